This design comes from an exercise in tuning for small area, a short achievable clock period and few clock cycles per item on the open sky130 flow, not from production work.
The RTL was checked by simulation tests, not by an equivalence proof against the original design.
The runs stand in the order in which they began. Some may have run side by side, so a run need not build on the results above it, and the first need not be the original design.
Not every run is shown, and edits may drop behaviour that the tests do not exercise.
Power and IR drop assume default switching activity.

===== design/flow/run.sh =====
#!/bin/bash
# synth_recipe.tcl (not shown) runs the flow's synth.tcl, then flattens the netlist and writes it again
# the make line also repeats each setting of config.mk as NAME=value (left out here)
make -C /OpenROAD-flow-scripts/flow DESIGN_CONFIG=/design/flow/config.mk WORK_HOME=/design/flow/orfs CLKGATE_MAP_FILE= SYNTH_SCRIPT=/design/flow/synth_recipe.tcl finish

===== design/flow/config.mk =====
export PLATFORM = sky130hd
export DESIGN_NAME = sha256_engine
export DESIGN_NICKNAME = sha256_engine
export VERILOG_FILES = /design/flow/design.v
export SDC_FILE = /design/flow/constraint.sdc
export NUM_CORES = 4
export LEC_CHECK = 0
export CAP_MARGIN = 20
export CORE_MARGIN = 2
export CORE_UTILIZATION = 40
export SLEW_MARGIN = 20

===== design/flow/constraint.sdc =====
create_clock -name core_clock -period 20.0 [get_ports {clk}]
set_input_delay 4.0000 -clock core_clock [delete_from_list [all_inputs] [get_ports {clk}]]
set_output_delay 4.0000 -clock core_clock [all_outputs]
set_load 0.01 [all_outputs]

===== design/flow/design.v =====
module sha256_engine (
    input  wire         clk,
    input  wire         rst,         
    input  wire         msg_valid,
    output wire         msg_ready,
    input  wire [31:0]  msg_data,
    input  wire         msg_first,
    output reg          dig_valid,
    output wire [255:0] dig_data
);
    localparam [1:0] S_LOAD = 2'd0, S_RUN = 2'd1, S_FIN = 2'd2;
    localparam [255:0] IV = {
        32'h6a09e667, 32'hbb67ae85, 32'h3c6ef372, 32'ha54ff53a,
        32'h510e527f, 32'h9b05688c, 32'h1f83d9ab, 32'h5be0cd19
    };
    reg  [1:0]   state;
    reg  [5:0]   cnt;           
    reg  [255:0] h;             
    reg  [31:0]  w [0:15];      
    reg  [31:0]  a, b, c, d, e, f, g, hh;
    reg [31:0] k_t;
    always @(*) begin
        case (cnt)
            6'd0:  k_t = 32'h428a2f98; 6'd1:  k_t = 32'h71374491;
            6'd2:  k_t = 32'hb5c0fbcf; 6'd3:  k_t = 32'he9b5dba5;
            6'd4:  k_t = 32'h3956c25b; 6'd5:  k_t = 32'h59f111f1;
            6'd6:  k_t = 32'h923f82a4; 6'd7:  k_t = 32'hab1c5ed5;
            6'd8:  k_t = 32'hd807aa98; 6'd9:  k_t = 32'h12835b01;
            6'd10: k_t = 32'h243185be; 6'd11: k_t = 32'h550c7dc3;
            6'd12: k_t = 32'h72be5d74; 6'd13: k_t = 32'h80deb1fe;
            6'd14: k_t = 32'h9bdc06a7; 6'd15: k_t = 32'hc19bf174;
            6'd16: k_t = 32'he49b69c1; 6'd17: k_t = 32'hefbe4786;
            6'd18: k_t = 32'h0fc19dc6; 6'd19: k_t = 32'h240ca1cc;
            6'd20: k_t = 32'h2de92c6f; 6'd21: k_t = 32'h4a7484aa;
            6'd22: k_t = 32'h5cb0a9dc; 6'd23: k_t = 32'h76f988da;
            6'd24: k_t = 32'h983e5152; 6'd25: k_t = 32'ha831c66d;
            6'd26: k_t = 32'hb00327c8; 6'd27: k_t = 32'hbf597fc7;
            6'd28: k_t = 32'hc6e00bf3; 6'd29: k_t = 32'hd5a79147;
            6'd30: k_t = 32'h06ca6351; 6'd31: k_t = 32'h14292967;
            6'd32: k_t = 32'h27b70a85; 6'd33: k_t = 32'h2e1b2138;
            6'd34: k_t = 32'h4d2c6dfc; 6'd35: k_t = 32'h53380d13;
            6'd36: k_t = 32'h650a7354; 6'd37: k_t = 32'h766a0abb;
            6'd38: k_t = 32'h81c2c92e; 6'd39: k_t = 32'h92722c85;
            6'd40: k_t = 32'ha2bfe8a1; 6'd41: k_t = 32'ha81a664b;
            6'd42: k_t = 32'hc24b8b70; 6'd43: k_t = 32'hc76c51a3;
            6'd44: k_t = 32'hd192e819; 6'd45: k_t = 32'hd6990624;
            6'd46: k_t = 32'hf40e3585; 6'd47: k_t = 32'h106aa070;
            6'd48: k_t = 32'h19a4c116; 6'd49: k_t = 32'h1e376c08;
            6'd50: k_t = 32'h2748774c; 6'd51: k_t = 32'h34b0bcb5;
            6'd52: k_t = 32'h391c0cb3; 6'd53: k_t = 32'h4ed8aa4a;
            6'd54: k_t = 32'h5b9cca4f; 6'd55: k_t = 32'h682e6ff3;
            6'd56: k_t = 32'h748f82ee; 6'd57: k_t = 32'h78a5636f;
            6'd58: k_t = 32'h84c87814; 6'd59: k_t = 32'h8cc70208;
            6'd60: k_t = 32'h90befffa; 6'd61: k_t = 32'ha4506ceb;
            6'd62: k_t = 32'hbef9a3f7; default: k_t = 32'hc67178f2;
        endcase
    end
    assign msg_ready = (state == S_LOAD);
    assign dig_data  = h;
    wire [31:0] w1  = w[1];
    wire [31:0] w14 = w[14];
    wire [31:0] s0w = {w1[6:0], w1[31:7]} ^ {w1[17:0], w1[31:18]} ^ (w1 >> 3);
    wire [31:0] s1w = {w14[16:0], w14[31:17]} ^ {w14[18:0], w14[31:19]} ^ (w14 >> 10);
    wire [31:0] w_next = s1w + w[9] + s0w + w[0];
    wire [31:0] big_s1 = {e[5:0], e[31:6]} ^ {e[10:0], e[31:11]} ^ {e[24:0], e[31:25]};
    wire [31:0] big_s0 = {a[1:0], a[31:2]} ^ {a[12:0], a[31:13]} ^ {a[21:0], a[31:22]};
    wire [31:0] ch     = (e & f) ^ (~e & g);
    wire [31:0] maj    = (a & b) ^ (a & c) ^ (b & c);
    wire [31:0] t1     = hh + big_s1 + ch + k_t + w[0];
    wire [31:0] t2     = big_s0 + maj;
    integer i;
    always @(posedge clk) begin
        if (rst) begin
            state     <= S_LOAD;
            cnt       <= 6'd0;
            h         <= IV;
            dig_valid <= 1'b0;
        end else begin
            dig_valid <= 1'b0;
            case (state)
                S_LOAD: begin
                    if (msg_valid) begin
                        for (i = 0; i < 15; i = i + 1)
                            w[i] <= w[i+1];
                        w[15] <= msg_data;
                        if (cnt == 6'd0 && msg_first)
                            h <= IV;
                        if (cnt == 6'd15) begin
                            cnt   <= 6'd0;
                            state <= S_RUN;
                        end else begin
                            cnt <= cnt + 6'd1;
                        end
                    end
                end
                S_RUN: begin
                    for (i = 0; i < 15; i = i + 1)
                        w[i] <= w[i+1];
                    w[15] <= w_next;
                    if (cnt == 6'd63) begin
                        cnt   <= 6'd0;
                        state <= S_FIN;
                    end else begin
                        cnt <= cnt + 6'd1;
                    end
                end
                default: begin   
                    h <= { h[255:224] + a, h[223:192] + b,
                           h[191:160] + c, h[159:128] + d,
                           h[127:96]  + e, h[95:64]   + f,
                           h[63:32]   + g, h[31:0]    + hh };
                    dig_valid <= 1'b1;
                    state     <= S_LOAD;
                end
            endcase
        end
    end
    always @(posedge clk) begin
        if (state == S_LOAD && msg_valid && cnt == 6'd15) begin
            {a, b, c, d, e, f, g, hh} <= h;
        end else if (state == S_RUN) begin
            hh <= g;
            g  <= f;
            f  <= e;
            e  <= d + t1;
            d  <= c;
            c  <= b;
            b  <= a;
            a  <= t1 + t2;
        end
    end
endmodule

==> results.yml, run 1 <==
clocking:
  cts_tree: "built"
  ctsResizeCount: 0
  numCtsBuffers: 119
  cts.sink_count: 1065
  cts_buffer_depth: 3
  clock_tree.root_cell: "clkbuf_16"
  post_cts_buffers: 0
  htreeDepth: 3
  clk_pin_slew_ps: 60
  worstSkewPairLatency_ps: 760
  holdBufCountCts: 0
setup_path:
  crit_path_max_incr_delay_ps: 640
  required_ps: 20470
  start_kind: "flip-flop"
  crit_fanout: 6
  cp-end-kind: "flip-flop"
  worst_path_most_repeated_cell: "fa_1"
  slowest_stage: "edfxtp_1"
  worstSetupPathType: "reg2reg"
  arrival_ps: 8770
yosys:
  yosysSeqAreaShare_pct: 45.3
  yosysTopAreaCellShare_pct: 36.0
  synth_top_cell_by_area: "edfxtp_1"
  yosys_register_bits: 1065
  synthCells: 6325
  synth.most_common_cell: "nand2_1"
  synth.top_cells.by_count: "nand2_1 (927), edfxtp_1 (768), a21oi_1 (443)"
  synthArstFlopShare_pct: 0
  synth.avg_cell_area_um2: 10.1
  synth.distinct_cells: 112
  synth_ff_type: "edfxtp_1"
  syn_area_um2: 64100
  yosysWarnings: 2
  synth-edff-count: 768
  syn-num-nets: 6947
  synthTopCellsByArea: "edfxtp_1 (36%), dfxtp_1 (9.3%), ha_1 (7.6%)"
layout:
  num-fill-cells: 14900
  area_delta_synth_final_pct: 14.3
  ff_latch_area_um2: 29000
  drive_above_1_share_pct: 5.89
  multi_input_area_um2: 32700
  nNetsFinal: 7141
floorplan:
  coreArea_um2: 159000
  dieArea_um2: 163000
  die_y_um: 404
  die_w_um: 404
  io_pins: 294
  start_util_pct: 40.4
  num_rows: 146
placement:
  io_buffers: 293
  place_hpwl_um: 162000
  gp_congestion: 0.951
timing:
  rsz0062_at_grt: "no"
  skew_ps: 50.8
  max_freq_mhz: 121
  setup_viol: 0
  drv_slew: 0
  fin_tns_setup_ps: 0
  slew-limit-headroom_pct: 25.2
  timing.hold.ws_ps: 397
  period_share_pct: 41.5
  tightest_slew_ps: 1120
  min_period_ps: 8300
  hold_viol_final: 0
global_routing:
  grt_max_degree: 220
  antenna_found_initial: 6
  overflow: 0
  grt_usage_pct: 26.1
  grt_pass1_wl_um: 317000
  grt_pass1_vias: 46800
pwr:
  power.density_nw_per_um2: 90.6
  p_leak_nw: 28.5
  power_mw: 6.64
  peakVddDrop_v: 0.0000816
run:
  maxCapViolCount: 0
detailed_routing:
  routed_wirelength_um: 217000
  drtIter0Drc: 4574
  avgRoutedWirePerCell_um: 25.0
  ant_nets: 0
  vias_per_cell: 5.62
  drt_first_pass_iters: 6
  vias: 48900
  remaining_drc_errors: 0
run_status:
  run_status: "complete, no violations"
min_path:
  hold_class: "reg2reg"
==> worst paths after layout <==
path,from,to,slack [ps],depth (start not counted)
setup / recovery,e[26],a[31],11700,29
hold / removal,w[5][31],w[4][31],400,0
setup reg to reg,e[26],a[31],11700,29
hold reg to reg,w[5][31],w[4][31],400,0
==> per-layer routing <==
layer	routed length, µm	share of wire (%)	vias up	track usage [%]
li1	-	-	22800	-
met1	94700	44	24100	35.9
met2	98700	45	1662	41.1
met3	16300	7.5	309	5.03
met4	7520	3.5	2	9.07
met5	7	0.0032	-	0
==> flip-flops by register name, summed over array words and instances (netlist names) <==
signal,cells
state,2
a,32
k_t,32
f,32
dig_valid,1
c,32
cnt,6
h,256
d,32
g,32
b,32
hh,32
e,32
w,512
==> report_power, final <==
| group | internal [mW] | switching [mW] | total [mW] |
|---|---|---|---|
| clock network | 1.35 | 0.974 | 2.33 |
| logic | 0.728 | 1.06 | 1.79 |
| registers | 2.48 | 0.0391 | 2.52 |
==> logic make-up (layout without fill, tap and decap cells) <==
logic type      Yosys count  in the layout  share of synthesized area (%)
xor+xnor                565            565                           7.72
buf+inv                 629            929                           3.77
fa+ha+maj               608            608                           14.1
mux                      35             35                          0.603
simple gates           1838           1838                           12.6
other cells               0              3                              0
flops                  1065           1065                           45.3
compound gates         1585           1585                           16.0
==> per-stage QoR <==
stage	std cells	worst slack (ps)	util, %	instance area [µm²]
after floorplan	6325	1370	-	64100
after global placement	8468	11640	43.5	69000
after detailed placement	8468	11600	43.5	69000
after CTS	8695	11870	46.1	73200
after global routing	8698	11370	46.1	73300
final	8700	11700	46.1	73300
==> placed cells by master, fill, tap and decap left out, types with 15 or more instances in the layout <==
master	synthesis	layout
a211oi_1	57	57
clkinv_1	4	21
dfxtp_1	297	296
o31ai_1	17	17
o21a_1	58	58
and3_1	26	26
ha_1	391	391
xnor2_1	377	377
nand4_1	21	21
nor2b_1	37	37
a22oi_1	54	54
mux2_2	29	29
inv_1	348	346
clkbuf_16	0	121
edfxtp_1	768	768
o21bai_1	58	58
nand2_1	927	926
clkdlybuf4s50_1	0	292
and2_1	21	21
maj3_1	22	22
a21o_1	181	181
or2_2	42	41
o211ai_1	49	49
nor3_1	77	75
nor2_1	404	401
bufinv_16	0	17
a31oi_1	40	40
or3_1	25	25
clkbuf_1	232	22
o311ai_0	16	15
buf_4	6	50
nand3_1	89	88
xor2_1	188	188
o21ai_1	23	22
o22ai_1	43	43
a21oi_1	443	443
o21ai_0	357	357
nand2b_1	110	107
fa_1	195	195
==> layout make-up <==
class	instances	share of cell area (%)
Clock inverter	80	1.36
Antenna cell	3	0.0102
Clock buffer	147	4.32
Inverter	354	1.81
Timing Repair Buffer	348	4.67
Sequential cell	1065	39.6
Tap cell	2072	3.54
Multi-Input combinational cell	4631	44.7
==> critical path: cells and delay by family (launching register included) <==
family	cells	cell delay, ps
fa+ha+maj	7	2950
compound gates	9	2040
xor+xnor	4	1120
simple gates	7	1080
flops	1	640
buf+inv	2	140
Testbench counts, summed over its fixed seeds: cycles 129,608, items 1,600.
==> inputs of run 2 (changes only) <==
==> design/flow/design.v (replaced) <==
module sha256_engine (
    input  wire         clk,
    input  wire         rst,         
    input  wire         msg_valid,
    output reg          msg_ready,
    input  wire [31:0]  msg_data,
    input  wire         msg_first,
    output reg          dig_valid,
    output wire [255:0] dig_data
);
    localparam [1:0] S_IDLE = 2'd0,   
                     S_PREP = 2'd1,   
                     S_RUN  = 2'd2,   
                     S_FF   = 2'd3;   
    localparam [31:0] IV0 = 32'h6a09e667, IV1 = 32'hbb67ae85,
                      IV2 = 32'h3c6ef372, IV3 = 32'ha54ff53a,
                      IV4 = 32'h510e527f, IV5 = 32'h9b05688c,
                      IV6 = 32'h1f83d9ab, IV7 = 32'h5be0cd19;
    reg  [1:0]   st;
    reg  [5:0]   t;             
    reg          w0;            
    reg          fst_nxt;       
    reg          fst_cur;       
    reg          hiv;           
    reg  [31:0]  w [0:15];      
    reg  [31:0]  a, b, c, d, e, f, g, hh;
    reg  [31:0]  p;             
    reg  [31:0]  ha [0:3];      
    reg  [31:0]  he [0:3];      
    function [31:0] kconst(input [5:0] i);
        case (i)
            6'd0:  kconst = 32'h428a2f98; 6'd1:  kconst = 32'h71374491;
            6'd2:  kconst = 32'hb5c0fbcf; 6'd3:  kconst = 32'he9b5dba5;
            6'd4:  kconst = 32'h3956c25b; 6'd5:  kconst = 32'h59f111f1;
            6'd6:  kconst = 32'h923f82a4; 6'd7:  kconst = 32'hab1c5ed5;
            6'd8:  kconst = 32'hd807aa98; 6'd9:  kconst = 32'h12835b01;
            6'd10: kconst = 32'h243185be; 6'd11: kconst = 32'h550c7dc3;
            6'd12: kconst = 32'h72be5d74; 6'd13: kconst = 32'h80deb1fe;
            6'd14: kconst = 32'h9bdc06a7; 6'd15: kconst = 32'hc19bf174;
            6'd16: kconst = 32'he49b69c1; 6'd17: kconst = 32'hefbe4786;
            6'd18: kconst = 32'h0fc19dc6; 6'd19: kconst = 32'h240ca1cc;
            6'd20: kconst = 32'h2de92c6f; 6'd21: kconst = 32'h4a7484aa;
            6'd22: kconst = 32'h5cb0a9dc; 6'd23: kconst = 32'h76f988da;
            6'd24: kconst = 32'h983e5152; 6'd25: kconst = 32'ha831c66d;
            6'd26: kconst = 32'hb00327c8; 6'd27: kconst = 32'hbf597fc7;
            6'd28: kconst = 32'hc6e00bf3; 6'd29: kconst = 32'hd5a79147;
            6'd30: kconst = 32'h06ca6351; 6'd31: kconst = 32'h14292967;
            6'd32: kconst = 32'h27b70a85; 6'd33: kconst = 32'h2e1b2138;
            6'd34: kconst = 32'h4d2c6dfc; 6'd35: kconst = 32'h53380d13;
            6'd36: kconst = 32'h650a7354; 6'd37: kconst = 32'h766a0abb;
            6'd38: kconst = 32'h81c2c92e; 6'd39: kconst = 32'h92722c85;
            6'd40: kconst = 32'ha2bfe8a1; 6'd41: kconst = 32'ha81a664b;
            6'd42: kconst = 32'hc24b8b70; 6'd43: kconst = 32'hc76c51a3;
            6'd44: kconst = 32'hd192e819; 6'd45: kconst = 32'hd6990624;
            6'd46: kconst = 32'hf40e3585; 6'd47: kconst = 32'h106aa070;
            6'd48: kconst = 32'h19a4c116; 6'd49: kconst = 32'h1e376c08;
            6'd50: kconst = 32'h2748774c; 6'd51: kconst = 32'h34b0bcb5;
            6'd52: kconst = 32'h391c0cb3; 6'd53: kconst = 32'h4ed8aa4a;
            6'd54: kconst = 32'h5b9cca4f; 6'd55: kconst = 32'h682e6ff3;
            6'd56: kconst = 32'h748f82ee; 6'd57: kconst = 32'h78a5636f;
            6'd58: kconst = 32'h84c87814; 6'd59: kconst = 32'h8cc70208;
            6'd60: kconst = 32'h90befffa; 6'd61: kconst = 32'ha4506ceb;
            6'd62: kconst = 32'hbef9a3f7; default: kconst = 32'hc67178f2;
        endcase
    endfunction
    wire run     = (st == S_RUN);
    wire ff      = (st == S_FF);
    wire prep    = (st == S_PREP);
    wire xfer    = msg_valid & msg_ready;
    wire early   = (t <= 6'd13);             
    wire adv     = run & (~early | xfer);    
    wire sched   = run & (t >= 6'd14) & (t <= 6'd61);
    wire hstep   = (run & (t >= 6'd61)) | ff;
    wire ivload  = fst_nxt & (prep | (ff & w0));
    wire [31:0] w1  = w[1];
    wire [31:0] w14 = w[14];
    wire [31:0] s0w = {w1[6:0], w1[31:7]} ^ {w1[17:0], w1[31:18]} ^ (w1 >> 3);
    wire [31:0] s1w = {w14[16:0], w14[31:17]} ^ {w14[18:0], w14[31:19]} ^ (w14 >> 10);
    wire [31:0] w_next = s1w + w[9] + s0w + w[0];
    wire [31:0] big_s1 = {e[5:0], e[31:6]} ^ {e[10:0], e[31:11]} ^ {e[24:0], e[31:25]};
    wire [31:0] big_s0 = {a[1:0], a[31:2]} ^ {a[12:0], a[31:13]} ^ {a[21:0], a[31:22]};
    wire [31:0] ch     = (e & f) ^ (~e & g);
    wire [31:0] maj    = (a & b) ^ (a & c) ^ (b & c);
    wire [31:0] a_rnd  = p + big_s1 + ch + big_s0 + maj;
    wire [31:0] e_rnd  = p + big_s1 + ch + d;
    reg  [31:0] iva, ive;
    always @(*) begin
        case (t[1:0])
            2'd0: begin iva = IV0; ive = IV4; end    
            2'd1: begin iva = IV3; ive = IV7; end    
            2'd2: begin iva = IV2; ive = IV6; end    
            default: begin iva = IV1; ive = IV5; end  
        endcase
    end
    wire [31:0] sum_a = (fst_cur ? iva : ha[3]) + a;
    wire [31:0] sum_e = (fst_cur ? ive : he[3]) + e;
    wire [31:0] hn    = run ? g : (ff ? he[2] : hh);
    wire [31:0] p_next = (ivload ? IV7 : hn) + kconst(run ? t + 6'd1 : 6'd0) + w[15];
    assign dig_data = {ha[0], ha[1], ha[2], ha[3], he[0], he[1], he[2], he[3]};
    integer i;
    reg [1:0] st_n;
    reg [5:0] t_n;
    always @(*) begin
        st_n = st;
        t_n  = t;
        case (st)
            S_IDLE: if (xfer) st_n = S_PREP;
            S_PREP: if (xfer) begin st_n = S_RUN; t_n = 6'd0; end
            S_RUN:  if (adv) begin
                        t_n = t + 6'd1;
                        if (t == 6'd63) st_n = S_FF;
                    end
            default: begin   
                if (w0) begin
                    if (xfer) begin st_n = S_RUN; t_n = 6'd0; end
                    else st_n = S_PREP;
                end else begin
                    st_n = xfer ? S_PREP : S_IDLE;
                end
            end
        endcase
    end
    always @(posedge clk) begin
        if (rst) begin
            st        <= S_IDLE;
            t         <= 6'd0;
            w0        <= 1'b0;
            hiv       <= 1'b1;
            dig_valid <= 1'b0;
            msg_ready <= 1'b1;
        end else begin
            st        <= st_n;
            t         <= t_n;
            dig_valid <= ff;
            msg_ready <= (st_n != S_RUN) | (t_n <= 6'd13) | (t_n == 6'd63);
            if (xfer && ((st == S_IDLE) || (run && t == 6'd63) || (ff && !w0))) begin
                fst_nxt <= msg_first | hiv;
                hiv     <= 1'b0;
            end
            w0 <= run & (t == 6'd63) & xfer;
            if (xfer && (prep || (ff && w0)))
                fst_cur <= fst_nxt;
        end
    end
    always @(posedge clk) begin
        if (sched | xfer) begin
            for (i = 0; i < 15; i = i + 1)
                w[i] <= w[i+1];
            w[15] <= sched ? w_next : msg_data;
        end
    end
    always @(posedge clk)
        if (~run | adv)
            p <= p_next;
    always @(posedge clk) begin
        if (hstep) begin
            ha[0] <= sum_a; ha[1] <= ha[0]; ha[2] <= ha[1]; ha[3] <= ha[2];
            he[0] <= sum_e; he[1] <= he[0]; he[2] <= he[1]; he[3] <= he[2];
        end
    end
    always @(posedge clk) begin
        if (ivload) begin
            {a, b, c, d, e, f, g, hh} <= {IV0, IV1, IV2, IV3, IV4, IV5, IV6, IV7};
        end else if (ff) begin
            {a, b, c, d} <= {sum_a, ha[0], ha[1], ha[2]};
            {e, f, g, hh} <= {sum_e, he[0], he[1], he[2]};
        end else if (adv) begin
            hh <= g;
            g  <= f;
            f  <= e;
            e  <= e_rnd;
            d  <= c;
            c  <= b;
            b  <= a;
            a  <= a_rnd;
        end
    end
endmodule
==> run 2 against run 1 <==
  * Clock-buffer cell count is 1 higher
  * Clock skew is 45 ps higher
  * Die area is 10% lower
  * Via count is 12% lower
  * Highest routed layer is now met4
==> results.yml, run 2 <==
setup_path:
  arrival_ps: 8320
  slowest_stage: "ha_1"
  r2r_cells: 28
  required_ps: 20520
  timing.rr.start: "t[0]"
  start_kind: "flip-flop"
  cp-end-kind: "flip-flop"
  startpoint: "t[0]"
  crit_path_max_incr_delay_ps: 660
  worstSetupPathType: "reg2reg"
  r2r_slack_ps: 12200
  crit_fanout: 36
global_routing:
  antenna_found_initial: 4
  grt_usage_pct: 25.8
  overflow: 0
  grt_pass1_wl_um: 279000
  grt_pass1_vias: 40400
  grt_max_degree: 187
yosys:
  yosysWarnings: 4
  synth.avg_cell_area_um2: 10.6
  syn_area_um2: 57300
  synth_ff_type: "edfxtp_1"
  synth-edff-count: 802
  yosys_register_bits: 1070
  synthCells: 5383
  synthArstFlopShare_pct: 0
  yosysTopAreaCellShare_pct: 42.0
  synth.top_cells.by_count: "edfxtp_1 (802), nand2_1 (704), o21ai_0 (382)"
  syn-num-nets: 5818
  synth.most_common_cell: "edfxtp_1"
  yosysSeqAreaShare_pct: 51.4
  synthTopCellsByArea: "edfxtp_1 (42%), dfxtp_1 (9.4%), fa_1 (5.6%)"
  synth_top_cell_by_area: "edfxtp_1"
  synth.distinct_cells: 81
layout:
  final_cell_mix: "edfxtp_1 (802), nand2_1 (699), o21ai_0 (381), nor2_1 (357), a21oi_1 (316)"
  multi_input_area_um2: 25600
  top_register: "w"
  ff_latch_area_um2: 29500
  reg_top3: "w (512), ha (128), he (128)"
  layout_commonest_cell: "edfxtp_1"
  final_cells: 7537
  largest_register_ffs: 512
  area_delta_synth_final_pct: 15.3
  num-fill-cells: 13200
  nNetsFinal: 5977
  drive_above_1_share_pct: 5.42
clocking:
  post_cts_buffers: 0
  clock_tree.root_cell: "clkbuf_16"
  holdBufCountCts: 0
  ctsResizeCount: 0
  clk_pin_slew_ps: 70
  cts_buffer_depth: 3
  cts.sink_count: 1070
  cts_tree: "built"
  worstSkewPairLatency_ps: 800
  numCtsBuffers: 116
  htreeDepth: 3
placement:
  place_hpwl_um: 141000
  dp.cells: 7314
  post-place-ws_ps: 11400
  io_buffers: 293
  gp_congestion: 0.974
timing:
  rsz0062_at_grt: "no"
  period_share_pct: 39.0
  setup_slack_ps: 12200
  min_period_ps: 7800
  fin_tns_setup_ps: 0
  hold_viol_final: 0
  setup_viol: 0
  max_freq_mhz: 128
  tightest_slew_ps: 1160
  drv_slew: 0
  slew-limit-headroom_pct: 22.4
  skew_ps: 95.9
detailed_routing:
  routed_wirelength_um: 192000
  drtIter0Drc: 4988
  drt_first_pass_iters: 9
  ant_nets: 0
  remaining_drc_errors: 0
  avgRoutedWirePerCell_um: 25.5
  vias: 42900
  vias_per_cell: 5.69
floorplan:
  dieArea_um2: 146000
  die_y_um: 383
  start_util_pct: 40.4
  num_rows: 138
  coreArea_um2: 142000
  io_pins: 294
  die_w_um: 383
min_path:
  hold_class: "reg2reg"
  hp-start: "w[7][8]"
  holdPathStages: 0
run_status:
  run_status: "complete, no violations"
run:
  maxCapViolCount: 0
==> run 2: per-stage QoR <==
step	cell area (µm²)	hold slack (ps)	utilization [%]
floorplan	57300	400	-
global placement	62000	400	43.7
detailed placement	62000	405	43.7
CTS	66100	329	46.6
global route	66100	342	46.6
finish	66100	342	46.6
==> run 2: worst paths after layout <==
kind	endpoint
worst max-delay path	p[31]
worst min-delay path	w[6][8]
worst max register to register	p[31]
worst min register to register	w[6][8]
==> run 2: routing by layer <==
layer	GRT usage, %	vias up	part of all wire (%)
met5	0	-	0
met4	9.26	0	3.7
met3	4.02	281	7.8
met2	38.1	1858	43
met1	38.1	21300	45
li1	-	19500	-
==> run 2: worst max-delay path: cells and delay by family, from the launching register on <==
kind / cells / cell delay (ps)
simple gates: 4 / 990
compound gates: 11 / 2530
buf+inv: 7 / 1580
fa+ha+maj: 5 / 2030
flops: 1 / 310
xor+xnor: 1 / 120
==> run 2: logic make-up after synthesis <==
logic type | synth area share [%]
AO/OA/AOI/OAI | 14.6
XOR/XNOR | 6.73
adder cells (fa/ha/maj) | 11.2
buffers and inverters | 4.05
flip-flops | 51.4
multiplexers | 1.31
AND/OR/NAND/NOR | 10.7
==> run 2: area by class of cell <==
class	count	share of cell area, %
Timing Repair Buffer	360	5.22
Inverter	299	1.70
Multi-Input combinational cell	3695	38.8
Clock inverter	71	1.37
Sequential cell	1070	44.6
Clock buffer	148	4.79
Antenna cell	4	0.0151
Tap cell	1890	3.58
Testbench counts for the RTL of run 2, summed over its fixed seeds: cycles 104,024, items 1,600.
Power of run 2 is not shown: default switching activity piles up to over one toggle a cycle in this logic, so the estimate is an artifact.
==> inputs of run 3 (changes only) <==
==> design/flow/design.v (replaced) <==
module sha256_engine (
    input  wire         clk,
    input  wire         rst,         
    input  wire         msg_valid,
    output reg          msg_ready,
    input  wire [31:0]  msg_data,
    input  wire         msg_first,
    output reg          dig_valid,
    output wire [255:0] dig_data
);
    localparam [1:0] S_IDLE = 2'd0,   
                     S_PREP = 2'd1,   
                     S_RUN  = 2'd2,   
                     S_FF   = 2'd3;   
    localparam [31:0] IV0 = 32'h6a09e667, IV1 = 32'hbb67ae85,
                      IV2 = 32'h3c6ef372, IV3 = 32'ha54ff53a,
                      IV4 = 32'h510e527f, IV5 = 32'h9b05688c,
                      IV6 = 32'h1f83d9ab, IV7 = 32'h5be0cd19;
    reg  [1:0]   st;
    reg  [5:0]   t;             
    reg          w0;            
    reg          fst_nxt;       
    reg          fst_cur;       
    reg          hiv;           
    reg  [31:0]  w [0:15];      
    reg  [31:0]  a, b, c, d, e, f, g, hh;
    reg  [31:0]  p;             
    reg  [31:0]  ha [0:3];      
    reg  [31:0]  he [0:3];      
    reg  [31:0]  kr;            
    reg          sel_g, sel_he, sel_iv;  
    reg  [31:0]  dq;            
    reg          fq;            
    reg          vq;            
    localparam [2047:0] KT2 = {
        32'h71374491, 32'h428a2f98, 32'hc67178f2, 32'hbef9a3f7,
        32'ha4506ceb, 32'h90befffa, 32'h8cc70208, 32'h84c87814,
        32'h78a5636f, 32'h748f82ee, 32'h682e6ff3, 32'h5b9cca4f,
        32'h4ed8aa4a, 32'h391c0cb3, 32'h34b0bcb5, 32'h2748774c,
        32'h1e376c08, 32'h19a4c116, 32'h106aa070, 32'hf40e3585,
        32'hd6990624, 32'hd192e819, 32'hc76c51a3, 32'hc24b8b70,
        32'ha81a664b, 32'ha2bfe8a1, 32'h92722c85, 32'h81c2c92e,
        32'h766a0abb, 32'h650a7354, 32'h53380d13, 32'h4d2c6dfc,
        32'h2e1b2138, 32'h27b70a85, 32'h14292967, 32'h06ca6351,
        32'hd5a79147, 32'hc6e00bf3, 32'hbf597fc7, 32'hb00327c8,
        32'ha831c66d, 32'h983e5152, 32'h76f988da, 32'h5cb0a9dc,
        32'h4a7484aa, 32'h2de92c6f, 32'h240ca1cc, 32'h0fc19dc6,
        32'hefbe4786, 32'he49b69c1, 32'hc19bf174, 32'h9bdc06a7,
        32'h80deb1fe, 32'h72be5d74, 32'h550c7dc3, 32'h243185be,
        32'h12835b01, 32'hd807aa98, 32'hab1c5ed5, 32'h923f82a4,
        32'h59f111f1, 32'h3956c25b, 32'he9b5dba5, 32'hb5c0fbcf
    };
    wire [31:0] k_t2 = KT2[{t, 5'd0} +: 32];
    wire run     = (st == S_RUN);
    wire ff      = (st == S_FF);
    wire prep    = (st == S_PREP);
    wire idle    = (st == S_IDLE);
    wire xfer    = msg_valid & msg_ready;
    wire early   = (t <= 6'd13);             
    wire want    = idle | prep | ff | (run & (early | (t == 6'd63)));
    wire cons    = want & vq;
    wire adv     = run & (~early | vq);      
    wire sched   = run & (t >= 6'd14) & (t <= 6'd61);
    wire hstep   = (run & (t >= 6'd61)) | ff;
    wire ivload  = fst_nxt & (prep | (ff & w0));
    wire [31:0] w1  = w[1];
    wire [31:0] w14 = w[14];
    wire [31:0] s0w = {w1[6:0], w1[31:7]} ^ {w1[17:0], w1[31:18]} ^ (w1 >> 3);
    wire [31:0] s1w = {w14[16:0], w14[31:17]} ^ {w14[18:0], w14[31:19]} ^ (w14 >> 10);
    wire [31:0] w_next = s1w + w[9] + s0w + w[0];
    wire [31:0] big_s1 = {e[5:0], e[31:6]} ^ {e[10:0], e[31:11]} ^ {e[24:0], e[31:25]};
    wire [31:0] big_s0 = {a[1:0], a[31:2]} ^ {a[12:0], a[31:13]} ^ {a[21:0], a[31:22]};
    wire [31:0] ch     = (e & f) ^ (~e & g);
    wire [31:0] maj    = (a & b) ^ (a & c) ^ (b & c);
    wire [31:0] ea_s = p ^ ch ^ d;
    wire [31:0] ea_c = ((p & ch) | (p & d) | (ch & d)) << 1;
    wire [31:0] eb_s = ea_s ^ ea_c ^ big_s1;
    wire [31:0] eb_c = ((ea_s & ea_c) | (ea_s & big_s1) | (ea_c & big_s1)) << 1;
    wire [31:0] aa_s = p ^ ch ^ maj;
    wire [31:0] aa_c = ((p & ch) | (p & maj) | (ch & maj)) << 1;
    wire [31:0] ab_s = aa_s ^ aa_c ^ big_s0;
    wire [31:0] ab_c = ((aa_s & aa_c) | (aa_s & big_s0) | (aa_c & big_s0)) << 1;
    wire [31:0] ac_s = ab_s ^ ab_c ^ big_s1;
    wire [31:0] ac_c = ((ab_s & ab_c) | (ab_s & big_s1) | (ab_c & big_s1)) << 1;
    wire [31:0] a_rnd  = ac_s + ac_c;
    wire [31:0] e_rnd  = eb_s + eb_c;
    reg  [31:0] iva, ive;
    always @(*) begin
        case (t[1:0])
            2'd0: begin iva = IV0; ive = IV4; end    
            2'd1: begin iva = IV3; ive = IV7; end    
            2'd2: begin iva = IV2; ive = IV6; end    
            default: begin iva = IV1; ive = IV5; end  
        endcase
    end
    wire [31:0] sum_a = (fst_cur ? iva : ha[3]) + a;
    wire [31:0] sum_e = (fst_cur ? ive : he[3]) + e;
    wire [31:0] hn    = sel_iv ? IV7 : sel_g ? g : sel_he ? he[2] : hh;
    wire [31:0] p_next = hn + kr + w[15];
    assign dig_data = {ha[0], ha[1], ha[2], ha[3], he[0], he[1], he[2], he[3]};
    integer i;
    reg [1:0] st_n;
    reg [5:0] t_n;
    always @(*) begin
        st_n = st;
        t_n  = t;
        case (st)
            S_IDLE: if (cons) st_n = S_PREP;
            S_PREP: if (cons) begin st_n = S_RUN; t_n = 6'd0; end
            S_RUN:  if (adv) begin
                        t_n = t + 6'd1;
                        if (t == 6'd63) st_n = S_FF;
                    end
            default: begin   
                if (w0) begin
                    if (cons) begin st_n = S_RUN; t_n = 6'd0; end
                    else st_n = S_PREP;
                end else begin
                    st_n = cons ? S_PREP : S_IDLE;
                end
            end
        endcase
    end
    always @(posedge clk) begin
        if (rst) begin
            st        <= S_IDLE;
            t         <= 6'd0;
            w0        <= 1'b0;
            hiv       <= 1'b1;
            dig_valid <= 1'b0;
            msg_ready <= 1'b1;
            vq        <= 1'b0;
        end else begin
            st        <= st_n;
            t         <= t_n;
            dig_valid <= ff;
            msg_ready <= ~(xfer | (vq & ~cons)) | (st_n != S_RUN) |
                         (t_n <= 6'd13) | (t_n == 6'd63);
            if (xfer)
                vq <= 1'b1;
            else if (cons)
                vq <= 1'b0;
            fst_nxt <= fst_nxt_n;
            if (take0)
                hiv <= 1'b0;
            w0 <= run & (t == 6'd63) & vq;
            if (cons && (prep || (ff && w0)))
                fst_cur <= fst_nxt;
        end
    end
    wire take0 = cons & (idle | (run & (t == 6'd63)) | (ff & ~w0));
    wire fst_nxt_n = take0 ? (fq | hiv) : fst_nxt;
    always @(posedge clk) begin
        if (st_n != S_RUN)
            kr <= 32'h428a2f98;          
        else if (!run)
            kr <= 32'h71374491;          
        else if (adv)
            kr <= k_t2;
        sel_g  <= (st_n == S_RUN);
        sel_he <= (st_n == S_FF);
        sel_iv <= fst_nxt_n & ((st_n == S_PREP) | ((st_n == S_FF) & vq));
    end
    always @(posedge clk) begin
        if (xfer) begin
            dq <= msg_data;
            fq <= msg_first;
        end
    end
    always @(posedge clk) begin
        if (sched | cons) begin
            for (i = 0; i < 15; i = i + 1)
                w[i] <= w[i+1];
            w[15] <= sched ? w_next : dq;
        end
    end
    always @(posedge clk)
        if (~run | adv)
            p <= p_next;
    always @(posedge clk) begin
        if (hstep) begin
            ha[0] <= sum_a; ha[1] <= ha[0]; ha[2] <= ha[1]; ha[3] <= ha[2];
            he[0] <= sum_e; he[1] <= he[0]; he[2] <= he[1]; he[3] <= he[2];
        end
    end
    always @(posedge clk) begin
        if (ivload) begin
            {a, b, c, d, e, f, g, hh} <= {IV0, IV1, IV2, IV3, IV4, IV5, IV6, IV7};
        end else if (ff) begin
            {a, b, c, d} <= {sum_a, ha[0], ha[1], ha[2]};
            {e, f, g, hh} <= {sum_e, he[0], he[1], he[2]};
        end else if (adv) begin
            hh <= g;
            g  <= f;
            f  <= e;
            e  <= e_rnd;
            d  <= c;
            c  <= b;
            b  <= a;
            a  <= a_rnd;
        end
    end
endmodule
==> design/flow/flow/run.sh (new file) <==
#!/bin/bash
# The standard layout, with timing repair aimed at a setup slack margin far
# above zero so that the resizer works on the paths that set the achieved
# period. The clock, constraints and every other step are the standard ones.
set -o pipefail
bash standard.sh SETUP_SLACK_MARGIN=14.5 finish > standard.log 2>&1
==> design/flow/standard.sh (new file) <==
#!/bin/bash
# synth_recipe.tcl (not shown) runs the flow's synth.tcl, then flattens the netlist and writes it again
# the make line also repeats each setting of config.mk as NAME=value (left out here)
make -C /OpenROAD-flow-scripts/flow DESIGN_CONFIG=/design/flow/config.mk WORK_HOME=/design/flow/orfs CLKGATE_MAP_FILE= SYNTH_SCRIPT=/design/flow/synth_recipe.tcl "${@:-finish}"
--- a/design/flow/config.mk
+++ b/design/flow/config.mk
@@ -8,4 +8,4 @@
 export CAP_MARGIN = 20
 export CORE_MARGIN = 2
-export CORE_UTILIZATION = 40
+export CORE_UTILIZATION = 60
 export SLEW_MARGIN = 20
removed: design/flow/run.sh
==> run 3 against run 2 <==
  * Non-clock buffer count increased by 181
  * Final cell count is 7.0% lower
  * Hold slack better by 22 ps
  * Clock-buffer cell count grew 6
  * Area after synthesis up 4.2%
  * Synthesized cell count down 2.7%
  * Wire length down 1.4%
  * Utilization increased by 23 points
  * Register-to-register slack improved by 2400 ps
  * Worst setup slack gained 2300 ps
  * Critical endpoint is now dig_data[170]
  * Via count grew 2.7%
  * Sequential share of layout area grew 0.66 points
==> results.yml, run 3 <==
detailed_routing:
  routed_wirelength_um: 190000
  remaining_drc_errors: 0
  vias_per_cell: 6.29
  ant_nets: 0
  avgRoutedWirePerCell_um: 27.1
  vias: 44100
  drtIter0Drc: 6520
  drt_first_pass_iters: 6
clocking:
  cts_tree: "built"
  cts_buffer_depth: 3
  htreeDepth: 3
  cts.sink_count: 1139
  holdBufCountCts: 0
  clock_tree.root_cell: "clkbuf_16"
  worstSkewPairLatency_ps: 760
  numCtsBuffers: 114
  clk_pin_slew_ps: 70
setup_path:
  crit_path_max_incr_delay_ps: 490
  worstSetupPathType: "reg2out"
  required_ps: 16000
  arrival_ps: 1500
  crit_chain: "clkdlybuf4s15_1"
  cpLargestDelayFamily: "flip-flops"
  timing.rr.start: "e[2]"
  r2r_cells: 17
  r2r_slack_ps: 14640
  startpoint: "ha[2][10]"
  worst-path-buf-inv: 1
  cp.depth: 1
  cp-end-kind: "primary output"
  reg2reg_to: "a[30]"
  crit_fanout: 2
  critPathCapture: "dig_data[170]"
  start_kind: "flip-flop"
  slowest_stage: "edfxtp_1"
yosys:
  syn_area_um2: 59700
  yosysWarnings: 4
  syn-num-nets: 5742
  yosys_register_bits: 1139
  synth_ff_type: "edfxtp_1"
  yosysTopAreaCellShare_pct: 42.0
  synth.distinct_cells: 98
  synth-edff-count: 835
  synthArstFlopShare_pct: 0
  synth.top_cells.by_count: "edfxtp_1 (835), nand2_1 (509), inv_1 (476)"
  synth.avg_cell_area_um2: 11.4
  synth_top_cell_by_area: "edfxtp_1"
  synth.most_common_cell: "edfxtp_1"
  synthTopCellsByArea: "edfxtp_1 (42%), dfxtp_1 (10%), fa_1 (8.5%)"
  synthCells: 5238
  yosysSeqAreaShare_pct: 52.2
floorplan:
  die_w_um: 320
  die_y_um: 320
  coreArea_um2: 98600
  io_pins: 294
  start_util_pct: 60.6
  dieArea_um2: 102000
  num_rows: 115
global_routing:
  grt_usage_pct: 36.5
  grt_pass1_vias: 40500
  antenna_found_initial: 8
  overflow: 0
  grt_pass1_wl_um: 273000
  grt_max_degree: 196
placement:
  gp_congestion: 0.995
  dp.cells: 6590
  post-place-ws_ps: 13700
  place_hpwl_um: 137000
  io_buffers: 293
timing:
  hold_viol_final: 0
  tightest_slew_ps: 1240
  fin_tns_setup_ps: 0
  skew_ps: 76.0
  setup_slack_ps: 14500
  rsz0062_at_grt: "yes"
  period_share_pct: 27.5
  setup_viol: 0
  drv_slew: 0
  min_period_ps: 5500
  slew-limit-headroom_pct: 17.3
  max_freq_mhz: 182
layout:
  top_register: "w"
  final_cell_mix: "edfxtp_1 (835), nand2_1 (504), inv_1 (474), nor2_1 (327), a21oi_1 (324)"
  largest_register_ffs: 512
  multi_input_area_um2: 25800
  ff_latch_area_um2: 31200
  final_cells: 7010
  drive_above_1_share_pct: 10.8
  area_delta_synth_final_pct: 15.5
  reg_top3: "w (512), ha (128), he (128)"
  nNetsFinal: 6123
  num-fill-cells: 6992
  layout_commonest_cell: "edfxtp_1"
run:
  maxCapViolCount: 0
run_status:
  run_status: "complete, no violations"
min_path:
  hold_class: "reg2reg"
## run 3: changes by cell type in the layout (fill, tap and decap cells not counted), sizes merged, moves of 101 or more
cell	previous run	this run
o21ai	388	269
dlygate4sd2	0	175
a221oi	11	126
nand2	704	510
nand3	155	54
buf	67	256
inv	302	482
clkdlybuf4s50	293	35
## run 3: cell type report
cell class,instances,area share [%]
sequential,1139,45.2
antenna,3,0.0109
inverter,477,2.61
clock buffer,154,4.57
clock inverter,63,1.18
multi-input combinational,3346,37.4
tap,1287,2.33
timing repair buffer,541,6.66
## run 3: timing repair
| action | 4_1_cts | 5_1_grt |
|---|---|---|
| pin swaps | 0 | 1 |
| setup buffers | 143 | 56 |
| resized for setup | 346 | 70 |
| setup endpoints to repair | 359 | 280 |
| cloned | 0 | 1 |
## run 3: routing by layer
layer,up-vias,GRT usage [%],wire (µm)
met5,-,0,48
met4,8,11.0,6700
met3,356,9.00,24200
met2,2849,50.8,78100
met1,21500,56.5,80700
li1,19300,-,-
## run 3: worst min path at each step
stage | startpoint | slack (ps) | endpoint | depth (start not counted)
floorplan | w[11][0] | 400 | w[10][0] | 0
global placement | w[8][6] | 400 | w[7][6] | 0
detailed placement | w[11][12] | 400 | w[10][12] | 0
CTS | w[4][1] | 360 | w[3][1] | 0
global route | w[12][20] | 380 | w[11][20] | 0
finish | w[4][1] | 360 | w[3][1] | 0
## run 3: per-stage QoR
step	util (%)	hold WS [ps]	instance area [µm²]
final	70.0	363	69000
after global routing	70.0	376	69000
after CTS	69.4	361	68500
after detailed placement	64.6	405	63700
after global placement	64.6	400	63700
after floorplan	-	400	59800
## run 3: worst register-to-register path, stage by stage, from the launching register on
cell	delay [ps]
dfxtp_1	560
mux2_2	450
fa_1	510
inv_1	50
fa_1	480
inv_1	50
fa_1	480
ha_1	310
a21oi_1	250
o22ai_2	160
o211ai_2	320
a2111oi_4	140
a211oi_4	400
or4_4	220
nand3_2	70
and3_1	190
mux2_4	280
a221o_1	340
## run 3: cell families after synthesis
logic type	count (synthesis)	share of synthesized area (%)
flops	1139	52.2
compound gates	1231	13.6
xor+xnor	414	6.07
fa+ha+maj	498	13.5
mux	100	1.89
buf+inv	754	4.90
simple gates	1102	7.85
Testbench counts for the RTL of run 3, summed over its fixed seeds: cycles 104,032, items 1,600.
Power of run 3 is not shown: the default activity estimate is doubtful for this run.
==> inputs of run 4 (changes only) <==
==> design/flow/design.v (replaced) <==
module sha256_engine (
    input  wire         clk,
    input  wire         rst,         
    input  wire         msg_valid,
    output reg          msg_ready,
    input  wire [31:0]  msg_data,
    input  wire         msg_first,
    output reg          dig_valid,
    output wire [255:0] dig_data
);
    localparam [1:0] S_WAIT = 2'd0,   
                     S_RUN  = 2'd2,   
                     S_FF   = 2'd3;   
    localparam [31:0] IV0 = 32'h6a09e667, IV1 = 32'hbb67ae85,
                      IV2 = 32'h3c6ef372, IV3 = 32'ha54ff53a,
                      IV4 = 32'h510e527f, IV5 = 32'h9b05688c,
                      IV6 = 32'h1f83d9ab, IV7 = 32'h5be0cd19;
    localparam [2047:0] KT1 = {
        32'h428a2f98, 32'hc67178f2, 32'hbef9a3f7, 32'ha4506ceb,
        32'h90befffa, 32'h8cc70208, 32'h84c87814, 32'h78a5636f,
        32'h748f82ee, 32'h682e6ff3, 32'h5b9cca4f, 32'h4ed8aa4a,
        32'h391c0cb3, 32'h34b0bcb5, 32'h2748774c, 32'h1e376c08,
        32'h19a4c116, 32'h106aa070, 32'hf40e3585, 32'hd6990624,
        32'hd192e819, 32'hc76c51a3, 32'hc24b8b70, 32'ha81a664b,
        32'ha2bfe8a1, 32'h92722c85, 32'h81c2c92e, 32'h766a0abb,
        32'h650a7354, 32'h53380d13, 32'h4d2c6dfc, 32'h2e1b2138,
        32'h27b70a85, 32'h14292967, 32'h06ca6351, 32'hd5a79147,
        32'hc6e00bf3, 32'hbf597fc7, 32'hb00327c8, 32'ha831c66d,
        32'h983e5152, 32'h76f988da, 32'h5cb0a9dc, 32'h4a7484aa,
        32'h2de92c6f, 32'h240ca1cc, 32'h0fc19dc6, 32'hefbe4786,
        32'he49b69c1, 32'hc19bf174, 32'h9bdc06a7, 32'h80deb1fe,
        32'h72be5d74, 32'h550c7dc3, 32'h243185be, 32'h12835b01,
        32'hd807aa98, 32'hab1c5ed5, 32'h923f82a4, 32'h59f111f1,
        32'h3956c25b, 32'he9b5dba5, 32'hb5c0fbcf, 32'h71374491
    };
    reg  [1:0]   st;
    reg  [5:0]   t;             
    reg  [3:0]   sc;            
    reg          free;          
    reg          fst_cur;       
    reg          hiv;           
    reg  [31:0]  w [0:15];      
    reg  [31:0]  a, b, c, d, e, f, g, hh;
    reg  [31:0]  kr;            
    reg  [31:0]  ha [0:3];      
    reg  [31:0]  he [0:3];      
    reg          run;           
    reg          ff;            
    reg          sched;         
    reg          hstep;         
    reg          take0;         
    wire xfer   = msg_valid & msg_ready;
    wire ivload = xfer & take0 & (msg_first | hiv);
    wire [31:0] w1  = w[1];
    wire [31:0] w14 = w[14];
    wire [31:0] s0w = {w1[6:0], w1[31:7]} ^ {w1[17:0], w1[31:18]} ^ (w1 >> 3);
    wire [31:0] s1w = {w14[16:0], w14[31:17]} ^ {w14[18:0], w14[31:19]} ^ (w14 >> 10);
    wire [31:0] w_next = s1w + w[9] + s0w + w[0];
    wire [31:0] wt     = w[15];
    wire [31:0] big_s1 = {e[5:0], e[31:6]} ^ {e[10:0], e[31:11]} ^ {e[24:0], e[31:25]};
    wire [31:0] big_s0 = {a[1:0], a[31:2]} ^ {a[12:0], a[31:13]} ^ {a[21:0], a[31:22]};
    wire [31:0] ch     = (e & f) ^ (~e & g);
    wire [31:0] maj    = (a & b) ^ (a & c) ^ (b & c);
    wire [31:0] k_s  = hh ^ kr ^ wt;
    wire [31:0] k_c  = ((hh & kr) | (hh & wt) | (kr & wt)) << 1;
    wire [31:0] ea_s = k_s ^ k_c ^ d;
    wire [31:0] ea_c = ((k_s & k_c) | (k_s & d) | (k_c & d)) << 1;
    wire [31:0] eb_s = ea_s ^ ea_c ^ ch;
    wire [31:0] eb_c = ((ea_s & ea_c) | (ea_s & ch) | (ea_c & ch)) << 1;
    wire [31:0] ec_s = eb_s ^ eb_c ^ big_s1;
    wire [31:0] ec_c = ((eb_s & eb_c) | (eb_s & big_s1) | (eb_c & big_s1)) << 1;
    wire [31:0] aa_s = k_s ^ k_c ^ ch;
    wire [31:0] aa_c = ((k_s & k_c) | (k_s & ch) | (k_c & ch)) << 1;
    wire [31:0] ab_s = big_s0 ^ big_s1 ^ maj;
    wire [31:0] ab_c = ((big_s0 & big_s1) | (big_s0 & maj) | (big_s1 & maj)) << 1;
    wire [31:0] ac_s = aa_s ^ aa_c ^ ab_s;
    wire [31:0] ac_c = ((aa_s & aa_c) | (aa_s & ab_s) | (aa_c & ab_s)) << 1;
    wire [31:0] ad_s = ac_s ^ ac_c ^ ab_c;
    wire [31:0] ad_c = ((ac_s & ac_c) | (ac_s & ab_c) | (ac_c & ab_c)) << 1;
    wire [31:0] a_rnd  = ad_s + ad_c;
    wire [31:0] e_rnd  = ec_s + ec_c;
    reg  [31:0] iva, ive;
    always @(*) begin
        case (t[1:0])
            2'd0: begin iva = IV0; ive = IV4; end    
            2'd1: begin iva = IV3; ive = IV7; end    
            2'd2: begin iva = IV2; ive = IV6; end    
            default: begin iva = IV1; ive = IV5; end  
        endcase
    end
    wire [31:0] sum_a = (fst_cur ? iva : ha[3]) + a;
    wire [31:0] sum_e = (fst_cur ? ive : he[3]) + e;
    assign dig_data = {ha[0], ha[1], ha[2], ha[3], he[0], he[1], he[2], he[3]};
    integer i;
    reg [1:0] st_n;
    reg [5:0] t_n;
    reg [3:0] sc_n;
    reg       free_n;
    always @(*) begin
        st_n   = st;
        t_n    = t;
        sc_n   = sc + 4'd1;
        free_n = free & ~xfer;
        case (st)
            S_RUN: begin
                t_n = t + 6'd1;
                if (t == 6'd63)
                    st_n = S_FF;
                else if (t <= 6'd14 && !xfer)
                    st_n = S_WAIT;
            end
            S_FF: st_n = xfer ? S_RUN : S_WAIT;
            default: if (xfer) st_n = S_RUN;   
        endcase
        if (st_n == S_WAIT && st != S_WAIT)
            sc_n = 4'd0;
        if (free_n)
            sc_n = 4'd15;
        if (rst) begin
            st_n   = S_WAIT;
            t_n    = 6'd0;
            free_n = 1'b1;
            sc_n   = 4'd15;
        end
    end
    wire run_n = (st_n == S_RUN);
    always @(posedge clk) begin
        st      <= st_n;
        t       <= t_n;
        sc      <= sc_n;
        free    <= free_n;
        run     <= run_n;
        ff      <= (st_n == S_FF);
        sched   <= run_n & (t_n >= 6'd15) & (t_n <= 6'd62);
        hstep   <= (run_n & (t_n >= 6'd61)) | (st_n == S_FF);
        take0   <= (st_n == S_FF) | ((st_n == S_WAIT) & (t_n == 6'd0));
        msg_ready <= (run_n & (t_n <= 6'd14)) | (st_n == S_FF) |
                     ((st_n == S_WAIT) & (sc_n == 4'd15));
        dig_valid <= ~rst & ff;
        if (xfer & take0)
            fst_cur <= msg_first | hiv;
        if (rst)
            hiv <= 1'b1;
        else if (xfer & take0)
            hiv <= 1'b0;
        if (rst || ff)
            kr <= 32'h428a2f98;          
        else if (run)
            kr <= KT1[{t, 5'd0} +: 32];
    end
    always @(posedge clk) begin
        for (i = 0; i < 15; i = i + 1)
            w[i] <= w[i+1];
        w[15] <= sched ? w_next : xfer ? msg_data : w[0];
    end
    always @(posedge clk) begin
        if (hstep) begin
            ha[0] <= sum_a; ha[1] <= ha[0]; ha[2] <= ha[1]; ha[3] <= ha[2];
            he[0] <= sum_e; he[1] <= he[0]; he[2] <= he[1]; he[3] <= he[2];
        end
    end
    always @(posedge clk) begin
        if (ivload) begin
            {a, b, c, d, e, f, g, hh} <= {IV0, IV1, IV2, IV3, IV4, IV5, IV6, IV7};
        end else if (ff) begin
            {a, b, c, d} <= {sum_a, ha[0], ha[1], ha[2]};
            {e, f, g, hh} <= {sum_e, he[0], he[1], he[2]};
        end else begin
            hh <= g;
            g  <= f;
            f  <= e;
            e  <= run ? e_rnd : d;
            d  <= c;
            c  <= b;
            b  <= a;
            a  <= run ? a_rnd : hh;
        end
    end
endmodule
==> run 4 against run 3 <==
  * Area after synthesis down 14%
  * Still clean on timing, DRC and antenna
  * Cell area down 13%
  * Worst setup slack worse by 29 ps
  * Via count down 15%
  * Highest routed layer is now met4
  * Largest cell class is now multi-input combinational cells
==> results.yml, run 4 <==
min_path:
  holdPathStages: 0
  hold_class: "reg2reg"
  hold_path_end: "w[6][15]"
  hp-start: "w[7][15]"
setup_path:
  r2r_cells: 18
  crit_fanout: 2
  reg2reg_to: "a[31]"
  worst-path-buf-inv: 1
  crit_path_max_incr_delay_ps: 570
  r2r_slack_ps: 14490
  worstSetupPathType: "reg2out"
  cpLargestDelayFamily: "flip-flops"
  crit_chain: "clkbuf_2"
  start_kind: "flip-flop"
  required_ps: 16000
  arrival_ps: 1520
  timing.rr.start: "hh[19]"
  slowest_stage: "edfxtp_1"
  cp-end-kind: "primary output"
yosys:
  synth.most_common_cell: "dfxtp_1"
  yosysTopAreaCellShare_pct: 32.1
  yosys_register_bits: 1078
  syn_area_um2: 51200
  synthTopCellsByArea: "dfxtp_1 (32%), edfxtp_1 (15%), fa_1 (11%)"
  synth_ff_type: "dfxtp_1"
  synthCells: 4716
  synthArstFlopShare_pct: 0
  synth.avg_cell_area_um2: 10.9
  synth-edff-count: 257
  synth-xor-area-share_pct: 7.38
  syn-num-nets: 5214
  synth-simple-area-share_pct: 7.18
  synth_comb_area_leader: "adder cells"
  yosys.area_share.adder_pct: 15.9
  synth_compound_area_share_pct: 11.8
  synth.top_cells.by_count: "dfxtp_1 (821), inv_1 (418), nand2_1 (332)"
  yosysWarnings: 4
  yosysSeqAreaShare_pct: 47.2
  synth_top_cell_by_area: "dfxtp_1"
  synth.distinct_cells: 89
  synthMuxAreaShare_pct: 5.81
timing:
  slew-limit-headroom_pct: 24.2
  min_period_ps: 5520
  rsz0062_at_grt: "yes"
  hold_viol_final: 0
  skew_ps: 43.9
  period_share_pct: 27.6
  fin_tns_setup_ps: 0
  max_freq_mhz: 181
  tightest_slew_ps: 1140
  setup_viol: 0
  drv_slew: 0
floorplan:
  num_rows: 107
  dieArea_um2: 87700
  coreArea_um2: 84900
  die_w_um: 296
  start_util_pct: 60.3
  die_y_um: 296
  io_pins: 294
clocking:
  clock_tree.root_cell: "clkbuf_16"
  clk_pin_slew_ps: 100
  worstSkewPairLatency_ps: 730
  numCtsBuffers: 105
  cts_buffer_depth: 3
  cts_tree: "built"
  cts.sink_count: 1078
  htreeDepth: 3
  holdBufCountCts: 0
detailed_routing:
  routed_wirelength_um: 170000
  avgRoutedWirePerCell_um: 27.1
  drt_first_pass_iters: 6
  vias_per_cell: 5.95
  drtIter0Drc: 4311
  vias: 37400
  ant_nets: 0
  remaining_drc_errors: 0
global_routing:
  grt_max_degree: 84
  grt_usage_pct: 38.5
  antenna_found_initial: 2
  grt_pass1_vias: 36000
  grt_pass1_wl_um: 242000
  overflow: 0
layout:
  top_register: "w"
  num-fill-cells: 6386
  final_cell_mix: "dfxtp_1 (777), inv_1 (414), nand2_1 (328), xnor2_1 (296), nor2_1 (289)"
  drive_above_1_share_pct: 10.3
  largest_register_ffs: 512
  area_delta_synth_final_pct: 17.1
  layout_commonest_cell: "dfxtp_1"
  nNetsFinal: 5556
  reg_top3: "w (512), ha (128), he (128)"
placement:
  gp_congestion: 0.986
  place_hpwl_um: 126000
  io_buffers: 293
run:
  maxCapViolCount: 0
run_status:
  run_status: "complete, no violations"
-- run 4: cell types whose count changed in the layout (fill, tap and decap cells not counted), moves of 77 or more --
cell	change
edfxtp_1	-578
dfxtp_1	+492
mux2i_1	+232
nand2_1	-176
a221oi_1	-119
a21oi_1	-91
buf_4	-77
-- run 4: layout make-up --
type,instances,area [µm²],area share (%)
multi-input cells,2994,25000,41.7
inverters,421,1590,2.65
clock inverters,59,774,1.29
well taps,1144,1430,2.39
repair buffers,458,3920,6.54
clock buffers,139,2960,4.94
flip-flops and latches,1078,24200,40.4
diodes,1,2.50,0.00418
-- run 4: kinds of logic (layout without fill, tap and decap cells) --
logic type,after synthesis,after routing
flops,1078,1078
compound gates,937,937
simple gates,847,851
buf+inv,648,1077
fa+ha+maj,487,487
xor+xnor,431,431
mux,288,288
other cells,0,1
-- run 4: worst max path at each step --
stage,from,to,slack [ps],cells after the start
after floorplan,msg_valid,a[3],14660,6
after global placement,msg_valid,e[28],12720,7
after detailed placement,msg_valid,e[28],12680,7
after CTS,e[27],a[30],14490,20
after global routing,kr[1],e[31],14380,19
final,he[2][16],dig_data[48],14480,1
-- run 4: layer usage --
| layer | vias up | track usage [%] | part of all wire [%] |
|---|---|---|---|
| met5 | - | 0 | 0 |
| met4 | 0 | 20.2 | 6.2 |
| met3 | 419 | 7.75 | 9.6 |
| met2 | 1884 | 59.8 | 45 |
| met1 | 18500 | 51.3 | 39 |
| li1 | 16700 | - | - |
-- run 4: timing repair --
action                     4_1_cts  5_1_grt
setup buffers                   93       32
pin swaps                        8       12
setup endpoints to repair      410       55
cloned                           4        1
gates resized for setup        385       63
-- run 4: metrics by stage --
step	instances	instance area (µm²)	utilization, %	hold slack [ps]	setup WS, ps
after floorplan	4716	51200	-	310	14660
after global placement	5965	55000	64.8	310	12720
after detailed placement	5965	55000	64.8	312	12680
after CTS	6260	59500	70.1	321	14490
after global routing	6293	59900	70.6	317	14380
final	6294	59900	70.6	304	14480
Testbench counts for the RTL of run 4, summed over its fixed seeds: cycles 104,016, items 1,600.
Power of run 4 is left out: the tool's default activity adds up to more than one toggle a clock period on the data nets, which glitch-free logic cannot reach.
==> inputs of run 5 (changes only) <==
--- a/design/flow/design.v
+++ b/design/flow/design.v
@@ -64,12 +64,10 @@
     wire [31:0] k_s  = hh ^ kr ^ wt;
     wire [31:0] k_c  = ((hh & kr) | (hh & wt) | (kr & wt)) << 1;
-    wire [31:0] ea_s = k_s ^ k_c ^ d;
-    wire [31:0] ea_c = ((k_s & k_c) | (k_s & d) | (k_c & d)) << 1;
-    wire [31:0] eb_s = ea_s ^ ea_c ^ ch;
-    wire [31:0] eb_c = ((ea_s & ea_c) | (ea_s & ch) | (ea_c & ch)) << 1;
-    wire [31:0] ec_s = eb_s ^ eb_c ^ big_s1;
-    wire [31:0] ec_c = ((eb_s & eb_c) | (eb_s & big_s1) | (eb_c & big_s1)) << 1;
     wire [31:0] aa_s = k_s ^ k_c ^ ch;
     wire [31:0] aa_c = ((k_s & k_c) | (k_s & ch) | (k_c & ch)) << 1;
+    wire [31:0] ea_s = aa_s ^ aa_c ^ d;
+    wire [31:0] ea_c = ((aa_s & aa_c) | (aa_s & d) | (aa_c & d)) << 1;
+    wire [31:0] eb_s = ea_s ^ ea_c ^ big_s1;
+    wire [31:0] eb_c = ((ea_s & ea_c) | (ea_s & big_s1) | (ea_c & big_s1)) << 1;
     wire [31:0] ab_s = big_s0 ^ big_s1 ^ maj;
     wire [31:0] ab_c = ((big_s0 & big_s1) | (big_s0 & maj) | (big_s1 & maj)) << 1;
@@ -79,5 +77,5 @@
     wire [31:0] ad_c = ((ac_s & ac_c) | (ac_s & ab_c) | (ac_c & ab_c)) << 1;
     wire [31:0] a_rnd  = ad_s + ad_c;
-    wire [31:0] e_rnd  = ec_s + ec_c;
+    wire [31:0] e_rnd  = eb_s + eb_c;
     reg  [31:0] iva, ive;
     always @(*) begin
==> design/flow/flow/run.sh (replaced) <==
#!/bin/bash
# The standard layout, with two changes to how it is made:
#  - timing repair aims at a setup slack margin far above zero, so that the
#    resizer works on the paths that set the achieved period;
#  - the port buffers that the standard flow puts on every input and output
#    are buf_2 cells.
# The clock, constraints and every step are otherwise the standard ones.
set -o pipefail
bash standard.sh SETUP_SLACK_MARGIN=14.5 \
    "BUFFER_PORTS_ARGS=-buffer_cell sky130_fd_sc_hd__buf_2" finish > standard.log 2>&1
==> run 5 against run 4 <==
  * Maximum frequency is 0.87% higher
  * Synthesized cell count decreased by 0.68%
  * Non-clock buffer count fell by 119
  * Critical endpoint is now dig_data[16]
==> results.yml, run 5 <==
run_status:
  run_status: "complete, no violations"
yosys:
  synth_top_cell_by_area: "dfxtp_1"
  yosys_register_bits: 1078
  synth_comb_area_leader: "adder cells"
  synth-xor-area-share_pct: 7.52
  yosysSeqAreaShare_pct: 47.9
  synthCells: 4684
  synth.most_common_cell: "dfxtp_1"
  synth.distinct_cells: 85
  yosysWarnings: 4
  synthMuxAreaShare_pct: 5.94
  synth-simple-area-share_pct: 7.49
  synth.top_cells.by_count: "dfxtp_1 (821), inv_1 (390), nand2_1 (343)"
  yosys.area_share.adder_pct: 14.7
  synth-edff-count: 257
  syn_area_um2: 50400
  synthTopCellsByArea: "dfxtp_1 (33%), edfxtp_1 (15%), fa_1 (10%)"
  synthArstFlopShare_pct: 0
  synth_ff_type: "dfxtp_1"
  synth_compound_area_share_pct: 11.7
  synth.avg_cell_area_um2: 10.8
  syn-num-nets: 5151
  yosysTopAreaCellShare_pct: 32.6
layout:
  post-route-util_pct: 68.1
  nNetsFinal: 5367
  layout_commonest_cell: "dfxtp_1"
  reg_top3: "w (512), ha (128), he (128)"
  drive_above_1_share_pct: 13.3
  largest_register_ffs: 512
  top_register: "w"
  area_delta_synth_final_pct: 12.8
  final_cell_mix: "dfxtp_1 (795), inv_1 (389), nand2_1 (339), xnor2_1 (316), buf_2 (293)"
  final_cells: 6077
global_routing:
  grtUsageMet1_pct: 50.4
  grt_pass1_wl_um: 234000
  antenna_found_initial: 7
  grt_use_met3_pct: 7.36
  grt_usage_pct: 37.2
  grt_pass1_vias: 34900
  overflow: 0
  grt_max_degree: 141
  grt_most_used_layer: "met2"
  met2_usage_pct: 57.7
timing:
  drv_slew: 0
  setup_viol: 0
  timing.hold.ws_ps: 318
  tightest_slew_ps: 1060
  hold_viol_final: 0
  period_share_pct: 27.4
  min_period_ps: 5480
  fin_tns_setup_ps: 0
  slew-limit-headroom_pct: 29.2
  max_freq_mhz: 183
  rsz0062_at_grt: "yes"
  skew_ps: 49.5
floorplan:
  num_rows: 106
  coreArea_um2: 83400
  io_pins: 294
  die_w_um: 294
  dieArea_um2: 86400
  die_y_um: 294
  start_util_pct: 60.4
detailed_routing:
  vias: 36000
  vias_per_cell: 5.93
  drt_first_pass_iters: 6
  drtIter0Drc: 3996
  routed_wirelength_um: 161000
  avgRoutedWirePerCell_um: 26.6
  remaining_drc_errors: 0
  ant_nets: 0
clocking:
  cts_buffer_depth: 3
  clk_pin_slew_ps: 70
  htreeDepth: 3
  holdBufCountCts: 0
  cts_tree: "built"
  cts.sink_count: 1078
  clock_tree.root_cell: "clkbuf_16"
  worstSkewPairLatency_ps: 730
  numCtsBuffers: 106
setup_path:
  arrival_ps: 1480
  worst-path-buf-inv: 1
  worstSetupPathType: "reg2out"
  required_ps: 16000
  cp-end-kind: "primary output"
  r2r_cells: 17
  crit_chain: "buf_2"
  r2r_slack_ps: 14620
  crit_fanout: 2
  cpLargestDelayFamily: "flip-flops"
  reg2reg_to: "e[28]"
  slowest_stage: "edfxtp_1"
  start_kind: "flip-flop"
  timing.rr.start: "hh[10]"
  crit_path_max_incr_delay_ps: 540
min_path:
  holdPathStages: 0
  hold_class: "reg2reg"
  hold_path_end: "w[9][4]"
  hp-start: "w[10][4]"
placement:
  gp_congestion: 1.01
  dp.cells: 5860
  io_buffers: 293
  place_hpwl_um: 122000
run:
  maxCapViolCount: 0
[run 5: changes by cell type after synthesis, moves of 18 or more]
cell	before	now
fa_1	282	252
inv_1	418	390
a211oi_1	53	72
nand3_1	38	56
xnor2_1	314	332
[run 5: layer usage]
layer / up-vias / routed length [µm]
li1: 16300 / -
met1: 17600 / 66400
met2: 1699 / 72200
met3: 353 / 14000
met4: 2 / 8780
met5: - / 13
[run 5: kinds of logic (layout without fill, tap and decap cells)]
kind of cell | count (synthesis) | count (layout)
AOI/OAI and AO/OA | 939 | 939
xor gates and xnor gates | 433 | 433
adders and majority gates | 445 | 445
buffers and inverters | 626 | 933
DFF | 1078 | 1078
muxes | 291 | 291
other | 0 | 4
and+or+nand+nor | 872 | 874
[run 5: worst reg2reg max path, stage by stage (launching register included)]
cell,delay (ps)
dfxtp_1,480
inv_1,130
fa_1,540
fa_2,640
inv_1,60
maj3_1,350
fa_1,460
ha_1,380
a211oi_1,250
o21ai_0,120
a22oi_1,190
o21a_2,230
o21a_1,250
o21a_1,290
nor2_1,90
or4_1,480
and3_1,180
a32oi_1,150
[run 5: area by class of cell]
| cell class | count | area [µm²] |
|---|---|---|
| Fill cell | 6381 | 26600 |
| Multi-Input combinational cell | 2982 | 24200 |
| Sequential cell | 1078 | 24200 |
| Clock buffer | 145 | 3060 |
| Timing Repair Buffer | 339 | 1850 |
| Inverter | 393 | 1480 |
| Tap cell | 1080 | 1350 |
| Clock inverter | 56 | 669 |
| Antenna cell | 4 | 10.0 |
[run 5: how the worst max path moves through the flow]
stage                   endpoint  slack, ps  cells after the start      start
floorplan                   b[1]      14540                      7  msg_valid
global placement           a[30]      13420                      8  msg_valid
detailed placement         a[30]      13410                      8  msg_valid
CTS                 dig_data[84]      14500                      1  he[1][20]
global route               e[31]      14460                     17     hh[13]
finish              dig_data[16]      14520                      1  he[3][16]
[run 5: what timing repair did]
action	in CTS	in global routing
pin swaps	5	10
setup buffers	4	6
cloned	1	1
endpoints found under the setup margin	141	35
resized for setup	27	66
[run 5: stage by stage]
step / setup slack (ps) / area (µm²)
3_5_place_dp: 13410 / 52700
3_3_place_gp: 13420 / 52700
4_1_cts: 14500 / 56500
5_1_grt: 14460 / 56800
6_report: 14520 / 56800
2_1_floorplan: 14540 / 50400
Testbench counts for the RTL of run 5, summed over its fixed seeds: cycles 104,016, items 1,600.
Power of run 5 is left out for the same reason.
==> inputs of run 6 (changes only) <==
--- a/design/flow/design.v
+++ b/design/flow/design.v
@@ -36,5 +36,5 @@
     reg  [1:0]   st;
     reg  [5:0]   t;             
-    reg  [3:0]   sc;            
+    reg  [6:0]   sc;            
     reg          free;          
     reg          fst_cur;       
@@ -43,6 +43,6 @@
     reg  [31:0]  a, b, c, d, e, f, g, hh;
     reg  [31:0]  kr;            
-    reg  [31:0]  ha [0:3];      
-    reg  [31:0]  he [0:3];      
+    reg  [31:0]  ha [0:4];      
+    reg  [31:0]  he [0:4];      
     reg          run;           
     reg          ff;            
@@ -87,16 +87,16 @@
         endcase
     end
-    wire [31:0] sum_a = (fst_cur ? iva : ha[3]) + a;
-    wire [31:0] sum_e = (fst_cur ? ive : he[3]) + e;
+    wire [31:0] sum_a = (fst_cur ? iva : ha[4]) + a;
+    wire [31:0] sum_e = (fst_cur ? ive : he[4]) + e;
     assign dig_data = {ha[0], ha[1], ha[2], ha[3], he[0], he[1], he[2], he[3]};
     integer i;
     reg [1:0] st_n;
     reg [5:0] t_n;
-    reg [3:0] sc_n;
+    reg [6:0] sc_n;
     reg       free_n;
     always @(*) begin
         st_n   = st;
         t_n    = t;
-        sc_n   = sc + 4'd1;
+        sc_n   = (sc == 7'd79) ? 7'd0 : sc + 7'd1;
         free_n = free & ~xfer;
         case (st)
@@ -112,12 +112,12 @@
         endcase
         if (st_n == S_WAIT && st != S_WAIT)
-            sc_n = 4'd0;
+            sc_n = 7'd0;
         if (free_n)
-            sc_n = 4'd15;
+            sc_n = 7'd79;
         if (rst) begin
             st_n   = S_WAIT;
             t_n    = 6'd0;
             free_n = 1'b1;
-            sc_n   = 4'd15;
+            sc_n   = 7'd79;
         end
     end
@@ -134,5 +134,5 @@
         take0   <= (st_n == S_FF) | ((st_n == S_WAIT) & (t_n == 6'd0));
         msg_ready <= (run_n & (t_n <= 6'd14)) | (st_n == S_FF) |
-                     ((st_n == S_WAIT) & (sc_n == 4'd15));
+                     ((st_n == S_WAIT) & (sc_n == 7'd79));
         dig_valid <= ~rst & ff;
         if (xfer & take0)
@@ -153,7 +153,9 @@
     end
     always @(posedge clk) begin
-        if (hstep) begin
-            ha[0] <= sum_a; ha[1] <= ha[0]; ha[2] <= ha[1]; ha[3] <= ha[2];
-            he[0] <= sum_e; he[1] <= he[0]; he[2] <= he[1]; he[3] <= he[2];
+        ha[0] <= hstep ? sum_a : ha[4];
+        he[0] <= hstep ? sum_e : he[4];
+        for (i = 1; i < 5; i = i + 1) begin
+            ha[i] <= ha[i-1];
+            he[i] <= he[i-1];
         end
     end
==> run 6 against run 5 <==
  * Die area decreased by 0.98%
  * First-iteration DRC count decreased by 8.6%
  * Hold slack got worse by 14 ps
  * Via count increased by 1.2%
  * Synthesized cell count increased by 3.9%
  * Maximum frequency about the same
  * Cell area decreased by 1.0%
  * Worst setup slack about the same
  * Critical path type is now in2reg
  * Highest routed layer unchanged
==> results.yml, run 6 <==
run_status:
  run_status: "complete, no violations"
timing:
  setup_viol: 0
  rsz0062_at_grt: "yes"
  tightest_slew_ps: 957
  min_period_ps: 5480
  slew-limit-headroom_pct: 36.2
  skew_ps: 47.0
  fin_tns_setup_ps: 0
  max_freq_mhz: 183
  drv_slew: 0
  hold_viol_final: 0
  period_share_pct: 27.4
floorplan:
  io_pins: 294
  coreArea_um2: 82200
  num_rows: 105
  start_util_pct: 60.7
  die_w_um: 292
  die_y_um: 292
  dieArea_um2: 85500
setup_path:
  start_kind: "input pin"
  cp-end-kind: "flip-flop"
  r2r_cells: 14
  r2r_slack_ps: 14560
  critPathCapture: "e[20]"
  worstSetupPathType: "in2reg"
  slowest_stage: "and2_4"
  timing.rr.start: "t[1]"
  crit_path_max_incr_delay_ps: 450
  arrival_ps: 6070
  crit_fanout: 63
  reg2reg_to: "he[0][31]"
  cpLargestDelayFamily: "simple AND/OR/NAND/NOR gates"
  required_ps: 20590
  startpoint: "msg_valid"
  crit_chain: "buf_2, and3_2, and2_4, buf_12, nor2_1, a22o_1"
  worst-path-buf-inv: 2
  cp.depth: 6
global_routing:
  antenna_found_initial: 8
  overflow: 0
  grt_pass1_vias: 35700
  grt_pass1_wl_um: 230000
  grtUsageMet1_pct: 49.2
  grt_max_degree: 108
  grt_most_used_layer: "met2"
  met2_usage_pct: 58.0
  grt_usage_pct: 36.3
  grt_use_met3_pct: 5.96
detailed_routing:
  drtIter0Drc: 3651
  drt_first_pass_iters: 6
  remaining_drc_errors: 0
  vias_per_cell: 5.85
  vias: 36400
  routed_wirelength_um: 157000
  avgRoutedWirePerCell_um: 25.2
  ant_nets: 0
placement:
  place_hpwl_um: 119000
  dp.cells: 6021
  io_buffers: 293
  gp_congestion: 1.01
clocking:
  clk_pin_slew_ps: 70
  holdBufCountCts: 0
  htreeDepth: 3
  cts_buffer_depth: 3
  cts_tree: "built"
  cts.sink_count: 1145
  worstSkewPairLatency_ps: 710
  clock_tree.root_cell: "clkbuf_16"
  numCtsBuffers: 110
yosys:
  synthArstFlopShare_pct: 0
  synth.distinct_cells: 92
  yosys_register_bits: 1145
  synthCells: 4866
  syn-num-nets: 5325
  synth_ff_type: "dfxtp_1"
  yosysSeqAreaShare_pct: 45.9
  yosysTopAreaCellShare_pct: 45.9
  synth.top_cells.by_count: "dfxtp_1 (1144), inv_1 (390), nand2_1 (375)"
  synth.most_common_cell: "dfxtp_1"
  syn_area_um2: 49900
  yosysWarnings: 4
  synth.avg_cell_area_um2: 10.3
  synthTopCellsByArea: "dfxtp_1 (46%), fa_1 (10%), xnor2_1 (5.8%)"
  synth-edff-count: 1
  synth_top_cell_by_area: "dfxtp_1"
layout:
  area_delta_synth_final_pct: 12.7
  drive_above_1_share_pct: 12.7
  largest_register_ffs: 512
  final_cell_mix: "dfxtp_1 (1127), inv_1 (390), nand2_1 (372), xnor2_1 (319), buf_2 (293)"
  top_register: "w"
  reg_top3: "w (512), ha (160), he (160)"
  nNetsFinal: 5525
  layout_commonest_cell: "dfxtp_1"
  final_cells: 6230
run:
  maxCapViolCount: 0
min_path:
  hold_class: "reg2reg"
[run 6: changes by cell type after synthesis, sizes merged, moves of 11 or more]
cell | previous run | this run
dfxtp | 821 | 1144
edfxtp | 257 | 1
nand2 | 343 | 375
mux2 | 17 | 41
a21o | 95 | 72
o21ai | 275 | 295
nor3 | 41 | 54
nand3 | 56 | 44
a311oi | 7 | 18
[run 6: how the worst min path moves through the flow]
stage	from	endpoint	slack, ps	cells after the start
CTS	he[3][7]	he[4][7]	300	0
global route	he[3][7]	he[4][7]	310	0
floorplan	w[11][0]	w[10][0]	310	0
global placement	w[10][20]	w[9][20]	310	0
detailed placement	w[11][10]	w[10][10]	310	0
finish	he[3][7]	he[4][7]	300	0
[run 6: per-layer routing]
layer / part of all wire, % / up-vias / wire length [µm]
met5: 0.0083 / - / 13
met4: 4.6 / 2 / 7310
met3: 8.3 / 327 / 13000
met2: 45 / 1671 / 71200
met1: 42 / 17700 / 65800
li1: - / 16800 / -
[run 6: cells by family after synthesis]
| group | share of synthesized area [%] |
|---|---|
| AO/OA/AOI/OAI | 12.5 |
| XOR/XNOR | 7.37 |
| adder cells (fa/ha/maj) | 14.7 |
| buffers and inverters | 4.76 |
| flip-flops | 45.9 |
| multiplexers | 6.50 |
| AND/OR/NAND/NOR | 8.24 |
[run 6: layout make-up]
type	count	area, µm²
diodes	1	2.50
clock buffers	139	3040
clock inverters	66	852
fillers	6351	26000
inverters	394	1480
multi-input cells	3089	24800
flip-flops and latches	1145	23000
well taps	1070	1340
repair buffers	326	1740
[run 6: stage by stage]
stage | area, µm² | hold WS, ps | worst slack, ps | util [%]
6_report | 56300 | 305 | 14520 | 68.4
2_1_floorplan | 49900 | 310 | 14600 | -
5_1_grt | 56300 | 314 | 14420 | 68.4
3_3_place_gp | 52100 | 310 | 13220 | 63.3
4_1_cts | 56100 | 305 | 14460 | 68.2
3_5_place_dp | 52100 | 312 | 13150 | 63.3
[run 6: worst reg2reg max path, stage by stage, from the launching register on]
cell       delay (ps)
dfxtp_1           490
inv_2             390
ha_1              570
nand2b_1          740
o21ai_0           250
ha_1              420
nand2_1           130
o21ai_0           120
a221o_1           350
a41oi_2           370
o2111ai_2         200
a211oi_1          530
a21oi_1           280
xnor2_1           320
a21oi_1           130
[run 6: timing repair]
action	CTS	global route
gates resized for setup	20	39
setup buffers	0	2
pin swaps	1	7
endpoints found under the hold margin	0	0
setup endpoints to repair	164	31
cloned	1	0
Testbench counts for the RTL of run 6, summed over its fixed seeds: cycles 104,016, items 1,600.
Power of run 6 is left out for the same reason.
==> inputs of run 7 (changes only) <==
--- a/design/flow/config.mk
+++ b/design/flow/config.mk
@@ -9,3 +9,5 @@
 export CORE_MARGIN = 2
 export CORE_UTILIZATION = 60
+export CTS_CLUSTER_DIAMETER = 150
+export CTS_CLUSTER_SIZE = 20
 export SLEW_MARGIN = 20
==> run 7 against run 6 <==
  * Global-route usage is 0.60 points lower
  * Critical path depth stayed put
  * Synthesized cell count stayed put
  * Largest cell class unchanged
==> results.yml, run 7 <==
layout:
  drive_above_1_share_pct: 10.8
  post-route-util_pct: 65.9
  largest_register_ffs: 512
  final_cell_area_um2: 54200
  nNetsFinal: 5483
  reg_top3: "w (512), ha (160), he (160)"
  layout_commonest_cell: "dfxtp_1"
  top_register: "w"
  final_cell_mix: "dfxtp_1 (1124), inv_1 (390), nand2_1 (372), xnor2_1 (319), buf_2 (293)"
  area_delta_synth_final_pct: 8.65
floorplan:
  die_w_um: 292
  dieArea_um2: 85500
  io_pins: 294
  coreArea_um2: 82200
  start_util_pct: 60.7
  num_rows: 105
  die_y_um: 292
placement:
  place_hpwl_um: 119000
  post-place-ws_ps: 13150
  gp_congestion: 1.01
  placed_cell_area_um2: 52100
  io_buffers: 293
setup_path:
  arrival_ps: 6050
  crit_fanout: 63
  required_ps: 20550
  worstSetupPathType: "in2reg"
  start_kind: "input pin"
  cp-end-kind: "flip-flop"
timing:
  fin_tns_setup_ps: 0
  tightest_slew_ps: 994
  min_period_ps: 5500
  max_freq_mhz: 182
  setup_viol: 0
  drv_slew: 0
  hold_viol_final: 0
  period_share_pct: 27.5
  setup_slack_ps: 14500
  rsz0062_at_grt: "yes"
  skew_ps: 36.8
  slew-limit-headroom_pct: 32.9
yosys:
  synth.most_common_cell: "dfxtp_1"
  synthTopCellsByArea: "dfxtp_1 (46%), fa_1 (10%), xnor2_1 (5.8%)"
  synthMuxAreaShare_pct: 6.50
  synthCells: 4866
  yosysTopAreaCellShare_pct: 45.9
  syn-num-nets: 5325
  yosysWarnings: 4
  synth.avg_cell_area_um2: 10.3
  synth.distinct_cells: 92
  yosys.area_share.adder_pct: 14.7
  synth-edff-count: 1
  synth_ff_type: "dfxtp_1"
  yosysSeqAreaShare_pct: 45.9
  synth_top_cell_by_area: "dfxtp_1"
  yosys_register_bits: 1145
  synth_comb_area_leader: "adder cells"
  synth_compound_area_share_pct: 12.5
  synthArstFlopShare_pct: 0
  synth-simple-area-share_pct: 8.24
  synth.top_cells.by_count: "dfxtp_1 (1144), inv_1 (390), nand2_1 (375)"
  synth-xor-area-share_pct: 7.37
  syn_area_um2: 49900
global_routing:
  grt_usage_pct: 35.7
  antenna_found_initial: 4
  grt_pass1_wl_um: 226000
  overflow: 0
  grt_pass1_vias: 35000
  grt_max_degree: 108
detailed_routing:
  routed_wirelength_um: 155000
  avgRoutedWirePerCell_um: 25.3
  vias: 36000
  drt_first_pass_iters: 6
  remaining_drc_errors: 0
  ant_nets: 0
  vias_per_cell: 5.89
  drtIter0Drc: 3579
run_status:
  run_status: "complete, no violations"
clocking:
  numCtsBuffers: 67
  clock_tree.root_cell: "clkbuf_16"
  clk_pin_slew_ps: 90
  cts.sink_count: 1145
  cts_tree: "built"
  htreeDepth: 3
  worstSkewPairLatency_ps: 660
  cts_buffer_depth: 3
  holdBufCountCts: 0
run:
  maxCapViolCount: 0
min_path:
  hold_class: "reg2reg"
run 7: cell counts after synthesis:
Identical to the previous run, type by type.
run 7: cell families (layout without fill, tap and decap cells):
family                   count (synthesis)  count (layout)
AO/OA/AOI/OAI                          981             981
XOR/XNOR                               420             420
adder cells (fa/ha/maj)                437             437
buffers and inverters                  633             797
flip-flops                            1145            1145
multiplexers                           315             315
other                                    0               4
AND/OR/NAND/NOR                        935             937
run 7: cell type report:
cell class / instances / area [µm²]
antenna: 4 / 10.0
clock buffer: 69 / 1680
clock inverter: 8 / 171
fill: 6609 / 28000
inverter: 394 / 1480
multi-input combinational: 3090 / 24800
sequential: 1145 / 23000
tap: 1070 / 1340
timing repair buffer: 326 / 1750
run 7: critical path, stage by stage:
cell and delay (ps):
buf_2 170, and3_2 470, and2_4 420, buf_12 310, nor2_1 260, a22o_1 300
run 7: final timing paths:
check | from | to | slack, ps | depth (start not counted)
worst max-delay path | msg_valid | e[20] | 14500 | 6
worst min-delay path | w[2][9] | w[1][9] | 310 | 0
worst max register to register | kr[1] | a[24] | 14640 | 20
worst min register to register | w[2][9] | w[1][9] | 310 | 0
run 7: per-layer routing:
metal / global-route usage [%] / routed length (µm)
met5: 0 / 0
met3: 5.65 / 12700
met4: 15.5 / 7550
met2: 56.6 / 69500
met1: 48.6 / 65000
run 7: timing repair:
action                                  in CTS  in global routing
resized for setup                           19                 43
endpoints found under the setup margin     160                 38
cloned                                       1                  1
setup buffers                                0                  2
pin swaps                                    1                  6
run 7: stage by stage:
stage,hold slack (ps),cells
2_1_floorplan,310,4866
3_3_place_gp,310,6021
3_5_place_dp,312,6021
4_1_cts,308,6099
5_1_grt,313,6102
6_report,306,6106
Power of run 7 is left out for the same reason.
==> inputs of run 8 (changes only) <==
--- a/design/flow/design.v
+++ b/design/flow/design.v
@@ -10,4 +10,5 @@
 );
     localparam [1:0] S_WAIT = 2'd0,   
+                     S_PREP = 2'd1,   
                      S_RUN  = 2'd2,   
                      S_FF   = 2'd3;   
@@ -36,4 +37,7 @@
     reg  [1:0]   st;
     reg  [5:0]   t;             
+    reg          pw0;           
+    reg          w0;            
+    reg          fst_nxt;       
     reg  [6:0]   sc;            
     reg          free;          
@@ -50,6 +54,6 @@
     reg          hstep;         
     reg          take0;         
+    reg          ivload;        
     wire xfer   = msg_valid & msg_ready;
-    wire ivload = xfer & take0 & (msg_first | hiv);
     wire [31:0] w1  = w[1];
     wire [31:0] w14 = w[14];
@@ -57,5 +61,5 @@
     wire [31:0] s1w = {w14[16:0], w14[31:17]} ^ {w14[18:0], w14[31:19]} ^ (w14 >> 10);
     wire [31:0] w_next = s1w + w[9] + s0w + w[0];
-    wire [31:0] wt     = w[15];
+    wire [31:0] wt     = w[14];
     wire [31:0] big_s1 = {e[5:0], e[31:6]} ^ {e[10:0], e[31:11]} ^ {e[24:0], e[31:25]};
     wire [31:0] big_s0 = {a[1:0], a[31:2]} ^ {a[12:0], a[31:13]} ^ {a[21:0], a[31:22]};
@@ -94,8 +98,10 @@
     reg [5:0] t_n;
     reg [6:0] sc_n;
+    reg       pw0_n;
     reg       free_n;
     always @(*) begin
         st_n   = st;
         t_n    = t;
+        pw0_n  = 1'b0;
         sc_n   = (sc == 7'd79) ? 7'd0 : sc + 7'd1;
         free_n = free & ~xfer;
@@ -105,12 +111,35 @@
                 if (t == 6'd63)
                     st_n = S_FF;
-                else if (t <= 6'd14 && !xfer)
-                    st_n = S_WAIT;
-            end
-            S_FF: st_n = xfer ? S_RUN : S_WAIT;
-            default: if (xfer) st_n = S_RUN;   
+                else if (t <= 6'd13 && !xfer) begin
+                    st_n = S_WAIT;           
+                    sc_n = 7'd0;
+                end
+            end
+            S_FF: begin
+                if (!w0) begin
+                    st_n  = S_WAIT;
+                    pw0_n = 1'b1;
+                    sc_n  = 7'd1;
+                end else if (!xfer) begin
+                    st_n = S_WAIT;           
+                    sc_n = 7'd0;
+                end else
+                    st_n = S_RUN;
+            end
+            S_PREP: begin
+                if (!xfer) begin
+                    st_n = S_WAIT;           
+                    sc_n = 7'd0;
+                end else
+                    st_n = S_RUN;
+            end
+            default: begin   
+                pw0_n = pw0;
+                if (xfer) begin
+                    st_n  = pw0 ? S_PREP : S_RUN;
+                    pw0_n = 1'b0;
+                end
+            end
         endcase
-        if (st_n == S_WAIT && st != S_WAIT)
-            sc_n = 7'd0;
         if (free_n)
             sc_n = 7'd79;
@@ -118,29 +147,38 @@
             st_n   = S_WAIT;
             t_n    = 6'd0;
+            pw0_n  = 1'b1;
             free_n = 1'b1;
             sc_n   = 7'd79;
         end
     end
-    wire run_n = (st_n == S_RUN);
+    wire run_n     = (st_n == S_RUN);
+    wire t63       = run & (t == 6'd63);
+    wire fst_nxt_n = (xfer & take0) ? (msg_first | hiv) : fst_nxt;
+    wire w0_n      = t63 & xfer;
     always @(posedge clk) begin
         st      <= st_n;
         t       <= t_n;
         sc      <= sc_n;
+        pw0     <= pw0_n;
         free    <= free_n;
         run     <= run_n;
         ff      <= (st_n == S_FF);
-        sched   <= run_n & (t_n >= 6'd15) & (t_n <= 6'd62);
+        sched   <= run_n & (t_n >= 6'd14) & (t_n <= 6'd61);
         hstep   <= (run_n & (t_n >= 6'd61)) | (st_n == S_FF);
-        take0   <= (st_n == S_FF) | ((st_n == S_WAIT) & (t_n == 6'd0));
-        msg_ready <= (run_n & (t_n <= 6'd14)) | (st_n == S_FF) |
+        take0   <= (run_n & (t_n == 6'd63)) | ((st_n == S_WAIT) & pw0_n);
+        ivload  <= fst_nxt_n & (((st_n == S_FF) & w0_n) | (st_n == S_PREP));
+        msg_ready <= (run_n & ((t_n <= 6'd13) | (t_n == 6'd63))) |
+                     ((st_n == S_FF) & w0_n) | (st_n == S_PREP) |
                      ((st_n == S_WAIT) & (sc_n == 7'd79));
         dig_valid <= ~rst & ff;
-        if (xfer & take0)
-            fst_cur <= msg_first | hiv;
+        w0      <= w0_n;
+        fst_nxt <= fst_nxt_n;
+        if (st == S_FF || st == S_PREP)
+            fst_cur <= fst_nxt;
         if (rst)
             hiv <= 1'b1;
         else if (xfer & take0)
             hiv <= 1'b0;
-        if (rst || ff)
+        if (rst || ff || st == S_PREP)
             kr <= 32'h428a2f98;          
         else if (run)
==> run 8 against run 7 <==
  * Maximum frequency rose by 0.63%
  * Via count rose by 2.4%
  * Cell area rose by 0.85%
  * Non-clock buffer count rose by 11
  * Worst setup slack improved by 34 ps
  * Critical path type is now reg2reg
==> results.yml, run 8 <==
run_status:
  run_status: "complete, no violations"
yosys:
  yosysWarnings: 4
  synthTopCellsByArea: "dfxtp_1 (46%), fa_1 (10%), xnor2_1 (5.6%)"
  synth_ff_type: "dfxtp_1"
  synth.distinct_cells: 89
  synth.top_cells.by_count: "dfxtp_1 (1148), nand2_1 (395), inv_1 (389)"
  synth_compound_area_share_pct: 12.2
  syn_area_um2: 50400
  synthArstFlopShare_pct: 0
  synthMuxAreaShare_pct: 6.73
  synth.avg_cell_area_um2: 10.3
  synth-xor-area-share_pct: 7.46
  yosysTopAreaCellShare_pct: 45.6
  synthCells: 4914
  synth_top_cell_by_area: "dfxtp_1"
  synth_comb_area_leader: "adder cells"
  yosysSeqAreaShare_pct: 45.7
  synth.most_common_cell: "dfxtp_1"
  yosys.area_share.adder_pct: 14.7
  synth-edff-count: 1
  yosys_register_bits: 1149
  synth-simple-area-share_pct: 8.40
  syn-num-nets: 5381
detailed_routing:
  routed_wirelength_um: 166000
  ant_nets: 0
  drt_first_pass_iters: 8
  avgRoutedWirePerCell_um: 26.9
  remaining_drc_errors: 0
  vias_per_cell: 5.97
  vias: 36800
  drtIter0Drc: 3768
floorplan:
  num_rows: 106
  die_w_um: 294
  die_y_um: 294
  dieArea_um2: 86300
  start_util_pct: 60.4
  io_pins: 294
  coreArea_um2: 83400
setup_path:
  crit_fanout: 4
  worst-path-buf-inv: 2
  crit_chain: "inv_1, fa_1, fa_1, xnor2_1, xnor2_1, fa_1, inv_1, ha_1, nor2b_1, o31a_1, o21a_1, o211ai_1, o211ai_1, a31o_2, a2111oi_1, o22a_1"
  worst_path_most_repeated_cell: "fa_1"
  start_kind: "flip-flop"
  crit_path_max_incr_delay_ps: 520
  required_ps: 20610
  cpLargestDelayFamily: "compound AO/OA/AOI/OAI gates"
  cp-end-kind: "flip-flop"
  slowest_stage: "fa_1"
  worstSetupPathType: "reg2reg"
  arrival_ps: 6080
placement:
  gp_congestion: 1.00
  post-place-ws_ps: 13870
  io_buffers: 293
  place_hpwl_um: 128000
timing:
  setup_slack_ps: 14530
  min_period_ps: 5470
  tightest_slew_ps: 1030
  setup_viol: 0
  skew_ps: 50.7
  slew-limit-headroom_pct: 29.8
  period_share_pct: 27.3
  rsz0062_at_grt: "yes"
  fin_tns_setup_ps: 0
  hold_viol_final: 0
  drv_slew: 0
  max_freq_mhz: 183
layout:
  nNetsFinal: 5535
  reg_top3: "w (512), ha (160), he (160)"
  largest_register_ffs: 512
  top_register: "w"
  final_cell_mix: "dfxtp_1 (1114), nand2_1 (394), inv_1 (386), xnor2_1 (315), buf_2 (293)"
  drive_above_1_share_pct: 11.3
  layout_commonest_cell: "dfxtp_1"
  area_delta_synth_final_pct: 8.55
clocking:
  clk_pin_slew_ps: 90
  cts_tree: "built"
  worstSkewPairLatency_ps: 690
  clock_tree.root_cell: "clkbuf_16"
  numCtsBuffers: 67
  cts_buffer_depth: 3
  cts.sink_count: 1149
  htreeDepth: 3
global_routing:
  grt_pass1_vias: 35300
  grt_usage_pct: 38.0
  overflow: 0
  grt_pass1_wl_um: 238000
  grt_max_degree: 85
  antenna_found_initial: 5
min_path:
  hold_class: "reg2reg"
run:
  maxCapViolCount: 0
[run 8: cell types whose count changed in the layout (fill, tap and decap cells not counted), moves of 10 or more]
| cell | delta |
|---|---|
| nand2_1 | +22 |
| a21o_1 | +20 |
| nand3_1 | +19 |
| xor2_1 | +15 |
| a21oi_1 | -13 |
| buf_4 | +13 |
| dfxtp_2 | +13 |
| dfxtp_1 | -10 |
| mux2i_1 | -10 |
| o211ai_1 | +10 |
[run 8: repair_timing]
action,4_1_cts,5_1_grt
hold endpoints to repair,0,0
hold buffers,0,0
setup buffers,1,4
pin swaps,2,10
resized for setup,8,51
endpoints found under the setup margin,11,31
[run 8: worst register-to-register path: stages, from the launching register on]
cell and delay [ps]:
dfxtp_1 490, inv_1 150, fa_1 520, fa_1 510, xnor2_1 330, xnor2_1 130, fa_1 500, inv_1 50
ha_1 330, nor2b_1 170, o31a_1 290, o21a_1 230, o211ai_1 460, o211ai_1 270, a31o_2 290, a2111oi_1 470
o22a_1 210
[run 8: through the flow]
stage | cell area [µm²] | utilization, % | hold WS (ps) | cells
final | 54700 | 65.6 | 296 | 6164
after global routing | 54700 | 65.6 | 315 | 6158
after CTS | 54500 | 65.3 | 296 | 6153
after detailed placement | 52600 | 63.0 | 312 | 6074
after global placement | 52600 | 63.0 | 310 | 6074
after floorplan | 50400 | - | 310 | 4914
[run 8: layout make-up]
class                      count  area [µm²]
fill                        6637       28700
multi-input combinational   3122       25100
sequential                  1149       23100
timing repair buffer         337        1800
clock buffer                  70        1690
inverter                     391        1470
tap                         1080        1350
clock inverter                 8         169
antenna                        7        17.5
[run 8: final timing paths]
check / cells after the start / slack (ps) / to / start
setup / recovery: 16 / 14530 / a[30] / w[14][4]
hold / removal: 0 / 300 / w[9][14] / w[10][14]
setup reg to reg: 16 / 14530 / a[30] / w[14][4]
hold reg to reg: 0 / 300 / w[9][14] / w[10][14]
[run 8: layer usage]
layer	GRT usage [%]	wire length [µm]	up-vias
met5	0	41	-
met2	57.8	72100	1837
li1	-	-	16800
met4	20.7	10900	6
met1	51.6	69000	17800
met3	6.50	13700	436
[run 8: kinds of logic (layout without fill, tap and decap cells)]
family	after synthesis	in the layout
flops	1149	1149
compound gates	967	967
simple gates	963	963
buf+inv	643	806
fa+ha+maj	445	445
xor+xnor	429	429
mux	318	318
other cells	0	7
Testbench counts for the RTL of run 8, summed over its fixed seeds: cycles 104,024, items 1,600.
Power of run 8 is left out for the same reason.
==> inputs of run 9 (changes only) <==
==> design/flow/flow/run.sh (replaced) <==
#!/bin/bash
# The standard layout, with two changes to how it is made:
#  - timing repair aims at a setup slack margin far above zero, so that the
#    resizer works on the paths that set the achieved period;
#  - the port buffers that the standard flow puts on every input and output
#    are buf_1 cells.
# The clock, constraints and every step are otherwise the standard ones.
set -o pipefail
bash standard.sh SETUP_SLACK_MARGIN=14.5 \
    "BUFFER_PORTS_ARGS=-buffer_cell sky130_fd_sc_hd__buf_1" finish > standard.log 2>&1
==> run 9 against run 8 <==
  * Hold slack better by 7.8 ps
  * The layout now fails its checks (antenna rules)
  * Non-clock buffer count decreased by 4
  * Final cell count about the same
  * Sequential cell count unchanged
  * Sequential share of layout area grew 0.28 points
  * Register-to-register slack gained 70 ps
  * First-iteration DRC count grew 2.9%
  * Highest routed layer unchanged
  * Clock-buffer cell count unchanged
==> results.yml, run 9 <==
global_routing:
  grt_max_degree: 110
  grt_pass1_wl_um: 239000
  antenna_found_initial: 7
  grt_usage_pct: 38.0
  grt_pass1_vias: 35600
  overflow: 0
layout:
  final_cell_area_um2: 54400
  reg_top3: "w (512), ha (160), he (160)"
  final_cells: 6160
  num-fill-cells: 6683
  drive_above_1_share_pct: 5.78
  layout_commonest_cell: "dfxtp_1"
  area_delta_synth_final_pct: 7.87
  final_cell_mix: "dfxtp_1 (1112), nand2_1 (392), inv_1 (384), xnor2_1 (311), buf_1 (293)"
  largest_register_ffs: 512
  top_register: "w"
  nNetsFinal: 5531
yosys:
  synth.most_common_cell: "dfxtp_1"
  yosysSeqAreaShare_pct: 45.7
  synth_compound_area_share_pct: 12.2
  yosysWarnings: 4
  synthCells: 4914
  synthTopCellsByArea: "dfxtp_1 (46%), fa_1 (10%), xnor2_1 (5.6%)"
  synth_top_cell_by_area: "dfxtp_1"
  synth.avg_cell_area_um2: 10.3
  synth_ff_type: "dfxtp_1"
  syn-num-nets: 5381
  yosys_register_bits: 1149
  synth.top_cells.by_count: "dfxtp_1 (1148), nand2_1 (395), inv_1 (389)"
  synth.distinct_cells: 89
  yosys.area_share.adder_pct: 14.7
  synth-edff-count: 1
  synth-simple-area-share_pct: 8.40
  syn_area_um2: 50400
  synth-xor-area-share_pct: 7.46
  synth_comb_area_leader: "adder cells"
  yosysTopAreaCellShare_pct: 45.6
  synthArstFlopShare_pct: 0
  synthMuxAreaShare_pct: 6.73
run:
  maxCapViolCount: 0
setup_path:
  start_kind: "flip-flop"
  worstSetupPathType: "reg2out"
  slowest_stage: "dfxtp_1"
  crit_path_max_incr_delay_ps: 470
  cp-end-kind: "primary output"
  crit_fanout: 3
  crit_chain: "buf_1"
  cpLargestDelayFamily: "flip-flops"
  worst-path-buf-inv: 1
  arrival_ps: 1470
  required_ps: 16000
timing:
  slew-limit-headroom_pct: 29.7
  setup_viol: 0
  max_freq_mhz: 183
  skew_ps: 42.4
  hold_viol_final: 0
  period_share_pct: 27.3
  fin_tns_setup_ps: 0
  min_period_ps: 5470
  rsz0062_at_grt: "no"
  drv_slew: 0
  tightest_slew_ps: 1050
  setup_slack_ps: 14530
placement:
  dp.cells: 6072
  place_hpwl_um: 129000
  post-place-ws_ps: 13800
  placed_cell_area_um2: 52200
  gp_congestion: 0.994
  io_buffers: 293
floorplan:
  num_rows: 106
  coreArea_um2: 83400
  dieArea_um2: 86300
  io_pins: 294
  die_w_um: 294
  start_util_pct: 60.4
  die_y_um: 294
detailed_routing:
  avgRoutedWirePerCell_um: 27.0
  vias: 37000
  routed_wirelength_um: 167000
  remaining_drc_errors: 0
  drt_first_pass_iters: 8
  vias_per_cell: 6.01
  drtIter0Drc: 3878
  ant_nets: 1
clocking:
  clock_tree.root_cell: "clkbuf_16"
  worstSkewPairLatency_ps: 680
  cts.sink_count: 1149
  holdBufCountCts: 0
  clk_pin_slew_ps: 80
  htreeDepth: 3
  cts_buffer_depth: 3
  numCtsBuffers: 67
  cts_tree: "built"
run_status:
  check.faults: "antenna rules"
  run_status: "failed layout checks"
min_path:
  hold_class: "reg2reg"
[run 9: cell count changes in the layout (fill, tap and decap cells not counted), sizes merged]
cell and change:
inv -1, buf -4, clkinv +1
[run 9: stage by stage]
stage / hold WS (ps) / utilization, %
after floorplan: 310 / -
after global placement: 310 / 62.6
after detailed placement: 312 / 62.6
after CTS: 303 / 64.8
after global routing: 316 / 65.1
final: 304 / 65.2
[run 9: routing by layer]
layer  up-vias  track usage [%]  part of all wire, %  wire length, µm
met5         -                0                0.020               33
met4         6             19.0                  6.3            10500
met3       415             7.30                  8.6            14300
met2      1816             59.0                   44            73000
met1     18000             50.9                   41            68700
li1      16700                -                    -                -
[run 9: kinds of logic (layout without fill, tap and decap cells)]
family,count (synthesis),after routing
xor gates and xnor gates,429,429
other,0,7
DFF,1149,1149
and+or+nand+nor,963,963
muxes,318,318
AOI/OAI and AO/OA,967,967
adders and majority gates,445,445
buffers and inverters,643,802
[run 9: worst paths after layout]
check	endpoint	depth (start not counted)	start	slack [ps]
max	dig_data[125]	1	he[0][29]	14530
min	w[11][4]	0	w[12][4]	300
max reg2reg	e[27]	21	kr[1]	14600
min reg2reg	w[11][4]	0	w[12][4]	300
[run 9: cell type report]
cell class              instances  area (µm²)  area share, %
multi-input cells            3122       25200           46.3
diodes                          7        17.5         0.0322
well taps                    1080        1350           2.49
flip-flops and latches       1149       23100           42.5
clock buffers                  70        1710           3.14
clock inverters                 8         131          0.242
repair buffers                333        1410           2.60
inverters                     391        1470           2.70
[run 9: what timing repair did]
item | CTS | global route
setup endpoints to repair | 15 | 32
pin swaps | 1 | 10
setup buffers | 1 | 2
gates resized for setup | 11 | 66
Power of run 9 is left out for the same reason.
==> inputs of run 10 (changes only) <==
==> design/flow/design.v: back to that of run 6 <==
==> run 10 against run 9 <==
  * Now clean on timing, DRC and antenna
  * Hold slack worse by 10 ps
  * Clock-buffer cell count did not move
  * Largest cell class unchanged
  * Global-route usage decreased by 2.3 points
  * Register-to-register slack improved by 30 ps
  * Via count is 2.9% lower
  * Area after synthesis decreased by 0.94%
  * Worst setup slack better by 43 ps
  * Die area fell by 0.93%
  * Utilization up 0.35 points
  * Maximum frequency rose by 0.79%
  * Clock skew grew 21 ps
  * Critical path depth is 5 higher
==> results.yml, run 10 <==
setup_path:
  r2r_slack_ps: 14630
  arrival_ps: 5960
  slowest_stage: "nor2_1"
  cp-end-kind: "flip-flop"
  cpLargestDelayFamily: "simple AND/OR/NAND/NOR gates"
  worst-path-buf-inv: 2
  reg2reg_to: "a[31]"
  crit_fanout: 58
  required_ps: 20530
  crit_chain: "buf_1, or2_2, and2_4, buf_12, nor2_1, a32oi_1"
  r2r_cells: 17
  timing.rr.start: "e[0]"
  start_kind: "input pin"
  crit_path_max_incr_delay_ps: 610
  worstSetupPathType: "in2reg"
  startpoint: "msg_first"
global_routing:
  overflow: 0
  grt_pass1_wl_um: 226000
  grt_usage_pct: 35.7
  antenna_found_initial: 4
  grt_max_degree: 129
  grt_pass1_vias: 34700
timing:
  min_period_ps: 5420
  period_share_pct: 27.1
  rsz0062_at_grt: "yes"
  slew-limit-headroom_pct: 26.6
  skew_ps: 63.6
  max_freq_mhz: 184
  drv_slew: 0
  tightest_slew_ps: 1100
  setup_viol: 0
  fin_tns_setup_ps: 0
  hold_viol_final: 0
clocking:
  clock_tree.root_cell: "clkbuf_16"
  worstSkewPairLatency_ps: 690
  htreeDepth: 3
  holdBufCountCts: 0
  numCtsBuffers: 67
  cts.sink_count: 1145
  cts_buffer_depth: 3
  cts_tree: "built"
  clk_pin_slew_ps: 90
yosys:
  synthTopCellsByArea: "dfxtp_1 (46%), fa_1 (10%), xnor2_1 (5.8%)"
  synthArstFlopShare_pct: 0
  yosysSeqAreaShare_pct: 45.9
  synthCells: 4866
  yosysWarnings: 4
  synth.top_cells.by_count: "dfxtp_1 (1144), inv_1 (390), nand2_1 (375)"
  synth-edff-count: 1
  yosysTopAreaCellShare_pct: 45.9
  synth.most_common_cell: "dfxtp_1"
  yosys_register_bits: 1145
  syn-num-nets: 5325
  synth.avg_cell_area_um2: 10.3
  synth.distinct_cells: 92
  synth_ff_type: "dfxtp_1"
  synth_top_cell_by_area: "dfxtp_1"
  syn_area_um2: 49900
floorplan:
  io_pins: 294
  die_y_um: 292
  coreArea_um2: 82200
  die_w_um: 292
  num_rows: 105
  start_util_pct: 60.7
  dieArea_um2: 85500
layout:
  area_delta_synth_final_pct: 7.93
  final_cell_mix: "dfxtp_1 (1128), inv_1 (390), nand2_1 (372), xnor2_1 (323), buf_1 (293)"
  top_register: "w"
  reg_top3: "w (512), ha (160), he (160)"
  nNetsFinal: 5487
  drive_above_1_share_pct: 4.88
  layout_commonest_cell: "dfxtp_1"
  num-fill-cells: 6662
  largest_register_ffs: 512
detailed_routing:
  remaining_drc_errors: 0
  ant_nets: 0
  vias_per_cell: 5.89
  routed_wirelength_um: 155000
  vias: 36000
  avgRoutedWirePerCell_um: 25.4
  drt_first_pass_iters: 6
  drtIter0Drc: 3278
placement:
  gp_congestion: 1.00
  place_hpwl_um: 119000
  io_buffers: 293
run:
  maxCapViolCount: 0
min_path:
  hp-start: "w[12][20]"
  hold_class: "reg2reg"
  holdPathStages: 0
  hold_path_end: "w[11][20]"
run_status:
  run_status: "complete, no violations"
[run 10: timing repair]
item | CTS | global route
pin swaps | 1 | 9
setup buffers | 0 | 7
endpoints found under the hold margin | 0 | 0
setup endpoints to repair | 166 | 118
gates cloned | 1 | 1
resized for setup | 18 | 36
[run 10: logic make-up (layout without fill, tap and decap cells)]
logic type,count (synthesis),after routing,share of synthesized area [%]
other,0,2,0
AOI/OAI and AO/OA,981,981,12.5
and+or+nand+nor,935,937,8.24
adders and majority gates,437,437,14.7
buffers and inverters,633,802,4.76
muxes,315,315,6.50
xor gates and xnor gates,420,420,7.37
DFF,1145,1145,45.9
[run 10: final cells by class]
type	instances	area, µm²	area share [%]
multi-input combinational	3090	24800	46.0
sequential	1145	23000	42.6
inverter	394	1480	2.75
tap	1070	1340	2.48
clock buffer	70	1690	3.13
clock inverter	8	196	0.365
timing repair buffer	330	1410	2.62
antenna	2	5.00	0.00929
[run 10: through the flow]
| step | utilization (%) | hold WS (ps) | cells | instance area (µm²) | setup WS (ps) |
|---|---|---|---|---|---|
| after floorplan | - | 310 | 4866 | 49900 | 14600 |
| after global placement | 62.9 | 310 | 6020 | 51700 | 13080 |
| after detailed placement | 62.9 | 312 | 6020 | 51700 | 13020 |
| after CTS | 65.3 | 294 | 6099 | 53700 | 14310 |
| after global routing | 65.5 | 296 | 6107 | 53900 | 14450 |
| final | 65.5 | 294 | 6109 | 53900 | 14580 |
[run 10: worst register-to-register path: stages, from the launching register on]
cell	delay (ps)
dfxtp_1	670
xnor2_1	270
xnor2_1	340
inv_1	110
fa_1	490
inv_1	60
fa_1	570
fa_1	430
ha_1	340
and2_1	230
and3_1	260
nand2_1	70
a21oi_1	330
a221o_1	290
a21oi_1	130
a211oi_1	330
mux2i_1	270
o2111a_1	190
[run 10: worst max path at each step]
stage	to	slack (ps)	cells after the start
floorplan	a[3]	14600	7
global placement	e[20]	13080	6
detailed placement	e[20]	13020	6
CTS	e[20]	14310	6
global route	a[30]	14450	16
finish	a[29]	14580	6
[run 10: routing by layer]
metal	GRT usage [%]	part of all wire, %	vias to the layer above
li1	-	-	16600
met1	49.2	42	17400
met2	55.8	44	1610
met3	6.00	8.5	331
met4	15.6	5.0	2
met5	0	0.0084	-
Testbench counts for the RTL of run 10, summed over its fixed seeds: cycles 104,016, items 1,600.
Power of run 10 is left out for the same reason.
==> inputs of run 11 (changes only) <==
==> design/flow/flow/run.sh (replaced) <==
#!/bin/bash
# The standard layout, with two changes to how it is made:
#  - timing repair aims at a setup slack margin far above zero, so that the
#    resizer works on the paths that set the achieved period;
#  - the port buffers that the standard flow puts on every input and output
#    are buf_2 cells.
# The clock, constraints and every step are otherwise the standard ones.
set -o pipefail
bash standard.sh SETUP_SLACK_MARGIN=14.6 \
    "BUFFER_PORTS_ARGS=-buffer_cell sky130_fd_sc_hd__buf_2" finish > standard.log 2>&1
==> run 11 against run 10 <==
  * Global-route usage about the same
  * Sequential cell count unchanged
  * Clock skew decreased by 27 ps
  * Synthesized cell count unchanged
  * Cell area increased by 0.76%
  * Die area unchanged
  * Via count decreased by 0.17%
  * Hold slack improved by 14 ps
  * Wire length decreased by 0.25%
  * Non-clock buffer count decreased by 4
  * Critical path type unchanged
  * Critical endpoint is now e[30]
  * Highest routed layer is now met4
==> results.yml, run 11 <==
global_routing:
  grt_pass1_wl_um: 226000
  overflow: 0
  grt_max_degree: 108
  antenna_found_initial: 4
  grt_pass1_vias: 35100
  grt_usage_pct: 35.8
timing:
  setup_slack_ps: 14540
  drv_slew: 0
  period_share_pct: 27.3
  min_period_ps: 5460
  setup_viol: 0
  rsz0062_at_grt: "yes"
  tightest_slew_ps: 1000
  skew_ps: 37.1
  fin_tns_setup_ps: 0
  hold_viol_final: 0
  max_freq_mhz: 183
  slew-limit-headroom_pct: 32.2
min_path:
  holdPathStages: 0
  hold_path_end: "w[1][9]"
  hold_class: "reg2reg"
  hp-start: "w[2][9]"
run:
  maxCapViolCount: 0
detailed_routing:
  drt_first_pass_iters: 7
  avgRoutedWirePerCell_um: 25.3
  remaining_drc_errors: 0
  vias: 35900
  vias_per_cell: 5.88
  ant_nets: 0
  drtIter0Drc: 3468
  routed_wirelength_um: 155000
clocking:
  cts_tree: "built"
  cts.sink_count: 1145
  clk_pin_slew_ps: 90
  clock_tree.root_cell: "clkbuf_16"
  htreeDepth: 3
  cts_buffer_depth: 3
  worstSkewPairLatency_ps: 660
  numCtsBuffers: 67
layout:
  area_delta_synth_final_pct: 8.75
  post-route-util_pct: 66.0
  final_cell_mix: "dfxtp_1 (1121), inv_1 (390), nand2_1 (372), xnor2_1 (319), buf_2 (293)"
  ff_latch_area_um2: 23000
  drive_above_1_share_pct: 11.0
  nNetsFinal: 5483
  top_register: "w"
  multi_input_area_um2: 24900
  largest_register_ffs: 512
  reg_top3: "w (512), ha (160), he (160)"
  layout_commonest_cell: "dfxtp_1"
  final_cell_area_um2: 54300
  num-fill-cells: 6604
setup_path:
  crit_path_max_incr_delay_ps: 610
  reg2reg_to: "a[24]"
  required_ps: 20510
  cpLargestDelayFamily: "simple AND/OR/NAND/NOR gates"
  arrival_ps: 5960
  start_kind: "input pin"
  slowest_stage: "nor2_1"
  r2r_slack_ps: 14660
  worst-path-buf-inv: 2
  crit_chain: "buf_2, or2_2, and2_4, buf_12, nor2_1, a32oi_1"
  worstSetupPathType: "in2reg"
  r2r_cells: 19
  cp-end-kind: "flip-flop"
  crit_fanout: 63
  timing.rr.start: "a[23]"
yosys:
  synthCells: 4866
  synth_top_cell_by_area: "dfxtp_1"
  yosysWarnings: 4
  yosysSeqAreaShare_pct: 45.9
  synth.most_common_cell: "dfxtp_1"
  yosys_register_bits: 1145
  synth-edff-count: 1
  syn-num-nets: 5325
  yosysTopAreaCellShare_pct: 45.9
  synth.top_cells.by_count: "dfxtp_1 (1144), inv_1 (390), nand2_1 (375)"
  synthArstFlopShare_pct: 0
  synth.distinct_cells: 92
  synth.avg_cell_area_um2: 10.3
  synthTopCellsByArea: "dfxtp_1 (46%), fa_1 (10%), xnor2_1 (5.8%)"
  syn_area_um2: 49900
  synth_ff_type: "dfxtp_1"
placement:
  place_hpwl_um: 119000
  gp_congestion: 1.01
  post-place-ws_ps: 13150
  io_buffers: 293
  placed_cell_area_um2: 52100
run_status:
  run_status: "complete, no violations"
floorplan:
  start_util_pct: 60.7
  die_w_um: 292
  io_pins: 294
  die_y_um: 292
  dieArea_um2: 85500
  coreArea_um2: 82200
  num_rows: 105
## run 11: changes by cell type in the layout (fill, tap and decap cells not counted), sizes merged
| cell | previous run | this run |
|---|---|---|
| buf | 330 | 326 |
| clkbuf | 70 | 69 |
| diode | 2 | 4 |
## run 11: worst max path at each step
stage                     cells past startpoint       from  slack [ps]    end
after detailed placement                      6  msg_valid       13150  e[20]
after floorplan                               7  msg_valid       14600   a[3]
final                                         6  msg_first       14540  e[30]
after global placement                        6  msg_valid       13220  e[20]
after CTS                                     6  msg_valid       14560  e[20]
after global routing                         20      a[14]       14420  a[24]
## run 11: per-layer routing
layer | global-route usage, % | routed length, µm | vias up | share of wire, %
met1 | 48.7 | 64100 | 17300 | 41
met3 | 5.74 | 13500 | 376 | 8.7
met2 | 56.2 | 68800 | 1671 | 44
li1 | - | - | 16600 | -
met5 | 0 | 0 | - | 0
met4 | 16.6 | 8310 | 0 | 5.4
## run 11: repair_timing
| action | CTS | global route |
|---|---|---|
| endpoints found under the setup margin | 167 | 39 |
| pin swaps | 2 | 6 |
| setup buffers | 0 | 2 |
| hold buffers | 0 | 0 |
| gates cloned | 2 | 0 |
| gates resized for setup | 31 | 44 |
| endpoints found under the hold margin | 0 | 0 |
## run 11: final cells by class
type | count | area share [%]
inverter | 394 | 2.72
sequential | 1145 | 42.3
timing repair buffer | 326 | 3.23
clock buffer | 69 | 3.10
clock inverter | 8 | 0.316
tap | 1070 | 2.47
antenna | 4 | 0.0184
multi-input combinational | 3090 | 45.8
## run 11: kinds of logic (layout without fill, tap and decap cells)
| logic type | after synthesis | in the layout | synth area share, % |
|---|---|---|---|
| DFF | 1145 | 1145 | 45.9 |
| AOI/OAI and AO/OA | 981 | 981 | 12.5 |
| and+or+nand+nor | 935 | 937 | 8.24 |
| buffers and inverters | 633 | 797 | 4.76 |
| adders and majority gates | 437 | 437 | 14.7 |
| xor gates and xnor gates | 420 | 420 | 7.37 |
| muxes | 315 | 315 | 6.50 |
| other | 0 | 4 | 0 |
## run 11: stage by stage
stage | instances | hold WS [ps]
3_3_place_gp | 6021 | 310
3_5_place_dp | 6021 | 312
6_report | 6106 | 308
2_1_floorplan | 4866 | 310
5_1_grt | 6102 | 313
4_1_cts | 6100 | 308
Power of run 11 is left out for the same reason.
==> inputs of run 12 (changes only) <==
==> design/flow/flow/run.sh (replaced) <==
#!/bin/bash
# The standard layout, with two changes to how it is made:
#  - timing repair aims at a setup slack margin far above zero, so that the
#    resizer works on the paths that set the achieved period;
#  - the port buffers that the standard flow puts on every input and output
#    are buf_1 cells.
# The clock, constraints and every step are otherwise the standard ones.
set -o pipefail
bash standard.sh SETUP_SLACK_MARGIN=14.6 \
    "BUFFER_PORTS_ARGS=-buffer_cell sky130_fd_sc_hd__buf_1" finish > standard.log 2>&1
==> run 12 against run 11 <==
  * Die area unchanged
  * Sequential cell count unchanged
  * Synthesized cell count unchanged
  * Hold slack got worse by 11 ps
  * Global-route usage about the same
  * Worst setup slack improved by 43 ps
  * Wire length increased by 0.27%
  * Still clean on timing, DRC and antenna
  * Clock-buffer cell count increased by 1
  * Register-to-register slack improved by 20 ps
==> results.yml, run 12 <==
clocking:
  cts_tree: "built"
  worstSkewPairLatency_ps: 690
  htreeDepth: 3
  cts.sink_count: 1145
  numCtsBuffers: 67
  holdBufCountCts: 0
  clk_pin_slew_ps: 100
  clock_tree.root_cell: "clkbuf_16"
  cts_buffer_depth: 3
floorplan:
  io_pins: 294
  num_rows: 105
  coreArea_um2: 82200
  die_w_um: 292
  start_util_pct: 60.7
  dieArea_um2: 85500
  die_y_um: 292
setup_path:
  cpLargestDelayFamily: "flip-flops"
  worstSetupPathType: "reg2out"
  worst-path-buf-inv: 1
  cp-end-kind: "primary output"
  timing.rr.start: "hh[3]"
  crit_chain: "buf_1"
  start_kind: "flip-flop"
  required_ps: 16000
  crit_path_max_incr_delay_ps: 560
  slowest_stage: "dfxtp_1"
  startpoint: "he[1][16]"
  crit_fanout: 3
  arrival_ps: 1410
global_routing:
  grt_pass1_wl_um: 226000
  antenna_found_initial: 7
  grt_max_degree: 129
  grt_pass1_vias: 34800
  grt_usage_pct: 35.8
  overflow: 0
timing:
  drv_slew: 0
  skew_ps: 67.8
  tightest_slew_ps: 1090
  fin_tns_setup_ps: 0
  timing.hold.ws_ps: 297
  period_share_pct: 27.1
  setup_viol: 0
  slew-limit-headroom_pct: 27.3
  min_period_ps: 5410
  rsz0062_at_grt: "yes"
  max_freq_mhz: 185
  hold_viol_final: 0
  setup_slack_ps: 14590
layout:
  area_delta_synth_final_pct: 8.17
  top_register: "w"
  nNetsFinal: 5489
  final_cell_mix: "dfxtp_1 (1113), inv_1 (390), nand2_1 (372), xnor2_1 (319), buf_1 (289)"
  drive_above_1_share_pct: 5.52
  num-fill-cells: 6640
  largest_register_ffs: 512
  multi_input_area_um2: 24900
  ff_latch_area_um2: 23000
  layout_commonest_cell: "dfxtp_1"
  reg_top3: "w (512), ha (160), he (160)"
placement:
  place_hpwl_um: 119000
  post-place-ws_ps: 13020
  gp_congestion: 1.00
  io_buffers: 293
yosys:
  synth_ff_type: "dfxtp_1"
  synth-edff-count: 1
  synth.distinct_cells: 92
  synth.top_cells.by_count: "dfxtp_1 (1144), inv_1 (390), nand2_1 (375)"
  synth.most_common_cell: "dfxtp_1"
  yosys_register_bits: 1145
  yosysWarnings: 4
  yosysSeqAreaShare_pct: 45.9
  yosysTopAreaCellShare_pct: 45.9
  synthArstFlopShare_pct: 0
  synth_top_cell_by_area: "dfxtp_1"
  syn_area_um2: 49900
  synthCells: 4866
  synthTopCellsByArea: "dfxtp_1 (46%), fa_1 (10%), xnor2_1 (5.8%)"
  syn-num-nets: 5325
  synth.avg_cell_area_um2: 10.3
min_path:
  hp-start: "w[12][20]"
  hold_class: "reg2reg"
run:
  maxCapViolCount: 0
detailed_routing:
  remaining_drc_errors: 0
  avgRoutedWirePerCell_um: 25.4
  vias: 36000
  vias_per_cell: 5.89
  drt_first_pass_iters: 6
  ant_nets: 0
  routed_wirelength_um: 155000
  drtIter0Drc: 3409
run_status:
  run_status: "complete, no violations"
## run 12: final timing paths
check	to	slack, ps	cells past startpoint
setup / recovery	dig_data[80]	14590	1
hold / removal	w[11][20]	300	0
setup reg to reg	a[31]	14680	16
hold reg to reg	w[11][20]	300	0
## run 12: per-stage QoR
| step | util, % | cells | cell area (µm²) |
|---|---|---|---|
| 2_1_floorplan | - | 4866 | 49900 |
| 3_3_place_gp | 62.9 | 6020 | 51700 |
| 3_5_place_dp | 62.9 | 6020 | 51700 |
| 4_1_cts | 65.4 | 6103 | 53800 |
| 5_1_grt | 65.6 | 6109 | 54000 |
| 6_report | 65.7 | 6113 | 54000 |
## run 12: layout make-up
class	instances	area share, %
clock inverters	8	0.364
inverters	394	2.74
flip-flops and latches	1145	42.6
well taps	1070	2.48
clock buffers	70	3.13
multi-input cells	3090	46.0
diodes	4	0.0185
repair buffers	332	2.65
## run 12: worst reg2reg max path: cells and delay by family, from the launching register on
family | cells | cell delay [ps]
compound gates | 8 | 2010
flops | 1 | 470
fa+ha+maj | 5 | 2410
buf+inv | 2 | 150
mux | 1 | 270
## run 12: repair_timing
| action | in CTS | in global routing |
|---|---|---|
| pin swaps | 3 | 9 |
| cloned | 2 | 0 |
| endpoints found under the setup margin | 176 | 45 |
| resized for setup | 32 | 54 |
| setup buffers | 3 | 6 |
## run 12: cells by family (layout without fill, tap and decap cells)
group | count (synthesis) | after routing | synth area share [%]
flip-flops | 1145 | 1145 | 45.9
AND/OR/NAND/NOR | 935 | 937 | 8.24
buffers and inverters | 633 | 804 | 4.76
multiplexers | 315 | 315 | 6.50
other | 0 | 4 | 0
XOR/XNOR | 420 | 420 | 7.37
AO/OA/AOI/OAI | 981 | 981 | 12.5
adder cells (fa/ha/maj) | 437 | 437 | 14.7
## run 12: routing by layer
metal	track usage (%)	vias up	share of wire (%)
met1	49.2	17500	42
met5	0	-	0.026
met4	15.4	6	4.8
met3	6.17	321	8.2
li1	-	16600	-
met2	55.9	1617	44
Power of run 12 is left out for the same reason.
==> inputs of run 13 (changes only) <==
--- a/design/flow/flow/run.sh
+++ b/design/flow/flow/run.sh
@@ -7,4 +7,4 @@
 # The clock, constraints and every step are otherwise the standard ones.
 set -o pipefail
-bash standard.sh SETUP_SLACK_MARGIN=14.6 \
+bash standard.sh SETUP_SLACK_MARGIN=14.7 \
     "BUFFER_PORTS_ARGS=-buffer_cell sky130_fd_sc_hd__buf_1" finish > standard.log 2>&1
==> run 13 against run 12 <==
  * Global-route usage rose by 0.12 points
  * Highest routed layer unchanged
  * Wire length is 0.81% higher
  * Worst setup slack gained 130 ps
  * Cell area is 0.35% higher
  * Utilization increased by 0.23 points
  * Largest cell class unchanged
  * Via count grew 0.42%
  * Sequential cell count unchanged
  * Final cell count unchanged
  * Clock skew is 20 ps lower
  * Area after synthesis unchanged
  * Critical path depth unchanged
  * Non-clock buffer count increased by 3
==> results.yml, run 13 <==
layout:
  largest_register_ffs: 512
  area_delta_synth_final_pct: 8.55
  top_register: "w"
  layout_commonest_cell: "dfxtp_1"
  reg_top3: "w (512), ha (160), he (160)"
  nNetsFinal: 5492
  drive_above_1_share_pct: 6.60
  final_cell_mix: "dfxtp_1 (1085), inv_1 (388), nand2_1 (372), xnor2_1 (318), o21ai_0 (287)"
yosys:
  synth_top_cell_by_area: "dfxtp_1"
  yosysSeqAreaShare_pct: 45.9
  syn_area_um2: 49900
  synth.avg_cell_area_um2: 10.3
  yosysTopAreaCellShare_pct: 45.9
  synth-edff-count: 1
  synthTopCellsByArea: "dfxtp_1 (46%), fa_1 (10%), xnor2_1 (5.8%)"
  syn-num-nets: 5325
  yosys_register_bits: 1145
  synthArstFlopShare_pct: 0
  synth.distinct_cells: 92
  yosysWarnings: 4
  synthCells: 4866
  synth.top_cells.by_count: "dfxtp_1 (1144), inv_1 (390), nand2_1 (375)"
  synth_ff_type: "dfxtp_1"
  synth.most_common_cell: "dfxtp_1"
timing:
  skew_ps: 47.4
  min_period_ps: 5290
  setup_viol: 0
  max_freq_mhz: 189
  fin_tns_setup_ps: 0
  rsz0062_at_grt: "yes"
  period_share_pct: 26.4
  hold_viol_final: 0
  slew-limit-headroom_pct: 28.9
  tightest_slew_ps: 1070
  drv_slew: 0
clocking:
  cts.sink_count: 1145
  cts_tree: "built"
  numCtsBuffers: 67
  htreeDepth: 3
  clk_pin_slew_ps: 90
  clock_tree.root_cell: "clkbuf_16"
  worstSkewPairLatency_ps: 680
  cts_buffer_depth: 3
  holdBufCountCts: 0
detailed_routing:
  avgRoutedWirePerCell_um: 25.6
  ant_nets: 0
  vias: 36200
  vias_per_cell: 5.92
  routed_wirelength_um: 156000
  drt_first_pass_iters: 9
  remaining_drc_errors: 0
  drtIter0Drc: 3479
min_path:
  hold_path_end: "w[9][16]"
  hold_class: "reg2reg"
  holdPathStages: 0
  hp-start: "w[10][16]"
global_routing:
  grt_pass1_wl_um: 226000
  grt_pass1_vias: 34300
  grt_max_degree: 126
  grt_usage_pct: 35.9
  overflow: 0
  antenna_found_initial: 5
setup_path:
  cpLargestDelayFamily: "flip-flops"
  required_ps: 16000
  worstSetupPathType: "reg2out"
  r2r_slack_ps: 14740
  slowest_stage: "dfxtp_1"
  crit_path_max_incr_delay_ps: 470
  r2r_cells: 17
  crit_chain: "buf_1"
  start_kind: "flip-flop"
  reg2reg_to: "e[28]"
  worst-path-buf-inv: 1
  cp-end-kind: "primary output"
  crit_fanout: 2
  arrival_ps: 1290
  timing.rr.start: "hh[15]"
run:
  maxCapViolCount: 0
floorplan:
  die_y_um: 292
  coreArea_um2: 82200
  io_pins: 294
  start_util_pct: 60.7
  dieArea_um2: 85500
  die_w_um: 292
  num_rows: 105
placement:
  gp_congestion: 1.03
  place_hpwl_um: 120000
  io_buffers: 293
run_status:
  run_status: "complete, no violations"
==> run 13: layout make-up <==
class                   count  area, µm²
diodes                      1       2.50
clock buffers              72       1740
clock inverters             6        129
fillers                  6628      28100
inverters                 394       1480
multi-input cells        3090      25000
flip-flops and latches   1145      23000
well taps                1070       1340
repair buffers            335       1470
==> run 13: what timing repair did <==
action                     in CTS  in global routing
setup endpoints to repair     204                 60
pin swaps                       6                 14
resized for setup              84                 68
cloned                          2                  0
setup buffers                   5                  3
==> run 13: how the worst max path moves through the flow <==
stage	startpoint	to	slack, ps	depth (start not counted)
5_1_grt	e[19]	a[24]	14640	19
6_report	he[3][11]	dig_data[11]	14720	1
3_3_place_gp	msg_valid	e[20]	13060	6
4_1_cts	he[2][10]	dig_data[42]	14700	1
3_5_place_dp	msg_valid	e[20]	13000	6
2_1_floorplan	msg_valid	g[10]	14780	7
==> run 13: metal layers <==
metal  GRT usage [%]  part of all wire [%]
met1            48.9                    42
met2            56.4                    44
met5               0                0.0058
met4            16.1                   5.3
met3            6.09                   8.2
==> run 13: cells by family after synthesis <==
family / count (synthesis) / share of synthesized area [%]
xor gates and xnor gates: 420 / 7.37
adders and majority gates: 437 / 14.7
AOI/OAI and AO/OA: 981 / 12.5
DFF: 1145 / 45.9
buffers and inverters: 633 / 4.76
and+or+nand+nor: 935 / 8.24
muxes: 315 / 6.50
==> run 13: per-stage QoR <==
stage / hold WS, ps / util [%] / std cells / area [µm²] / setup slack (ps)
floorplan: 310 / - / 4866 / 49900 / 14780
global placement: 310 / 62.9 / 6024 / 51800 / 13060
detailed placement: 312 / 62.9 / 6024 / 51800 / 13000
CTS: 308 / 65.5 / 6109 / 53900 / 14700
global route: 314 / 65.9 / 6112 / 54200 / 14640
finish: 313 / 65.9 / 6113 / 54200 / 14720
Power of run 13 is left out for the same reason.
==> inputs of run 14 (changes only) <==
--- a/design/flow/flow/run.sh
+++ b/design/flow/flow/run.sh
@@ -7,4 +7,4 @@
 # The clock, constraints and every step are otherwise the standard ones.
 set -o pipefail
-bash standard.sh SETUP_SLACK_MARGIN=14.7 \
+bash standard.sh SETUP_SLACK_MARGIN=14.8 \
     "BUFFER_PORTS_ARGS=-buffer_cell sky130_fd_sc_hd__buf_1" finish > standard.log 2>&1
==> run 14 against run 13 <==
  * Clock-buffer cell count shrank 3
  * Hold slack got worse by 7.2 ps
  * Wire length increased by 1.1%
  * First-iteration DRC count rose by 9.0%
  * Area after synthesis unchanged
  * Register-to-register slack gained 80 ps
  * Sequential share of layout area fell by 0.43 points
  * Final cell count rose by 0.67%
  * Critical endpoint is now dig_data[112]
==> results.yml, run 14 <==
run_status:
  run_status: "complete, no violations"
clocking:
  worstSkewPairLatency_ps: 670
  holdBufCountCts: 0
  clk_pin_slew_ps: 110
  cts_tree: "built"
  cts.sink_count: 1145
  numCtsBuffers: 67
  htreeDepth: 3
  cts_buffer_depth: 3
  clock_tree.root_cell: "clkbuf_16"
global_routing:
  overflow: 0
  grt_pass1_wl_um: 229000
  grt_max_degree: 144
  grt_pass1_vias: 35000
  antenna_found_initial: 5
  grt_usage_pct: 36.3
layout:
  layout_commonest_cell: "dfxtp_1"
  num-fill-cells: 6515
  final_cell_mix: "dfxtp_1 (934), inv_1 (384), nand2_1 (371), xnor2_1 (313), nor2_1 (285)"
  largest_register_ffs: 512
  ff_latch_area_um2: 23300
  drive_above_1_share_pct: 15.1
  nNetsFinal: 5532
  top_register: "w"
  area_delta_synth_final_pct: 11.0
  reg_top3: "w (512), ha (160), he (160)"
  multi_input_area_um2: 25100
setup_path:
  cpLargestDelayFamily: "flip-flops"
  crit_chain: "buf_6"
  crit_fanout: 2
  start_kind: "flip-flop"
  required_ps: 16000
  worstSetupPathType: "reg2out"
  slowest_stage: "dfxtp_4"
  crit_path_max_incr_delay_ps: 420
  worst-path-buf-inv: 1
  cp-end-kind: "primary output"
  arrival_ps: 1200
timing:
  setup_slack_ps: 14800
  hold_viol_final: 0
  rsz0062_at_grt: "yes"
  slew-limit-headroom_pct: 14.5
  tightest_slew_ps: 1280
  period_share_pct: 26.0
  fin_tns_setup_ps: 0
  drv_slew: 0
  skew_ps: 37.1
  setup_viol: 0
  min_period_ps: 5200
  max_freq_mhz: 192
detailed_routing:
  remaining_drc_errors: 0
  vias: 36400
  routed_wirelength_um: 158000
  vias_per_cell: 5.91
  avgRoutedWirePerCell_um: 25.7
  ant_nets: 0
  drtIter0Drc: 3792
  drt_first_pass_iters: 7
placement:
  io_buffers: 293
  place_hpwl_um: 120000
  gp_congestion: 1.00
  post-place-ws_ps: 13070
run:
  maxCapViolCount: 0
floorplan:
  num_rows: 105
  dieArea_um2: 85500
  die_y_um: 292
  die_w_um: 292
  coreArea_um2: 82200
  io_pins: 294
  start_util_pct: 60.7
yosys:
  synth_ff_type: "dfxtp_1"
  yosys.area_share.adder_pct: 14.7
  syn-num-nets: 5325
  synth_top_cell_by_area: "dfxtp_1"
  synthArstFlopShare_pct: 0
  synth_compound_area_share_pct: 12.5
  synth.distinct_cells: 92
  synthTopCellsByArea: "dfxtp_1 (46%), fa_1 (10%), xnor2_1 (5.8%)"
  yosysWarnings: 4
  yosysSeqAreaShare_pct: 45.9
  synth-edff-count: 1
  synth-xor-area-share_pct: 7.37
  synth-simple-area-share_pct: 8.24
  yosysTopAreaCellShare_pct: 45.9
  synthMuxAreaShare_pct: 6.50
  synth.most_common_cell: "dfxtp_1"
  synth_comb_area_leader: "adder cells"
  syn_area_um2: 49900
  synth.top_cells.by_count: "dfxtp_1 (1144), inv_1 (390), nand2_1 (375)"
  yosys_register_bits: 1145
  synthCells: 4866
  synth.avg_cell_area_um2: 10.3
min_path:
  hold_class: "reg2reg"
-- run 14: changes by cell type in the layout (fill, tap and decap cells not counted), moves of 5 or more --
cell | before | now
buf_6 | 2 | 36
xnor2_2 | 8 | 14
buf_2 | 11 | 165
buf_1 | 282 | 69
ha_2 | 0 | 6
xnor2_1 | 318 | 313
dfxtp_1 | 1085 | 934
buf_4 | 37 | 76
dfxtp_4 | 8 | 47
dfxtp_2 | 51 | 163
fa_1 | 247 | 241
clkbuf_2 | 0 | 24
fa_2 | 5 | 11
-- run 14: worst paths after layout --
path / from / end / slack [ps] / cells past startpoint
worst max register to register: w[15][12] / e[31] / 14820 / 17
worst max-delay path: he[0][16] / dig_data[112] / 14800 / 1
worst min-delay path: w[12][3] / w[11][3] / 310 / 0
worst min register to register: w[12][3] / w[11][3] / 310 / 0
-- run 14: kinds of logic (layout without fill, tap and decap cells) --
| family | count (synthesis) | in the layout |
|---|---|---|
| flip-flops | 1145 | 1145 |
| AO/OA/AOI/OAI | 981 | 981 |
| AND/OR/NAND/NOR | 935 | 938 |
| buffers and inverters | 633 | 845 |
| adder cells (fa/ha/maj) | 437 | 437 |
| XOR/XNOR | 420 | 420 |
| multiplexers | 315 | 315 |
| other | 0 | 3 |
-- run 14: layer usage --
layer,share of wire (%),up-vias,global-route usage (%)
li1,-,16700,-
met5,0.0082,-,0
met1,41,17600,49.2
met4,5.6,2,17.2
met2,45,1652,57.0
met3,8.2,376,5.91
-- run 14: area by class of cell --
| cell class | instances | area share [%] |
|---|---|---|
| diodes | 3 | 0.0135 |
| flip-flops and latches | 1145 | 42.1 |
| well taps | 1070 | 2.42 |
| clock inverters | 8 | 0.391 |
| inverters | 394 | 2.67 |
| clock buffers | 69 | 3.04 |
| repair buffers | 374 | 4.06 |
| multi-input cells | 3091 | 45.3 |
-- run 14: per-stage QoR --
step	hold WS [ps]	cell area (µm²)	std cells	utilization [%]
2_1_floorplan	310	49900	4866	-
3_3_place_gp	310	51700	6023	62.9
3_5_place_dp	312	51700	6023	62.9
4_1_cts	306	54800	6137	66.7
5_1_grt	316	55400	6151	67.4
6_report	306	55400	6154	67.4
-- run 14: timing repair --
action                                  in CTS  in global routing
gates resized for setup                    464                171
cloned                                       2                  1
pin swaps                                   11                 39
endpoints found under the setup margin     358                107
setup buffers                               35                 13
Power of run 14 is left out for the same reason.
==> inputs of run 15 (changes only) <==
--- a/design/flow/flow/run.sh
+++ b/design/flow/flow/run.sh
@@ -7,4 +7,4 @@
 # The clock, constraints and every step are otherwise the standard ones.
 set -o pipefail
-bash standard.sh SETUP_SLACK_MARGIN=14.8 \
+bash standard.sh SETUP_SLACK_MARGIN=14.9 \
     "BUFFER_PORTS_ARGS=-buffer_cell sky130_fd_sc_hd__buf_1" finish > standard.log 2>&1
==> run 15 against run 14 <==
  * Sequential cell count stayed put
  * Area after synthesis did not move
  * Critical path depth up 1
  * Global-route usage rose by 1.8 points
  * Wire length up 6.2%
  * Final cell count grew 3.1%
  * Synthesized cell count stayed put
  * Worst setup slack worse by 18 ps
==> results.yml, run 15 <==
detailed_routing:
  avgRoutedWirePerCell_um: 26.5
  remaining_drc_errors: 0
  vias: 37900
  ant_nets: 0
  vias_per_cell: 5.98
  drtIter0Drc: 3686
  routed_wirelength_um: 168000
  drt_first_pass_iters: 9
layout:
  num-fill-cells: 5900
  final_cell_mix: "dfxtp_1 (836), inv_1 (381), nand2_1 (371), xnor2_1 (309), nor2_1 (286)"
  largest_register_ffs: 512
  drive_above_1_share_pct: 21.0
  reg_top3: "w (512), ha (160), he (160)"
  nNetsFinal: 5717
  top_register: "w"
  layout_commonest_cell: "dfxtp_1"
  post-route-util_pct: 71.2
  area_delta_synth_final_pct: 17.3
yosys:
  yosysTopAreaCellShare_pct: 45.9
  synthCells: 4866
  synth-edff-count: 1
  syn_area_um2: 49900
  synth_ff_type: "dfxtp_1"
  synthTopCellsByArea: "dfxtp_1 (46%), fa_1 (10%), xnor2_1 (5.8%)"
  yosysSeqAreaShare_pct: 45.9
  synthArstFlopShare_pct: 0
  syn-num-nets: 5325
  yosysWarnings: 4
  synth.top_cells.by_count: "dfxtp_1 (1144), inv_1 (390), nand2_1 (375)"
  synth.most_common_cell: "dfxtp_1"
  yosys_register_bits: 1145
  synth_top_cell_by_area: "dfxtp_1"
  synth.distinct_cells: 92
  synth.avg_cell_area_um2: 10.3
floorplan:
  coreArea_um2: 82200
  num_rows: 105
  io_pins: 294
  start_util_pct: 60.7
  dieArea_um2: 85500
  die_y_um: 292
  die_w_um: 292
clocking:
  worstSkewPairLatency_ps: 670
  holdBufCountCts: 0
  numCtsBuffers: 67
  cts_buffer_depth: 3
  clock_tree.root_cell: "clkbuf_16"
  htreeDepth: 3
  cts.sink_count: 1145
  clk_pin_slew_ps: 100
  cts_tree: "built"
setup_path:
  required_ps: 16000
  worstSetupPathType: "reg2out"
  worst-path-buf-inv: 2
  worst_path_most_repeated_cell: "buf_6"
  crit_chain: "buf_6, buf_6"
  arrival_ps: 1220
  slowest_stage: "dfxtp_2"
  cp-end-kind: "primary output"
  cpLargestDelayFamily: "flip-flops"
  start_kind: "flip-flop"
  crit_fanout: 2
  crit_path_max_incr_delay_ps: 330
global_routing:
  antenna_found_initial: 11
  grt_pass1_wl_um: 241000
  met2_usage_pct: 61.3
  grt_pass1_vias: 36500
  grt_usage_pct: 38.1
  grt_most_used_layer: "met2"
  grtUsageMet1_pct: 50.5
  grt_use_met3_pct: 5.90
  grt_max_degree: 129
  overflow: 0
placement:
  io_buffers: 293
  post-place-ws_ps: 12970
  place_hpwl_um: 119000
  gp_congestion: 0.997
timing:
  max_freq_mhz: 192
  fin_tns_setup_ps: 0
  skew_ps: 42.1
  hold_viol_final: 0
  rsz0062_at_grt: "yes"
  period_share_pct: 26.1
  min_period_ps: 5220
  setup_viol: 0
  slew-limit-headroom_pct: 32.5
  setup_slack_ps: 14780
  drv_slew: 0
  timing.hold.ws_ps: 311
  tightest_slew_ps: 1000
min_path:
  hold_class: "reg2reg"
run:
  maxCapViolCount: 0
run_status:
  run_status: "complete, no violations"
-- run 15: cell families after synthesis --
| logic type | after synthesis | synth area share, % |
|---|---|---|
| buffers and inverters | 633 | 4.76 |
| muxes | 315 | 6.50 |
| adders and majority gates | 437 | 14.7 |
| and+or+nand+nor | 935 | 8.24 |
| DFF | 1145 | 45.9 |
| xor gates and xnor gates | 420 | 7.37 |
| AOI/OAI and AO/OA | 981 | 12.5 |
-- run 15: area by class of cell --
cell class,instances,area [µm²],share of cell area (%)
timing repair buffer,557,5110,8.73
multi-input combinational,3093,25300,43.2
clock buffer,70,1690,2.88
tap,1070,1340,2.29
clock inverter,8,171,0.293
inverter,394,1480,2.54
antenna,5,12.5,0.0214
sequential,1145,23500,40.1
-- run 15: worst paths after layout --
kind | startpoint | endpoint | slack (ps) | cells past startpoint
max reg2reg | kr[1] | e[25] | 14860 | 20
min | w[10][13] | w[9][13] | 310 | 0
min reg2reg | w[10][13] | w[9][13] | 310 | 0
max | msg_ready | msg_ready | 14780 | 2
-- run 15: per-stage QoR --
stage          cell area (µm²)  std cells
2_1_floorplan            50000       4866
3_3_place_gp             51800       6024
3_5_place_dp             51800       6025
4_1_cts                  57600       6292
5_1_grt                  58500       6337
6_report                 58500       6342
-- run 15: worst reg2reg max path: cells and delay by family (launching register included) --
kind,cells,cell delay (ps)
buffers and inverters,5,250
AO/OA/AOI/OAI,7,1230
adder cells (fa/ha/maj),6,2750
flip-flops,1,400
AND/OR/NAND/NOR,2,350
-- run 15: what timing repair did --
| item | 4_1_cts | 5_1_grt |
|---|---|---|
| cloned | 4 | 1 |
| setup endpoints to repair | 536 | 295 |
| pin swaps | 10 | 41 |
| setup buffers | 185 | 44 |
| gates resized for setup | 887 | 145 |
| endpoints found under the hold margin | 0 | 0 |
-- run 15: layer usage --
layer	routed length [µm]	part of all wire, %
met5	18	0.011
met4	9150	5.4
met3	14400	8.6
met2	77000	46
met1	67400	40
Power of run 15 is left out for the same reason.

[re-timing with driven ports]
The flow's constraints put no driver on any port. The routed layouts listed below were extracted and timed again, unchanged, in two steps. Step 1 sets driving cells, clkbuf_16 on the clock port and buf_2 on the other inputs (assumed; they add their load-dependent delay and slew). Step 2 adds t to the input delays and takes it off the output delays; t is the mean of the earliest and latest rising clock arrival at the registers after step 1. Input paths then give back, and output paths get back, about the clock's delay inside the block. Three values: ideal ports, drivers, drivers and shift; two values: the first two.
run | shift t [ns] | slack for setup (ns) | clock arrival spread, ns | slew at the worst register clock pin (ns)
run 1 | 0.808 | 11.704 / 11.704 / 11.366 | 0.052 / 0.053 | 0.07 / 0.07
run 2 | 0.839 | 12.201 / 12.201 / 11.448 | 0.096 / 0.096 | 0.07 / 0.07
run 3 | 0.795 | 14.505 / 14.429 / 14.293 | 0.079 / 0.080 | 0.07 / 0.07
run 4 | 0.788 | 14.475 / 14.399 / 13.804 | 0.054 / 0.054 | 0.10 / 0.10
run 5 | 0.780 | 14.523 / 14.449 / 13.985 | 0.049 / 0.050 | 0.07 / 0.07
run 6 | 0.762 | 14.523 / 14.506 / 13.807 | 0.055 / 0.054 | 0.07 / 0.07
run 7 | 0.716 | 14.497 / 14.527 / 13.831 | 0.038 / 0.038 | 0.11 / 0.11
run 8 | 0.744 | 14.531 / 14.458 / 13.969 | 0.053 / 0.052 | 0.11 / 0.11
run 9 | 0.728 | 14.535 / 14.462 / 13.981 | 0.046 / 0.047 | 0.10 / 0.10
run 10 | 0.730 | 14.578 / 14.534 / 13.895 | 0.064 / 0.064 | 0.10 / 0.10
run 11 | 0.713 | 14.545 / 14.545 / 13.877 | 0.038 / 0.038 | 0.11 / 0.11
run 12 | 0.734 | 14.587 / 14.513 / 13.908 | 0.068 / 0.068 | 0.10 / 0.10
run 13 | 0.727 | 14.715 / 14.641 / 14.128 | 0.050 / 0.050 | 0.11 / 0.11
run 14 | 0.730 | 14.799 / 14.725 / 14.150 | 0.038 / 0.038 | 0.11 / 0.11
run 15 | 0.722 | 14.782 / 14.709 / 14.318 | 0.045 / 0.045 | 0.11 / 0.11
For run 2, which loses most, drivers alone change the setup slack by 0.000 ns; drivers and shift together by -0.753 ns.
